Source: an optimization exercise on an open RTL-to-GDS flow (aim: small area, a short achievable clock period and few clock cycles). Production flows keep margins and buffers that such runs may drop. RTL that was checked went through simulation tests only; none was proved equivalent to the original. Order is by start time. A run may have started before the one above it ended, and the first run may already hold edits. The series may have gaps, and a smaller design here may also do less where the tests do not look. Function not checked in runs 1, 3 to 8, 11 and 12: the RTL went through the layout flow alone. Power is estimated from default activity; no workload was simulated.

===== flow/config.mk =====
export PLATFORM = sky130hd
export DESIGN_NAME = lane_fold
export DESIGN_NICKNAME = lane_fold
export VERILOG_FILES = /design/flow/design.v
export SDC_FILE = /design/flow/constraint.sdc
export NUM_CORES = 4
export LEC_CHECK = 0
export CAP_MARGIN = 30
export CORE_MARGIN = 2
export CORE_UTILIZATION = 40
export SLEW_MARGIN = 30

===== flow/constraint.sdc =====
create_clock -name core_clock -period 20.0 [get_ports {clk}]
set_input_delay 4.0000 -clock core_clock [delete_from_list [all_inputs] [get_ports {clk}]]
set_output_delay 4.0000 -clock core_clock [all_outputs]
set_load 0.01 [all_outputs]

===== flow/design.v =====
module lane_fold (
    input  wire        clk,
    input  wire        rst,
    input  wire        in_valid,
    output wire        in_ready,
    input  wire        in_first,
    input  wire [47:0] in_s,
    input  wire [7:0]  in_ea,
    input  wire [7:0]  in_eb,
    input  wire [9:0]  in_anchor,
    output reg         out_valid,
    output reg  [47:0] out_acc,
    output reg         out_sticky,
    output reg         out_loss,
    output reg         out_sat
);
    localparam signed [97:0] ACC_MAX = (98'sd1 <<< 47) - 98'sd1;
    assign in_ready = 1'b1;
    reg        s1_valid;
    reg        s1_first;
    reg [47:0] s1_s;
    reg [7:0]  s1_ea;
    reg [7:0]  s1_eb;
    reg [9:0]  s1_anchor;
    always @(posedge clk) begin
        if (rst) s1_valid <= 1'b0;
        else     s1_valid <= in_valid;
        s1_first  <= in_first;
        s1_s      <= in_s;
        s1_ea     <= in_ea;
        s1_eb     <= in_eb;
        s1_anchor <= in_anchor;
    end
    reg  [47:0] acc;
    reg         sticky;
    wire signed [11:0] d = $signed({{4{s1_ea[7]}}, s1_ea}) + $signed({{4{s1_eb[7]}}, s1_eb})
                           - $signed({{2{s1_anchor[9]}}, s1_anchor});
    wire        s_neg  = s1_s[47];
    wire        s_zero = (s1_s == 48'd0);
    wire [47:0] s_mag  = s_neg ? (~s1_s + 48'd1) : s1_s;
    wire [11:0] n      = -d;
    reg  signed [97:0] t;
    reg                dropped;
    reg                force_sat;
    reg  [47:0]        q;
    always @(*) begin
        t         = 98'sd0;
        dropped   = 1'b0;
        force_sat = 1'b0;
        q         = 48'd0;
        if (s_zero) begin
            t = 98'sd0;
        end else if (!d[11]) begin
            if (d >= 12'sd48)
                force_sat = 1'b1;                       
            else
                t = $signed({{50{s1_s[47]}}, s1_s}) <<< d[5:0];
        end else begin
            if (n >= 12'd48) begin
                dropped = 1'b1;                         
            end else begin
                q       = s_mag >> n[5:0];
                dropped = ((q << n[5:0]) != s_mag);
                t       = s_neg ? -$signed({50'd0, q}) : $signed({50'd0, q});
            end
        end
    end
    wire signed [97:0] base = s1_first ? 98'sd0 : $signed({{50{acc[47]}}, acc});
    wire signed [97:0] v    = base + t;
    reg [47:0] acc_next;
    reg        sat;
    always @(*) begin
        sat = 1'b0;
        if (force_sat) begin
            sat      = 1'b1;
            acc_next = s_neg ? -ACC_MAX[47:0] : ACC_MAX[47:0];
        end else if (v > ACC_MAX) begin
            sat      = 1'b1;
            acc_next = ACC_MAX[47:0];
        end else if (v < -ACC_MAX) begin
            sat      = 1'b1;
            acc_next = -ACC_MAX[47:0];
        end else begin
            acc_next = v[47:0];
        end
    end
    wire sticky_next = (s1_first ? 1'b0 : sticky) | dropped;
    always @(posedge clk) begin
        if (s1_valid && !rst) begin
            acc    <= acc_next;
            sticky <= sticky_next;
        end
    end
    always @(posedge clk) begin
        if (rst) out_valid <= 1'b0;
        else     out_valid <= s1_valid;
        out_acc    <= acc_next;
        out_sticky <= sticky_next;
        out_loss   <= dropped;
        out_sat    <= sat;
    end
endmodule

===== flow/run.sh =====
#!/bin/bash
# synth_recipe.tcl (not shown) runs the flow's synth.tcl, then flattens the netlist and writes it again
# the make line also repeats each setting of config.mk as NAME=value (left out here)
make -C /OpenROAD-flow-scripts/flow DESIGN_CONFIG=/design/flow/config.mk WORK_HOME=/design/flow/orfs CLKGATE_MAP_FILE= SYNTH_SCRIPT=/design/flow/synth_recipe.tcl finish

==> flow_metrics.env, run 1 <==
export IMPL_synth_ff_type="dfxtp_1"
export IMPL_place_ws_ps=4610
export IMPL_ys_warn_count=1
export IMPL_p_int_mw=2.17
export IMPL_min_path_type="reg2reg"
export IMPL_synth_distinct_cells=119
export IMPL_die_h_um=278
export IMPL_post_cts_setup_buffers=0
export IMPL_path_class="reg2reg"
export IMPL_grt_max_degree=75
export IMPL_synth_area_leaders="dfxtp_1 (8.5%), a21oi_1 (6.8%), nand2_1 (6.1%), nor2_1 (5.0%), edfxtp_1 (4.9%)"
export IMPL_max_cap_violations=0
export IMPL_core_rowCount=100
export IMPL_cts_resized_gates=0
export IMPL_dieArea_mm2=0.0772
export IMPL_vias=39000
export IMPL_startpoint="s1_ea[1]$_DFF_P_"
export IMPL_cts_made_buffers=17
export IMPL_required_ps=20210
export IMPL_vias_per_cell=7.53
export IMPL_grt_pass1_wl_um=270000
export IMPL_area_growth_pct=10.5
export IMPL_fin_setup_tns_ps=0
export IMPL_ios=131
export IMPL_drt_iter0_markers=7433
export IMPL_syn_area_mm2=0.0300
export IMPL_p_per_area_mw_per_mm2=192
export IMPL_cpMaxStageDelayCell="fa_4"
export IMPL_pwr_share_comb=0.864
export IMPL_routabilityCongestion=1.14
export IMPL_clockRootBuffer="clkbuf_16"
export IMPL_core_area_mm2=0.0743
export IMPL_htree_levels=4
export IMPL_utilization=0.446
export IMPL_power_total_mw=6.36
export IMPL_drc_errors=0
export IMPL_outcome="no timing/DRC/antenna violations"
export IMPL_ff2ff_path_depth=40
export IMPL_holdWs_ps=477
export IMPL_synth_top_area_frac=0.0854
export IMPL_die_width_um=278
export IMPL_setup_viol_count_final=0
export IMPL_finalCriticalPeriod_ps=16080
export IMPL_grt_pass1_vias=35100
export IMPL_worstMarginPinSlew_ps=1180
export IMPL_fin_nets=4388
export IMPL_fin_ws_ps=3920
export IMPL_r2r_start="s1_ea[1]$_DFF_P_"
export IMPL_antenna_left=0
export IMPL_slew_headroom=0.214
export IMPL_antenna_found_initial=15
export IMPL_dpl_hpwl_um=151000
export IMPL_worst_path_buf_inv=3
export IMPL_fin_crit_sh=0.804
export IMPL_holdBufCountCts=0
export IMPL_synth_seq_area_share=0.135
export IMPL_grt_total_usage=0.484
export IMPL_endpoint="acc[0]$_DFFE_PP_"
export IMPL_synth_most_common_cell="nand2_1"
export IMPL_start_util=0.404
export IMPL_p_clk_frac=0.058
export IMPL_cts_tree="done"
export IMPL_crit_family="simple AND/OR/NAND/NOR gates"
export IMPL_synthCells=4259
export IMPL_syn_area_per_cell_um2=7.04
export IMPL_drt_wl_total_um=195000
export IMPL_p_leak_nw=12.5
export IMPL_cts_path_max_buffers=2
export IMPL_endpoint_kind="register"
export IMPL_synth_top_area_cell="dfxtp_1"
export IMPL_cp_num_cells=40
export IMPL_rrSetupSlack_ps=3920
export IMPL_clk_latency_ps=470
export IMPL_cts_sinks=177
export IMPL_cpPeakStageDelay_ps=1450
export IMPL_skew_ps=20.9
export IMPL_slew_violations=0
export IMPL_cp_arrival_ps=16290
export IMPL_rsz0062_at_grt="false"
export IMPL_async_flop_share=0
export IMPL_p_sw_mw=4.19
export IMPL_grt_overflow=0
export IMPL_synth_enable_flop_cells=49
export IMPL_first_pass_iters=9
export IMPL_yosys_register_bits=177
export IMPL_peakVddDrop_mv=0.0882
export IMPL_wl_per_cell_um=37.7
export IMPL_crit_fanout=63
export IMPL_r2r_end="acc[0]$_DFFE_PP_"
export IMPL_clk_pin_slew_ps=90
export IMPL_critPathLaunchType="register"
export IMPL_final_hold_viol_count=0
export IMPL_synth_common_cells="nand2_1 (487), a21oi_1 (407), nor2_1 (397)"
export IMPL_timing_fmax_mhz=62.2
export IMPL_port_buffer_count=129
export IMPL_drive_above_1_share=0.101
export IMPL_p_seq_frac=0.078
export IMPL_netSwitchingFraction=0.659
## layout by cell type (no fill, tap or decap), types with 61 or more instances in the layout
master / instances
dfxtp_1: 127
ha_1: 110
nor2b_1: 80
xnor2_1: 105
nand3_1: 109
nand2_1: 485
o211ai_1: 68
a21o_1: 111
clkdlybuf4s50_1: 129
nand4_1: 92
xor2_1: 73
a211oi_1: 68
nor3_1: 100
nor2_1: 383
a21oi_1: 407
buf_4: 145
mux2i_1: 97
o21ai_0: 245
inv_1: 61
## logic make-up (layout without fill, tap and decap cells)
family          after synthesis  count (layout)  synth area share
compound gates             1563            1563             0.358
xor+xnor                    191             191            0.0572
fa+ha+maj                   123             123            0.0541
buf+inv                     430             371            0.0574
flops                       177             177             0.135
mux                         166             166            0.0748
other cells                   1               7          0.000125
simple gates               1608            1608             0.264
## worst register-to-register path, delay by kind of cell (launching register included)
family	cells	cell delay (ps)
xor gates and xnor gates	2	610
adders and majority gates	4	3070
and+or+nand+nor	21	7370
buffers and inverters	3	1280
DFF	1	320
AOI/OAI and AO/OA	10	3210
## per-layer routing
metal / track usage / wire length (um) / vias to the layer above
met4: 0.235 / 12800 / 16
met3: 0.226 / 30900 / 785
met1: 0.637 / 77400 / 18600
met5: 0 / 116 / -
li1: - / - / 16100
met2: 0.656 / 73700 / 3406
## through the flow
stage / cells / instance area, um^2
after global placement: 5136 / 32400
final: 5175 / 33100
after global routing: 5169 / 33100
after detailed placement: 5136 / 32500
after CTS: 5168 / 33100
after floorplan: 4259 / 30000
## flip-flops by register name (all words and copies together), names as in the netlist
register    count
acc            48
out_acc        48
out_loss        1
out_sat         1
out_sticky      1
out_valid       1
s1_anchor      10
s1_ea           8
s1_eb           8
s1_first        1
s1_s           48
s1_valid        1
sticky          1
## power groups by stage
stage	Sequential, mW	Combinational, mW	Clock (mW)
finish	0.497	5.50	0.368
global route	0.501	5.53	0.384
CTS	0.495	5.07	0.375
detailed placement	0.502	5.03	0
global placement	0.505	5.11	0
floorplan	0.495	2.90	0
## final cells by class
type / count / area, um^2
sequential: 177 / 4040
fill: 7832 / 41200
clock buffer: 17 / 425
multi-input combinational: 3652 / 24600
inverter: 64 / 240
timing repair buffer: 275 / 2380
clock inverter: 15 / 201
antenna: 6 / 15.0
tap: 969 / 1210
## how the worst min path moves through the flow
| stage | start | endpoint | slack, ps | cells past startpoint |
|---|---|---|---|---|
| 2_1_floorplan | s1_valid$_SDFF_PP0_ | out_valid$_SDFF_PP0_ | 430 | 1 |
| 5_1_grt | s1_valid$_SDFF_PP0_ | out_valid$_SDFF_PP0_ | 500 | 1 |
| 3_3_place_gp | s1_valid$_SDFF_PP0_ | out_valid$_SDFF_PP0_ | 460 | 1 |
| 6_report | s1_valid$_SDFF_PP0_ | out_valid$_SDFF_PP0_ | 480 | 1 |
| 4_1_cts | s1_valid$_SDFF_PP0_ | out_valid$_SDFF_PP0_ | 490 | 1 |
| 3_5_place_dp | s1_valid$_SDFF_PP0_ | out_valid$_SDFF_PP0_ | 470 | 1 |
==> inputs of run 2 (changes only) <==
==> flow/design.v (replaced) <==
module lane_fold (
    input  wire        clk,
    input  wire        rst,
    input  wire        in_valid,
    output wire        in_ready,
    input  wire        in_first,
    input  wire [47:0] in_s,
    input  wire [7:0]  in_ea,
    input  wire [7:0]  in_eb,
    input  wire [9:0]  in_anchor,
    output reg         out_valid,
    output reg  [47:0] out_acc,
    output reg         out_sticky,
    output reg         out_loss,
    output reg         out_sat
);
    assign in_ready = 1'b1;
    reg        s1_valid;
    reg        s1_first;
    reg [47:0] s1_s;
    reg [10:0] s1_d;
    always @(posedge clk) begin
        if (rst) s1_valid <= 1'b0;
        else     s1_valid <= in_valid;
        s1_first <= in_first;
        s1_s     <= in_s;
        s1_d     <= {{3{in_ea[7]}}, in_ea} + {{3{in_eb[7]}}, in_eb}
                    - {in_anchor[9], in_anchor};
    end
    wire [5:0]  k     = s1_d[5:0];
    wire        dneg  = s1_d[10];
    wire        big_l = !dneg && ((s1_d[9:6] != 4'd0) || (k[5] && k[4]));
    wire        big_r = dneg && !((s1_d[9:6] == 4'hf) && (k >= 6'd17));
    wire        sgn   = s1_s[47];
    wire        s_nz  = |s1_s;
    wire        rmode = dneg | !s1_valid;
    wire        bigr  = big_r | !s1_valid;
    wire [63:0] r0 = {{16{sgn}}, s1_s};
    wire [63:0] r1 = k[0] ? {r0[62:0], r0[63]}    : r0;
    wire [63:0] r2 = k[1] ? {r1[61:0], r1[63:62]} : r1;
    wire [63:0] r3 = k[2] ? {r2[59:0], r2[63:60]} : r2;
    wire [63:0] r4 = k[3] ? {r3[55:0], r3[63:56]} : r3;
    wire [63:0] r5 = k[4] ? {r4[47:0], r4[63:48]} : r4;
    wire [63:0] r6 = k[5] ? {r5[31:0], r5[63:32]} : r5;
    reg  [63:0] th;
    integer j;
    always @(*) begin
        for (j = 0; j < 64; j = j + 1)
            th[j] = (j < k);
    end
    reg  [48:0] t;
    reg         loss_r, ovf_l;
    integer i;
    always @(*) begin
        for (i = 0; i < 49; i = i + 1)
            t[i] = rmode ? ((th[i] && !bigr) ? r6[i] : sgn)
                         : (th[i] ? 1'b0 : r6[i]);
        loss_r = 1'b0;
        for (i = 0; i < 48; i = i + 1)
            loss_r = loss_r | (s1_s[i] & !th[63-i]);
        ovf_l = 1'b0;
        for (i = 1; i < 47; i = i + 1)
            ovf_l = ovf_l | ((s1_s[i] ^ sgn) & th[47-i]);
    end
    wire loss      = rmode & (bigr ? s_nz : loss_r);
    wire force_sat = s1_valid & !dneg & (big_l ? s_nz : ovf_l);
    reg        s2_valid;
    reg        s2_first;
    reg [48:0] s2_t;
    reg        s2_cin;
    reg        s2_loss;
    reg        s2_force;
    reg        s2_sgn;
    always @(posedge clk) begin
        if (rst) s2_valid <= 1'b0;
        else     s2_valid <= s1_valid;
        s2_first <= s1_first & s1_valid;
        s2_t     <= t;
        s2_cin   <= sgn & loss;
        s2_loss  <= loss;
        s2_force <= force_sat;
        s2_sgn   <= sgn;
    end
    wire [49:0] base = s2_first ? 50'd0 : {{2{out_acc[47]}}, out_acc};
    wire [49:0] v    = base + {s2_t[48], s2_t} + {49'd0, s2_cin};
    wire hi  = !v[49] && (v[48] || v[47]);
    wire lo  = v[49] && (!v[48] || !v[47] || (v[46:0] == 47'd0));
    wire sat = s2_force | hi | lo;
    wire neg = s2_force ? s2_sgn : v[49];
    wire [47:0] acc_next = sat ? (neg ? 48'h8000_0000_0001 : 48'h7fff_ffff_ffff) : v[47:0];
    wire        sticky_next = (s2_first ? 1'b0 : out_sticky) | (s2_loss & s2_valid);
    always @(posedge clk) begin
        if (rst) out_valid <= 1'b0;
        else     out_valid <= s2_valid;
        out_acc    <= acc_next;
        out_sticky <= sticky_next;
        out_loss   <= s2_loss;
        out_sat    <= sat;
    end
endmodule
==> flow_metrics.env, run 2 <==
export IMPL_syn_area_per_cell_um2=7.58
export IMPL_crit_fanout=2
export IMPL_synth_ff_type="dfxtp_1"
export IMPL_dpl_hpwl_um=49000
export IMPL_first_pass_iters=6
export IMPL_startpoint="in_ea[1]"
export IMPL_synth_top_area_frac=0.227
export IMPL_r2r_start="s2_first$_DFF_P_"
export IMPL_largest_reg_flops=49
export IMPL_outcome="no timing/DRC/antenna violations"
export IMPL_clockRootBuffer="clkbuf_16"
export IMPL_ys_warn_count=1
export IMPL_port_buffer_count=129
export IMPL_finalCriticalPeriod_ps=6510
export IMPL_vias_per_cell=6.43
export IMPL_synth_distinct_cells=84
export IMPL_antenna_found_initial=0
export IMPL_fin_crit_sh=0.326
export IMPL_fin_nets=2131
export IMPL_endpoint="s1_d[9]$_DFF_P_"
export IMPL_cts_tree="done"
export IMPL_cts_sinks=168
export IMPL_start_util=0.406
export IMPL_required_ps=20390
export IMPL_largestRegisters="s2_t x49, out_acc x48, s1_s x48"
export IMPL_p_per_area_mw_per_mm2=190
export IMPL_synth_seq_area_share=0.227
export IMPL_crit_family="compound AO/OA/AOI/OAI gates"
export IMPL_setup_viol_count_final=0
export IMPL_cts_path_max_buffers=2
export IMPL_clk_latency_ps=470
export IMPL_path_class="in2reg"
export IMPL_die_width_um=197
export IMPL_endpoint_kind="register"
export IMPL_synth_enable_flop_cells=0
export IMPL_post_cts_setup_buffers=0
export IMPL_grt_pass1_wl_um=94000
export IMPL_slew_violations=0
export IMPL_instances_no_fill=2462
export IMPL_cp_arrival_ps=6900
export IMPL_n_antenna_cell=0
export IMPL_grt_max_degree=70
export IMPL_synth_most_common_cell="nand2_1"
export IMPL_cpMaxStageDelayCell="fa_1"
export IMPL_drt_iter0_markers=1899
export IMPL_core_area_mm2=0.0365
export IMPL_cp_num_cells=14
export IMPL_dieArea_mm2=0.0386
export IMPL_dp_cells=2430
export IMPL_rrSetupSlack_ps=14070
export IMPL_synth_top_area_cell="dfxtp_1"
export IMPL_cts_made_buffers=17
export IMPL_layout_common_cells="nand2_1 (260), o21ai_0 (169), a21oi_1 (162), dfxtp_1 (162), nor2_1 (161)"
export IMPL_regMostFlops="s2_t"
export IMPL_peakVddDrop_mv=0.0813
export IMPL_grt_overflow=0
export IMPL_min_path_type="reg2reg"
export IMPL_area_growth_pct=13.9
export IMPL_drt_wl_total_um=63300
export IMPL_worstMarginPinSlew_ps=1060
export IMPL_synth_common_cells="nand2_1 (260), o21ai_0 (169), dfxtp_1 (168)"
export IMPL_grt_pass1_vias=15000
export IMPL_crit_chain="clkdlybuf4s50_1 -> inv_1 -> fa_1 -> inv_1 -> ha_1 -> a21o_1 -> a21oi_1 -> o21ai_0 -> a21oi_1 -> o21bai_1 -> a21oi_1 -> o21bai_1 -> a21oi_1 -> xnor2_1"
export IMPL_wl_per_cell_um=25.7
export IMPL_power_total_mw=3.20
export IMPL_cts_resized_gates=0
export IMPL_routabilityCongestion=1.09
export IMPL_slew_headroom=0.285
export IMPL_yosys_register_bits=168
export IMPL_final_hold_viol_count=0
export IMPL_holdBufCountCts=0
export IMPL_p_leak_nw=6.80
export IMPL_synth_area_leaders="dfxtp_1 (23%), nand2_1 (6.6%), mux4_2 (6.5%), o21ai_0 (5.7%), a21oi_1 (5.5%)"
export IMPL_htree_levels=4
export IMPL_timing_fmax_mhz=154
export IMPL_crit_top_cell="a21oi_1"
export IMPL_drive_above_1_share=0.0838
export IMPL_critPathLaunchType="input port"
export IMPL_async_flop_share=0
export IMPL_clk_pin_slew_ps=70
export IMPL_grt_total_usage=0.324
export IMPL_core_rowCount=70
export IMPL_antenna_left=0
export IMPL_fin_setup_tns_ps=0
export IMPL_rsz0062_at_grt="false"
export IMPL_ff2ff_path_depth=15
export IMPL_die_h_um=197
export IMPL_vias=15800
export IMPL_skew_ps=22.0
export IMPL_final_common_cell="nand2_1"
export IMPL_r2r_end="out_acc[2]$_DFF_P_"
export IMPL_syn_area_mm2=0.0148
export IMPL_max_cap_violations=0
export IMPL_drc_errors=0
export IMPL_cpPeakStageDelay_ps=580
export IMPL_synthCells=1955
export IMPL_ios=131
export IMPL_worst_path_buf_inv=3
==> run 2: cells by family after synthesis <==
logic type / count (synthesis) / share of synthesized area
adders and majority gates: 72 / 0.0669
other: 1 / 0.000253
xor gates and xnor gates: 39 / 0.0230
AOI/OAI and AO/OA: 642 / 0.278
DFF: 168 / 0.227
buffers and inverters: 233 / 0.0639
and+or+nand+nor: 654 / 0.205
muxes: 146 / 0.137
==> run 2: where the power goes <==
part / leakage, nW / switching, mW / internal [mW]
registers: 1.42 / 0.0793 / 0.440
clock network: 0.280 / 0.159 / 0.179
logic: 5.10 / 1.51 / 0.839
total: 6.80 / 1.74 / 1.46
==> run 2: final cells by class <==
class / instances / area, um^2
Clock buffer: 19 / 443
Clock inverter: 13 / 136
Fill cell: 3691 / 19600
Inverter: 87 / 327
Multi-Input combinational cell: 1554 / 10500
Sequential cell: 168 / 3370
Tap cell: 468 / 586
Timing Repair Buffer: 153 / 1490
==> run 2: metal layers <==
layer	vias to the layer above	track usage	share of wire
met5	-	0	0
met4	0	0.166	0.056
met3	196	0.0645	0.088
met2	909	0.525	0.45
met1	7502	0.409	0.41
li1	7218	-	-
==> run 2: per-stage QoR <==
stage | util | hold slack (ps) | setup WS, ps | area, um^2
3_5_place_dp | 0.446 | 350 | 12980 | 16300
3_3_place_gp | 0.446 | 352 | 13070 | 16300
5_1_grt | 0.462 | 374 | 13300 | 16900
6_report | 0.462 | 360 | 13490 | 16900
2_1_floorplan | - | 329 | 13710 | 14800
4_1_cts | 0.462 | 361 | 13460 | 16900
==> run 2: worst min path at each step <==
stage                                 from               end  slack [ps]  cells after the start
after floorplan           s1_s[47]$_DFF_P_    s2_sgn$_DFF_P_         330                      0
after global placement     s2_loss$_DFF_P_  out_loss$_DFF_P_         350                      0
after detailed placement   s2_loss$_DFF_P_  out_loss$_DFF_P_         350                      0
after CTS                  s2_loss$_DFF_P_  out_loss$_DFF_P_         360                      0
after global routing       s2_loss$_DFF_P_  out_loss$_DFF_P_         370                      0
final                      s2_loss$_DFF_P_  out_loss$_DFF_P_         360                      0
Testbench counts for the RTL of run 2, summed over its fixed seeds: cycles 480,024.
==> inputs of run 3 (changes only) <==
==> flow/design.v (replaced) <==
module lane_fold (
    input  wire        clk,
    input  wire        rst,
    input  wire        in_valid,
    output wire        in_ready,
    input  wire        in_first,
    input  wire [47:0] in_s,
    input  wire [7:0]  in_ea,
    input  wire [7:0]  in_eb,
    input  wire [9:0]  in_anchor,
    output reg         out_valid,
    output reg  [47:0] out_acc,
    output reg         out_sticky,
    output reg         out_loss,
    output reg         out_sat
);
    assign in_ready = 1'b1;
    reg        s1_valid;
    reg        s1_first;
    reg [47:0] s1_s;
    reg [7:0]  s1_ea;
    reg [7:0]  s1_eb;
    reg [9:0]  s1_anchor;
    always @(posedge clk) begin
        if (rst) s1_valid <= 1'b0;
        else     s1_valid <= in_valid;
        s1_first  <= in_first;
        s1_s      <= in_s;
        s1_ea     <= in_ea;
        s1_eb     <= in_eb;
        s1_anchor <= in_anchor;
    end
    wire [48:0] t;
    wire        cin, loss, force_sat;
    fold_shift u_shift (
        .valid(s1_valid), .s(s1_s), .ea(s1_ea), .eb(s1_eb), .anchor(s1_anchor),
        .t(t), .cin(cin), .loss(loss), .force_sat(force_sat)
    );
    reg        s2_valid;
    reg        s2_first;
    reg [48:0] s2_t;
    reg        s2_cin;
    reg        s2_loss;
    reg        s2_force;
    reg        s2_sgn;
    always @(posedge clk) begin
        if (rst) s2_valid <= 1'b0;
        else     s2_valid <= s1_valid;
        s2_first <= s1_first & s1_valid;
        s2_t     <= t;
        s2_cin   <= cin;
        s2_loss  <= loss;
        s2_force <= force_sat;
        s2_sgn   <= s1_s[47];
    end
    wire [47:0] acc_next;
    wire        sat;
    fold_add u_add (
        .acc(out_acc), .first(s2_first), .t(s2_t), .cin(s2_cin),
        .force_sat(s2_force), .sgn(s2_sgn), .acc_next(acc_next), .sat(sat)
    );
    wire sticky_next = (s2_first ? 1'b0 : out_sticky) | (s2_loss & s2_valid);
    always @(posedge clk) begin
        if (rst) out_valid <= 1'b0;
        else     out_valid <= s2_valid;
        out_acc    <= acc_next;
        out_sticky <= sticky_next;
        out_loss   <= s2_loss;
        out_sat    <= sat;
    end
endmodule
module fold_shift (
    input  wire        valid,
    input  wire [47:0] s,
    input  wire [7:0]  ea,
    input  wire [7:0]  eb,
    input  wire [9:0]  anchor,
    output reg  [48:0] t,
    output wire        cin,
    output wire        loss,
    output wire        force_sat
);
    wire [10:0] d     = {{3{ea[7]}}, ea} + {{3{eb[7]}}, eb} - {anchor[9], anchor};
    wire [5:0]  k     = d[5:0];
    wire        dneg  = d[10];
    wire        big_l = !dneg && ((d[9:6] != 4'd0) || (k[5] && k[4]));
    wire        big_r = dneg && !((d[9:6] == 4'hf) && (k >= 6'd17));
    wire        sgn   = s[47];
    wire        s_nz  = |s;
    wire        rmode = dneg | !valid;
    wire        bigr  = big_r | !valid;
    wire [63:0] r0 = {{16{sgn}}, s};
    wire [63:0] r1 = k[0] ? {r0[62:0], r0[63]}    : r0;
    wire [63:0] r2 = k[1] ? {r1[61:0], r1[63:62]} : r1;
    wire [63:0] r3 = k[2] ? {r2[59:0], r2[63:60]} : r2;
    wire [63:0] r4 = k[3] ? {r3[55:0], r3[63:56]} : r3;
    wire [63:0] r5 = k[4] ? {r4[47:0], r4[63:48]} : r4;
    wire [63:0] r6 = k[5] ? {r5[31:0], r5[63:32]} : r5;
    reg  [63:0] th;
    integer j;
    always @(*) begin
        for (j = 0; j < 64; j = j + 1)
            th[j] = (j < k);
    end
    reg loss_r, ovf_l;
    integer i;
    always @(*) begin
        for (i = 0; i < 49; i = i + 1)
            t[i] = rmode ? ((th[i] && !bigr) ? r6[i] : sgn)
                         : (th[i] ? 1'b0 : r6[i]);
        loss_r = 1'b0;
        for (i = 0; i < 48; i = i + 1)
            loss_r = loss_r | (s[i] & !th[63-i]);
        ovf_l = 1'b0;
        for (i = 1; i < 47; i = i + 1)
            ovf_l = ovf_l | ((s[i] ^ sgn) & th[47-i]);
    end
    assign loss      = rmode & (bigr ? s_nz : loss_r);
    assign cin       = sgn & loss;
    assign force_sat = valid & !dneg & (big_l ? s_nz : ovf_l);
endmodule
module fold_add (
    input  wire [47:0] acc,
    input  wire        first,
    input  wire [48:0] t,
    input  wire        cin,
    input  wire        force_sat,
    input  wire        sgn,
    output wire [47:0] acc_next,
    output wire        sat
);
    wire [47:0] base = first ? 48'd0 : acc;
    wire [46:0] lo_s;
    wire        c47;
    assign {c47, lo_s} = {1'b0, base[46:0]} + {1'b0, t[46:0]} + {47'd0, cin};
    wire [46:0] x  = base[46:0] ^ t[46:0];
    wire [46:0] cz = {base[45:0] | t[45:0], cin};
    wire        z  = (x == cz);
    wire a47 = base[47];
    wire t47 = t[47];
    wire t48 = t[48];
    wire up1 = a47 ? (t47 & c47) : (t47 | c47);      
    wire eqm = a47 & !t47 & !c47;                     
    wire eq1 = a47 ? (t47 & c47) : (t47 ^ c47);       
    wire hi  = !t48 & up1;
    wire lo  = t48 ? (!up1 | (eq1 & z)) : (eqm & z);
    assign sat = force_sat | hi | lo;
    wire neg = force_sat ? sgn : (t48 | eqm);
    assign acc_next = sat ? (neg ? 48'h8000_0000_0001 : 48'h7fff_ffff_ffff)
                          : {a47 ^ t47 ^ c47, lo_s};
endmodule
--- a/flow/config.mk
+++ b/flow/config.mk
@@ -11 +11,2 @@
 export SLEW_MARGIN = 30
+export SYNTH_HIERARCHICAL = 1
==> flow_metrics.env, run 3 <==
export IMPL_worst_hold_path_num_cells=0
export IMPL_grt_pass1_vias=15400
export IMPL_vias_per_cell=6.14
export IMPL_syn_area_per_cell_um2=7.85
export IMPL_antenna_found_initial=1
export IMPL_dieArea_mm2=0.0423
export IMPL_p_clk_frac=0.109
export IMPL_holdBufCountCts=0
export IMPL_setup_viol_count_final=0
export IMPL_fin_crit_sh=0.277
export IMPL_synthCells=2074
export IMPL_max_cap_violations=0
export IMPL_netSwitchingFraction=0.541
export IMPL_outcome="no timing/DRC/antenna violations"
export IMPL_htree_levels=4
export IMPL_rsz0062_at_grt="false"
export IMPL_cts_resized_gates=0
export IMPL_async_flop_share=0
export IMPL_routabilityCongestion=1.07
export IMPL_regMostFlops="s2_t"
export IMPL_design_area_mm2=0.0183
export IMPL_drt_wl_total_um=65300
export IMPL_drive_above_1_share=0.0902
export IMPL_fin_setup_tns_ps=0
export IMPL_die_h_um=206
export IMPL_yosys_register_bits=183
export IMPL_synth_enable_flop_cells=0
export IMPL_ios=131
export IMPL_ys_warn_count=8
export IMPL_synth_common_cells="a21oi_1 (194), nand2_1 (189), dfxtp_1 (183)"
export IMPL_core_rowCount=73
export IMPL_synth_area_leaders="dfxtp_1 (23%), ha_1 (8.2%), mux4_2 (7.2%), a21oi_1 (6.0%), mux2i_1 (4.9%)"
export IMPL_p_per_area_mw_per_mm2=169
export IMPL_p_int_mw=1.42
export IMPL_final_hold_viol_count=0
export IMPL_drt_iter0_markers=1668
export IMPL_ff2ff_path_depth=16
export IMPL_p_seq_frac=0.171
export IMPL_drc_errors=0
export IMPL_die_width_um=206
export IMPL_grt_overflow=0
export IMPL_post_cts_setup_buffers=0
export IMPL_syn_area_mm2=0.0163
export IMPL_synth_top_area_cell="dfxtp_1"
export IMPL_largestRegisters="s2_t x49, out_acc x48, s1_s x48"
export IMPL_vias=16200
export IMPL_start_util=0.408
export IMPL_slew_headroom=0.369
export IMPL_layout_common_cells="a21oi_1 (194), nand2_1 (188), dfxtp_1 (182)"
export IMPL_crit_fanout=62
export IMPL_cts_tree="done"
export IMPL_final_common_cell="a21oi_1"
export IMPL_synth_seq_area_share=0.225
export IMPL_first_pass_iters=9
export IMPL_synth_most_common_cell="a21oi_1"
export IMPL_largest_reg_flops=49
export IMPL_fin_nets=2291
export IMPL_min_path_type="reg2reg"
export IMPL_synth_top_area_frac=0.225
export IMPL_peakVddDrop_mv=0.0731
export IMPL_required_ps=20340
export IMPL_worstMarginPinSlew_ps=947
export IMPL_pwr_share_comb=0.719
export IMPL_cts_sinks=183
export IMPL_synth_ff_type="dfxtp_1"
export IMPL_grt_total_usage=0.310
export IMPL_holdWs_ps=426
export IMPL_skew_ps=17.4
export IMPL_p_leak_nw=7.85
export IMPL_clockRootBuffer="clkbuf_16"
export IMPL_area_growth_pct=12.8
export IMPL_grt_pass1_wl_um=97600
export IMPL_clk_pin_slew_ps=80
export IMPL_finalCriticalPeriod_ps=5540
export IMPL_critPathLaunchType="register"
export IMPL_cp_arrival_ps=5880
export IMPL_p_sw_mw=1.67
export IMPL_antenna_left=0
export IMPL_endpoint_kind="register"
export IMPL_core_area_mm2=0.0399
export IMPL_place_area_mm2=0.0178
export IMPL_nFillCells=3964
export IMPL_port_buffer_count=129
export IMPL_dpl_hpwl_um=50000
export IMPL_slew_violations=0
export IMPL_instances_no_fill=2631
export IMPL_cts_path_max_buffers=2
export IMPL_timing_fmax_mhz=180
export IMPL_wl_per_cell_um=24.8
export IMPL_n_antenna_cell=0
export IMPL_cts_made_buffers=17
export IMPL_grt_max_degree=85
export IMPL_clk_latency_ps=470
export IMPL_dp_cells=2599
export IMPL_path_class="reg2reg"
export IMPL_synth_distinct_cells=87
-- run 3: cell types whose count changed after synthesis, moves of 28 or more --
| cell | previous run | this run |
|---|---|---|
| o31ai_1 | 42 | 13 |
| nand2_1 | 260 | 189 |
| nand2b_1 | 6 | 60 |
| nor2b_1 | 61 | 15 |
| buf_2 | 18 | 46 |
| inv_1 | 86 | 171 |
| o21ai_2 | 1 | 36 |
| a21oi_1 | 162 | 194 |
| ha_1 | 60 | 107 |
| o21ai_0 | 169 | 127 |
| xor2_1 | 17 | 59 |
-- run 3: power groups by stage --
stage | logic, mW | clock network, mW | registers (mW)
floorplan | 1.51 | 0 | 0.530
global route | 2.39 | 0.361 | 0.538
global placement | 2.17 | 0 | 0.536
detailed placement | 2.17 | 0 | 0.537
CTS | 2.18 | 0.345 | 0.529
finish | 2.22 | 0.338 | 0.530
-- run 3: worst max-delay path: stages (launching register included) --
cell       delay [ps]
dfxtp_1           310
inv_1              50
fa_1              530
fa_4              590
nand2b_1          210
o2bb2ai_1         250
xnor2_2           160
buf_4             230
buf_4             620
o21ai_1           150
buf_4             250
nor2_1            340
o31ai_1           140
a2111oi_0         740
o2111ai_1         200
or4_1             430
nor3b_1           150
-- run 3: cell families after synthesis --
logic type	Yosys count	synth area share
AO/OA/AOI/OAI	612	0.242
AND/OR/NAND/NOR	597	0.174
buffers and inverters	329	0.0855
flip-flops	183	0.225
multiplexers	136	0.124
adder cells (fa/ha/maj)	119	0.0970
XOR/XNOR	97	0.0522
other	1	0.000230
-- run 3: modules after synthesis, one instance, submodules excluded --
module | cells | flops+latches | copies in the design | area (um^2)
lane_fold | 192 | 183 | 1 | 3720
fold_add | 772 | 0 | 1 | 5320
fold_shift | 1110 | 0 | 1 | 7230
-- run 3: path summary, 6_finish.rpt --
path	startpoint	to	slack [ps]
worst max register to register	s1_ea[1]$_DFF_P_	s2_force$_DFF_P_	14460
worst min-delay path	s2_loss$_DFF_P_	out_loss$_DFF_P_	430
worst min register to register	s2_loss$_DFF_P_	out_loss$_DFF_P_	430
worst max-delay path	s1_ea[1]$_DFF_P_	s2_force$_DFF_P_	14460
-- run 3: cell type report --
type | instances | area [um^2] | share of cell area
clock buffers | 17 | 425 | 0.0232
clock inverters | 14 | 136 | 0.00743
multi-input cells | 1562 | 11300 | 0.616
inverters | 173 | 649 | 0.0354
repair buffers | 157 | 1520 | 0.0829
well taps | 525 | 657 | 0.0358
flip-flops and latches | 183 | 3660 | 0.200
-- run 3: through the flow --
stage	utilization	setup slack, ps	total power, mW
2_1_floorplan	-	15650	2.04
3_3_place_gp	0.445	14100	2.71
3_5_place_dp	0.445	14330	2.71
4_1_cts	0.459	14320	3.05
5_1_grt	0.460	14260	3.29
6_report	0.460	14460	3.09
-- run 3: metal layers --
| metal | global-route usage | share of wire | up-vias |
|---|---|---|---|
| li1 | - | - | 7403 |
| met3 | 0.0668 | 0.086 | 196 |
| met4 | 0.165 | 0.063 | 2 |
| met5 | 0 | 0.00018 | - |
| met2 | 0.497 | 0.45 | 890 |
| met1 | 0.390 | 0.40 | 7673 |
==> inputs of run 4 (changes only) <==
==> flow/flow/run.sh (new file) <==
#!/bin/bash
# The standard layout, except that the port buffers are buf_1 (inputs) and
# buf_2 (outputs) instead of the resizer's default delay buffer.
set -euo pipefail
here=$(pwd)
bash standard.sh DONT_BUFFER_PORTS=1 PRE_GLOBAL_PLACE_TCL="$here/flow/ports.tcl" finish > "$here/standard.log" 2>&1
==> flow/flow/ports.tcl (new file) <==
# every input and output port gets a buffer, as buffer_ports does by default
buffer_ports -inputs -buffer_cell sky130_fd_sc_hd__buf_1
buffer_ports -outputs -buffer_cell sky130_fd_sc_hd__buf_2
==> flow/standard.sh (new file) <==
#!/bin/bash
# synth_recipe.tcl (not shown) runs the flow's synth.tcl, then flattens the netlist and writes it again
# the make line also repeats each setting of config.mk as NAME=value (left out here)
make -C /OpenROAD-flow-scripts/flow DESIGN_CONFIG=/design/flow/config.mk WORK_HOME=/design/flow/orfs CLKGATE_MAP_FILE= SYNTH_SCRIPT=/design/flow/synth_recipe.tcl "${@:-finish}"
removed: flow/run.sh
==> flow_metrics.env, run 4 <==
export IMPL_outcome="no timing/DRC/antenna violations"
export IMPL_max_cap_violations=0
export IMPL_port_buffer_count=129
export IMPL_drt_iter0_markers=1740
export IMPL_fin_nets=2162
export IMPL_htree_levels=4
export IMPL_vias_per_cell=6.36
export IMPL_drive_above_1_share=0.0956
export IMPL_core_rowCount=73
export IMPL_crit_chain="inv_1 -> fa_1 -> fa_4 -> buf_6 -> nor2b_1 -> nand2_1 -> a21oi_1 -> nor2_1 -> nor2_1 -> nor3b_1 -> and4_1 -> buf_4 -> nor2_2 -> a21oi_1 -> mux2i_1"
export IMPL_cts_made_buffers=17
export IMPL_skew_ps=21.6
export IMPL_yosys_register_bits=183
export IMPL_final_hold_viol_count=0
export IMPL_antenna_found_initial=0
export IMPL_clk_pin_slew_ps=70
export IMPL_path_class="reg2reg"
export IMPL_place_ws_ps=13690
export IMPL_worstMarginPinSlew_ps=1010
export IMPL_synth_common_cells="a21oi_1 (194), nand2_1 (189), dfxtp_1 (183)"
export IMPL_drt_wl_total_um=67200
export IMPL_worst_path_buf_inv=3
export IMPL_synth_seq_area_share=0.225
export IMPL_hold_start="s1_first$_DFF_P_"
export IMPL_required_ps=20340
export IMPL_synth_area_leaders="dfxtp_1 (23%), ha_1 (8.2%), mux4_2 (7.2%), a21oi_1 (6.0%), mux2i_1 (4.9%)"
export IMPL_fin_crit_sh=0.310
export IMPL_wl_per_cell_um=26.9
export IMPL_fin_ws_ps=13800
export IMPL_finalCriticalPeriod_ps=6200
export IMPL_regMostFlops="s2_t"
export IMPL_clockRootBuffer="clkbuf_16"
export IMPL_utilization=0.427
export IMPL_timing_fmax_mhz=161
export IMPL_grt_max_degree=71
export IMPL_synth_top_area_frac=0.225
export IMPL_crit_fanout=55
export IMPL_slew_violations=0
export IMPL_peakVddDrop_mv=0.0896
export IMPL_min_path_type="reg2reg"
export IMPL_core_area_mm2=0.0399
export IMPL_start_util=0.408
export IMPL_endpoint_kind="register"
export IMPL_setup_viol_count_final=0
export IMPL_ios=131
export IMPL_p_leak_nw=7.34
export IMPL_largest_reg_flops=49
export IMPL_first_pass_iters=6
export IMPL_grt_total_usage=0.318
export IMPL_rsz0062_at_grt="false"
export IMPL_die_width_um=206
export IMPL_nFillCells=4048
export IMPL_holdBufCountCts=0
export IMPL_syn_area_per_cell_um2=7.85
export IMPL_post_cts_setup_buffers=0
export IMPL_synth_top_area_cell="dfxtp_1"
export IMPL_layout_common_cells="a21oi_1 (194), nand2_1 (188), dfxtp_1 (182)"
export IMPL_ys_warn_count=8
export IMPL_cts_resized_gates=0
export IMPL_drc_errors=0
export IMPL_synth_distinct_cells=87
export IMPL_routabilityCongestion=0.991
export IMPL_p_per_area_mw_per_mm2=176
export IMPL_n_antenna_cell=0
export IMPL_slew_headroom=0.330
export IMPL_grt_overflow=0
export IMPL_cts_tree="done"
export IMPL_syn_area_mm2=0.0163
export IMPL_dpl_hpwl_um=50900
export IMPL_cp_arrival_ps=6550
export IMPL_place_area_mm2=0.0165
export IMPL_power_total_mw=3.01
export IMPL_area_growth_pct=4.80
export IMPL_dieArea_mm2=0.0423
export IMPL_cpPeakStageDelay_ps=860
export IMPL_largestRegisters="s2_t x49, out_acc x48, s1_s x48"
export IMPL_async_flop_share=0
export IMPL_synthCells=2074
export IMPL_cts_sinks=183
export IMPL_grt_pass1_wl_um=98400
export IMPL_rrSetupSlack_ps=13800
export IMPL_critPathLaunchType="register"
export IMPL_die_h_um=206
export IMPL_grt_pass1_vias=15300
export IMPL_min_to="s2_first$_DFF_P_"
export IMPL_cts_path_max_buffers=2
export IMPL_synth_most_common_cell="a21oi_1"
export IMPL_worst_hold_path_num_cells=1
export IMPL_vias=15900
export IMPL_r2r_end="s2_t[9]$_DFF_P_"
export IMPL_synth_ff_type="dfxtp_1"
export IMPL_ff2ff_path_depth=15
export IMPL_synth_enable_flop_cells=0
export IMPL_design_area_mm2=0.0171
export IMPL_final_common_cell="a21oi_1"
export IMPL_fin_setup_tns_ps=0
export IMPL_cpMaxStageDelayCell="a21oi_1"
export IMPL_clk_latency_ps=500
export IMPL_antenna_left=0
export IMPL_crit_family="simple AND/OR/NAND/NOR gates"
export IMPL_r2r_start="s1_ea[1]$_DFF_P_"
==> run 4: changes by cell type in the layout (fill, tap and decap cells not counted), sizes merged <==
cell / delta
bufinv: +1
inv: -1
clkinv: -3
clkbuf: +2
clkdlybuf4s50: -129
clkinvlp: +2
==> run 4: metal layers <==
metal  GRT usage  vias to the layer above  share of wire
li1            -                     7151              -
met4       0.191                        0          0.064
met3      0.0721                      199          0.094
met5           0                        -              0
met1       0.398                     7635           0.40
met2       0.499                      926           0.44
==> run 4: metrics by stage <==
step | hold WS (ps) | std cells
2_1_floorplan | 329 | 2074
3_3_place_gp | 420 | 2471
3_5_place_dp | 424 | 2471
4_1_cts | 438 | 2503
5_1_grt | 437 | 2503
6_report | 433 | 2503
==> run 4: layout make-up <==
type,instances,area [um^2],area share
inverter,173,649,0.0381
timing repair buffer,28,214,0.0125
multi-input combinational,1562,11300,0.663
tap,525,657,0.0385
clock inverter,13,135,0.00792
sequential,183,3660,0.215
clock buffer,19,433,0.0254
==> run 4: cell families (layout without fill, tap and decap cells) <==
family / count (synthesis) / in the layout / synth area share
flip-flops: 183 / 183 / 0.225
AO/OA/AOI/OAI: 612 / 612 / 0.242
AND/OR/NAND/NOR: 597 / 597 / 0.174
buffers and inverters: 329 / 233 / 0.0855
XOR/XNOR: 97 / 97 / 0.0522
multiplexers: 136 / 136 / 0.124
other: 1 / 1 / 0.000230
adder cells (fa/ha/maj): 119 / 119 / 0.0970
==> run 4: worst max-delay path by stage <==
stage / start / endpoint / slack, ps / cells past startpoint
3_3_place_gp: s1_ea[1]$_DFF_P_ / s2_t[9]$_DFF_P_ / 13520 / 15
6_report: s1_ea[1]$_DFF_P_ / s2_t[9]$_DFF_P_ / 13800 / 15
2_1_floorplan: out_acc[0]$_DFF_P_ / out_acc[0] / 15650 / 0
5_1_grt: s1_ea[1]$_DFF_P_ / s2_t[9]$_DFF_P_ / 13490 / 15
4_1_cts: s1_ea[1]$_DFF_P_ / s2_t[9]$_DFF_P_ / 13660 / 15
3_5_place_dp: s1_ea[1]$_DFF_P_ / s2_t[9]$_DFF_P_ / 13690 / 15
==> run 4: power by group <==
group | internal (mW) | switching [mW]
combinational | 0.701 | 1.39
sequential | 0.458 | 0.109
clock | 0.175 | 0.168
==> run 4: per-module statistics from Yosys, one instance, submodules excluded <==
module	times used	cells inside	area (um^2)
fold_shift	1	1110	7230
fold_add	1	772	5320
lane_fold	1	192	3720
==> inputs of run 5 (changes only) <==
--- a/flow/design.v
+++ b/flow/design.v
@@ -20,5 +20,9 @@
     reg [47:0] s1_s;
-    reg [7:0]  s1_ea;
-    reg [7:0]  s1_eb;
-    reg [9:0]  s1_anchor;
+    reg [9:0]  s1_ds;         
+    reg [9:0]  s1_dc;
+    wire [10:0] op_a = {{3{in_ea[7]}}, in_ea};
+    wire [10:0] op_b = {{3{in_eb[7]}}, in_eb};
+    wire [10:0] op_c = ~{in_anchor[9], in_anchor};
+    wire [10:0] csa_s = op_a ^ op_b ^ op_c;
+    wire [10:0] csa_c = (op_a & op_b) | (op_a & op_c) | (op_b & op_c);
     always @(posedge clk) begin
@@ -28,5 +32,4 @@
         s1_s      <= in_s;
-        s1_ea     <= in_ea;
-        s1_eb     <= in_eb;
-        s1_anchor <= in_anchor;
+        s1_ds     <= csa_s[9:0];             
+        s1_dc     <= csa_c[9:0];
     end
@@ -35,3 +38,3 @@
     fold_shift u_shift (
-        .valid(s1_valid), .s(s1_s), .ea(s1_ea), .eb(s1_eb), .anchor(s1_anchor),
+        .valid(s1_valid), .s(s1_s), .ds(s1_ds), .dc(s1_dc),
         .t(t), .cin(cin), .loss(loss), .force_sat(force_sat)
@@ -74,5 +77,4 @@
     input  wire [47:0] s,
-    input  wire [7:0]  ea,
-    input  wire [7:0]  eb,
-    input  wire [9:0]  anchor,
+    input  wire [9:0]  ds,
+    input  wire [9:0]  dc,
     output reg  [48:0] t,
@@ -82,3 +84,3 @@
 );
-    wire [10:0] d     = {{3{ea[7]}}, ea} + {{3{eb[7]}}, eb} - {anchor[9], anchor};
+    wire [10:0] d     = {ds[9], ds} + {dc, 1'b1};
     wire [5:0]  k     = d[5:0];
@@ -132,8 +134,7 @@
     wire [47:0] base = first ? 48'd0 : acc;
-    wire [46:0] lo_s;
-    wire        c47;
-    assign {c47, lo_s} = {1'b0, base[46:0]} + {1'b0, t[46:0]} + {47'd0, cin};
-    wire [46:0] x  = base[46:0] ^ t[46:0];
-    wire [46:0] cz = {base[45:0] | t[45:0], cin};
-    wire        z  = (x == cz);
+    wire [47:0] sum48;
+    add_sk #(48) u_sum (.a({1'b0, base[46:0]}), .b({1'b0, t[46:0]}), .ci(cin), .s(sum48));
+    wire [46:0] lo_s = sum48[46:0];
+    wire        c47  = sum48[47];
+    wire        z    = (lo_s == 47'd0);
     wire a47 = base[47];
@@ -144,8 +145,23 @@
     wire eq1 = a47 ? (t47 & c47) : (t47 ^ c47);       
-    wire hi  = !t48 & up1;
-    wire lo  = t48 ? (!up1 | (eq1 & z)) : (eqm & z);
-    assign sat = force_sat | hi | lo;
-    wire neg = force_sat ? sgn : (t48 | eqm);
-    assign acc_next = sat ? (neg ? 48'h8000_0000_0001 : 48'h7fff_ffff_ffff)
-                          : {a47 ^ t47 ^ c47, lo_s};
+    wire sat_a = force_sat | (!t48 & up1) | (t48 & !up1);
+    wire at_min = (t48 ? eq1 : eqm) & z;
+    wire neg = force_sat ? sgn : t48;
+    wire [47:0] v = {a47 ^ t47 ^ c47, lo_s[46:1], lo_s[0] | at_min};
+    assign acc_next = sat_a ? (neg ? 48'h8000_0000_0001 : 48'h7fff_ffff_ffff) : v;
+    assign sat = sat_a | at_min;
 endmodule
+module add_sk #(parameter W = 50) (input [W-1:0] a, input [W-1:0] b, input ci, output [W-1:0] s);
+    reg [W-1:0] g, p;
+    integer i, j;
+    always @* begin
+        p = a ^ b; g = a & b;
+        g[0] = g[0] | (p[0] & ci);
+        for (i = 0; i < $clog2(W); i = i+1)
+            for (j = 0; j < W; j = j + 1)
+                if ((j >> i) & 1) begin
+                    g[j] = g[j] | p[j] & g[((j >> i) << i) - 1];
+                    p[j] = p[j] & p[((j >> i) << i) - 1];
+                end
+    end
+    assign s = a ^ b ^ {g[W-2:0], ci};
+endmodule
==> flow_metrics.env, run 5 <==
export IMPL_outcome="no timing/DRC/antenna violations"
export IMPL_synth_common_cells="dfxtp_1 (177), inv_1 (130), a21oi_1 (125)"
export IMPL_routabilityCongestion=0.993
export IMPL_finalCriticalPeriod_ps=5050
export IMPL_holdBufCountCts=0
export IMPL_fin_crit_sh=0.252
export IMPL_skew_ps=24.3
export IMPL_ys_warn_count=9
export IMPL_slew_violations=0
export IMPL_wl_per_cell_um=26.9
export IMPL_critPathLaunchType="register"
export IMPL_first_pass_iters=7
export IMPL_start_util=0.407
export IMPL_min_to="out_loss$_DFF_P_"
export IMPL_area_growth_pct=6.13
export IMPL_clk_latency_ps=470
export IMPL_syn_area_per_cell_um2=8.52
export IMPL_endpoint_kind="register"
export IMPL_ff2ff_path_depth=19
export IMPL_instances_no_fill=2096
export IMPL_largestRegisters="s2_t x49, out_acc x48, s1_s x48"
export IMPL_p_per_area_mw_per_mm2=174
export IMPL_drc_errors=0
export IMPL_place_area_mm2=0.0147
export IMPL_drt_iter0_markers=1846
export IMPL_rsz0062_at_grt="false"
export IMPL_hold_start="s2_loss$_DFF_P_"
export IMPL_crit_chain="nor2b_1 -> inv_1 -> fa_1 -> inv_1 -> fa_1 -> a211oi_2 -> nor3_2 -> o2111ai_2 -> a2111oi_4 -> o21bai_1 -> nand2_1 -> a211oi_1 -> a311oi_1 -> inv_1 -> ha_1 -> a21oi_4 -> mux2i_4 -> buf_4 -> o21ai_0"
export IMPL_antenna_found_initial=2
export IMPL_final_common_cell="dfxtp_1"
export IMPL_place_ws_ps=14760
export IMPL_clk_pin_slew_ps=70
export IMPL_cpMaxStageDelayCell="dfxtp_4"
export IMPL_final_hold_viol_count=0
export IMPL_layout_common_cells="dfxtp_1 (174), inv_1 (130), a21oi_1 (125)"
export IMPL_cts_tree="done"
export IMPL_core_rowCount=69
export IMPL_vias=13800
export IMPL_drive_above_1_share=0.121
export IMPL_ios=131
export IMPL_design_area_mm2=0.0154
export IMPL_antenna_left=0
export IMPL_yosys_register_bits=177
export IMPL_worst_hold_path_num_cells=0
export IMPL_cp_arrival_ps=5360
export IMPL_worst_path_buf_inv=4
export IMPL_cts_path_max_buffers=2
export IMPL_max_cap_violations=0
export IMPL_grt_overflow=0
export IMPL_synth_top_area_frac=0.245
export IMPL_async_flop_share=0
export IMPL_cts_sinks=177
export IMPL_grt_pass1_wl_um=83400
export IMPL_synthCells=1699
export IMPL_largest_reg_flops=49
export IMPL_r2r_start="s2_first$_DFF_P_"
export IMPL_post_cts_setup_buffers=0
export IMPL_grt_total_usage=0.292
export IMPL_synth_enable_flop_cells=0
export IMPL_synth_area_leaders="dfxtp_1 (24%), mux4_2 (7.5%), mux2i_1 (7.3%), ha_1 (5.2%), a21oi_1 (4.3%)"
export IMPL_power_total_mw=2.67
export IMPL_cpPeakStageDelay_ps=510
export IMPL_dieArea_mm2=0.0377
export IMPL_n_antenna_cell=0
export IMPL_fin_setup_tns_ps=0
export IMPL_dpl_hpwl_um=41500
export IMPL_grt_max_degree=75
export IMPL_dp_cells=2063
export IMPL_cts_resized_gates=0
export IMPL_crit_fanout=50
export IMPL_fin_nets=1778
export IMPL_worstMarginPinSlew_ps=1080
export IMPL_crit_top_cell="inv_1"
export IMPL_path_class="reg2reg"
export IMPL_synth_top_area_cell="dfxtp_1"
export IMPL_synth_most_common_cell="dfxtp_1"
export IMPL_slew_headroom=0.279
export IMPL_die_h_um=194
export IMPL_p_leak_nw=6.29
export IMPL_drt_wl_total_um=56300
export IMPL_clockRootBuffer="clkbuf_16"
export IMPL_regMostFlops="s2_t"
export IMPL_min_path_type="reg2reg"
export IMPL_rrSetupSlack_ps=14950
export IMPL_peakVddDrop_mv=0.114
export IMPL_fin_ws_ps=14950
export IMPL_port_buffer_count=129
export IMPL_grt_pass1_vias=12800
export IMPL_timing_fmax_mhz=198
export IMPL_synth_seq_area_share=0.245
export IMPL_core_area_mm2=0.0356
export IMPL_setup_viol_count_final=0
export IMPL_synth_distinct_cells=100
export IMPL_crit_family="compound AO/OA/AOI/OAI gates"
export IMPL_vias_per_cell=6.58
export IMPL_required_ps=20310
export IMPL_syn_area_mm2=0.0145
export IMPL_r2r_end="out_acc[2]$_DFF_P_"
export IMPL_die_width_um=194
export IMPL_synth_ff_type="dfxtp_1"
export IMPL_cts_made_buffers=17
export IMPL_htree_levels=4
export IMPL_startpoint="s2_first$_DFF_P_"
==> run 5: worst max-delay path by stage <==
stage | end | cells after the start
2_1_floorplan | s1_ds[7]$_DFF_P_ | 3
3_3_place_gp | out_acc[5]$_DFF_P_ | 19
3_5_place_dp | out_acc[3]$_DFF_P_ | 19
4_1_cts | out_acc[3]$_DFF_P_ | 19
5_1_grt | out_acc[3]$_DFF_P_ | 19
6_report | out_acc[2]$_DFF_P_ | 19
==> run 5: where the power goes <==
group,internal (mW),switching (mW)
Combinational,0.632,1.13
Clock,0.180,0.172
Sequential,0.446,0.109
Total,1.26,1.41
==> run 5: metrics by stage <==
stage | hold WS, ps | utilization
6_report | 352 | 0.432
5_1_grt | 357 | 0.432
4_1_cts | 354 | 0.431
3_5_place_dp | 339 | 0.414
3_3_place_gp | 339 | 0.414
2_1_floorplan | 331 | -
==> run 5: cell families (layout without fill, tap and decap cells) <==
family	count (synthesis)	count (layout)	synth area share
AOI/OAI and AO/OA	531	531	0.253
xor gates and xnor gates	41	41	0.0253
adders and majority gates	79	79	0.0775
buffers and inverters	252	187	0.0752
DFF	177	177	0.245
muxes	182	182	0.171
other	2	3	0.000519
and+or+nand+nor	435	435	0.153
==> run 5: layout make-up <==
type	count	area [um^2]
well taps	461	577
fillers	3560	20200
inverters	130	488
repair buffers	25	208
flip-flops and latches	177	3550
clock inverters	15	190
clock buffers	17	425
multi-input cells	1271	9920
==> run 5: per-module statistics from Yosys, one instance, submodules excluded, a selection <==
module | area (um^2) | copies in the design
fold_shift | 7350 | 1
lane_fold | 3930 | 1
fold_add | 1140 | 1
==> run 5: metal layers <==
layer	track usage	share of wire	vias to the layer above
met5	0	0.00094	-
met4	0.157	0.061	2
li1	-	-	6151
met2	0.445	0.43	886
met3	0.0757	0.10	202
met1	0.378	0.40	6546
==> inputs of run 6 (changes only) <==
==> flow/flow/run.sh (replaced) <==
#!/bin/bash
# The standard layout, except that:
# - the port buffers are buf_1 (inputs) and buf_2 (outputs) instead of the
#   resizer's default delay buffer (every port still gets its buffer);
# - the resizer's setup repair aims at a slack margin of SETUP_MARGIN ns, so
#   that it works on paths longer than (period - margin) while the clock and
#   the constraints stay those of the design.
set -euo pipefail
here=$(pwd)
SETUP_MARGIN=${SETUP_MARGIN:-15}
bash standard.sh DONT_BUFFER_PORTS=1 PRE_GLOBAL_PLACE_TCL="$here/flow/ports.tcl" \
    SETUP_SLACK_MARGIN=$SETUP_MARGIN finish > "$here/standard.log" 2>&1
==> flow_metrics.env, run 6 <==
export IMPL_drive_above_1_share=0.122
export IMPL_holdBufCountCts=0
export IMPL_synth_enable_flop_cells=0
export IMPL_drt_wl_total_um=56500
export IMPL_largest_reg_flops=49
export IMPL_core_area_mm2=0.0356
export IMPL_drc_errors=0
export IMPL_slew_headroom=0.299
export IMPL_wl_per_cell_um=26.9
export IMPL_crit_fanout=3
export IMPL_fin_nets=1779
export IMPL_async_flop_share=0
export IMPL_largestRegisters="s2_t x49, out_acc x48, s1_s x48"
export IMPL_grt_overflow=0
export IMPL_antenna_left=0
export IMPL_max_cap_violations=0
export IMPL_design_area_mm2=0.0154
export IMPL_clk_pin_slew_ps=70
export IMPL_synth_ff_type="dfxtp_1"
export IMPL_p_per_area_mw_per_mm2=174
export IMPL_synth_seq_area_share=0.245
export IMPL_yosys_register_bits=177
export IMPL_dieArea_mm2=0.0377
export IMPL_cts_tree="done"
export IMPL_peakVddDrop_mv=0.114
export IMPL_place_area_mm2=0.0147
export IMPL_htree_levels=4
export IMPL_synth_area_leaders="dfxtp_1 (24%), mux4_2 (7.5%), mux2i_1 (7.3%), ha_1 (5.2%), a21oi_1 (4.3%)"
export IMPL_syn_area_mm2=0.0145
export IMPL_ys_warn_count=9
export IMPL_vias_per_cell=6.62
export IMPL_skew_ps=26.9
export IMPL_clk_latency_ps=480
export IMPL_start_util=0.407
export IMPL_path_class="reg2out"
export IMPL_cts_sinks=177
export IMPL_synth_top_area_cell="dfxtp_1"
export IMPL_dpl_hpwl_um=41500
export IMPL_required_ps=16000
export IMPL_synthCells=1699
export IMPL_grt_pass1_wl_um=83400
export IMPL_nFillCells=3556
export IMPL_fin_setup_tns_ps=0
export IMPL_timing_fmax_mhz=203
export IMPL_drt_iter0_markers=1734
export IMPL_outcome="no timing/DRC/antenna violations"
export IMPL_final_hold_viol_count=0
export IMPL_endpoint_kind="output pin"
export IMPL_die_width_um=194
export IMPL_layout_common_cells="dfxtp_1 (174), inv_1 (130), a21oi_1 (125)"
export IMPL_finalCriticalPeriod_ps=4930
export IMPL_cts_made_buffers=17
export IMPL_holdWs_ps=353
export IMPL_synth_most_common_cell="dfxtp_1"
export IMPL_min_path_type="reg2reg"
export IMPL_critPathLaunchType="register"
export IMPL_syn_area_per_cell_um2=8.52
export IMPL_cp_arrival_ps=930
export IMPL_grt_max_degree=75
export IMPL_grt_total_usage=0.292
export IMPL_antenna_found_initial=2
export IMPL_area_growth_pct=6.41
export IMPL_worstMarginPinSlew_ps=1050
export IMPL_clockRootBuffer="clkbuf_16"
export IMPL_final_common_cell="dfxtp_1"
export IMPL_first_pass_iters=8
export IMPL_fin_crit_sh=0.247
export IMPL_vias=13900
export IMPL_cts_path_max_buffers=2
export IMPL_synth_distinct_cells=100
export IMPL_p_leak_nw=6.31
export IMPL_routabilityCongestion=0.993
export IMPL_setup_viol_count_final=0
export IMPL_ios=131
export IMPL_synth_common_cells="dfxtp_1 (177), inv_1 (130), a21oi_1 (125)"
export IMPL_synth_top_area_frac=0.245
export IMPL_die_h_um=194
export IMPL_slew_violations=0
export IMPL_rsz0062_at_grt="false"
export IMPL_core_rowCount=69
export IMPL_regMostFlops="s2_t"
export IMPL_grt_pass1_vias=12800
export IMPL_port_buffer_count=129
run 6: cell types whose count changed in the layout (fill, tap and decap cells not counted), sizes merged:
| cell | delta |
|---|---|
| buf | +1 |
| diode | +1 |
run 6: per-module statistics from Yosys, one instance, submodules excluded, a selection:
| module | times used | area, um^2 |
|---|---|---|
| lane_fold | 1 | 3930 |
| fold_add | 1 | 1140 |
| fold_shift | 1 | 7350 |
run 6: cell families (layout without fill, tap and decap cells):
kind of cell / count (synthesis) / in the layout / share of synthesized area
AO/OA/AOI/OAI: 531 / 531 / 0.253
XOR/XNOR: 41 / 41 / 0.0253
adder cells (fa/ha/maj): 79 / 79 / 0.0775
buffers and inverters: 252 / 188 / 0.0752
flip-flops: 177 / 177 / 0.245
multiplexers: 182 / 182 / 0.171
other: 2 / 4 / 0.000519
AND/OR/NAND/NOR: 435 / 435 / 0.153
run 6: per-layer routing:
metal,global-route usage,share of wire
met2,0.445,0.43
met5,0,0.00097
met1,0.378,0.40
met3,0.0757,0.10
met4,0.157,0.064
run 6: power breakdown:
group	switching, mW	internal [mW]
clock network	0.173	0.180
registers	0.108	0.446
logic	1.14	0.637
total	1.42	1.26
run 6: area by class of cell:
| type | count | area, um^2 | area share |
|---|---|---|---|
| clock inverters | 15 | 190 | 0.0123 |
| multi-input cells | 1271 | 9930 | 0.644 |
| diodes | 1 | 2.50 | 0.000162 |
| repair buffers | 26 | 240 | 0.0156 |
| flip-flops and latches | 177 | 3550 | 0.231 |
| well taps | 461 | 577 | 0.0375 |
| inverters | 130 | 488 | 0.0317 |
| clock buffers | 17 | 425 | 0.0276 |
run 6: final timing paths:
| path | start | end | slack [ps] | cells after the start |
|---|---|---|---|---|
| worst max register to register | s1_ds[0]$_DFF_P_ | s2_cin$_DFF_P_ | 15260 | 11 |
| worst max-delay path | out_acc[47]$_DFF_P_ | out_acc[47] | 15070 | 0 |
| worst min register to register | s2_loss$_DFF_P_ | out_loss$_DFF_P_ | 350 | 0 |
| worst min-delay path | s2_loss$_DFF_P_ | out_loss$_DFF_P_ | 350 | 0 |
run 6: per-stage QoR:
| stage | total power, mW | util | setup slack, ps | cells |
|---|---|---|---|---|
| 5_1_grt | 2.83 | 0.433 | 15040 | 2097 |
| 2_1_floorplan | 1.80 | - | 15250 | 1700 |
| 3_5_place_dp | 2.27 | 0.414 | 14760 | 2063 |
| 4_1_cts | 2.64 | 0.431 | 15040 | 2095 |
| 6_report | 2.68 | 0.433 | 15070 | 2098 |
| 3_3_place_gp | 2.26 | 0.414 | 14940 | 2063 |
run 6: timing repair:
item,CTS,global route
pin swaps,0,0
setup buffers,0,1
endpoints found under the setup margin,47,47
hold endpoints to repair,0,0
resized for setup,2,4
==> inputs of run 7 (changes only) <==
--- a/flow/design.v
+++ b/flow/design.v
@@ -36,6 +36,6 @@
     wire [48:0] t;
-    wire        cin, loss, force_sat;
+    wire        loss, force_sat;
     fold_shift u_shift (
         .valid(s1_valid), .s(s1_s), .ds(s1_ds), .dc(s1_dc),
-        .t(t), .cin(cin), .loss(loss), .force_sat(force_sat)
+        .t(t), .loss(loss), .force_sat(force_sat)
     );
@@ -44,3 +44,2 @@
     reg [48:0] s2_t;
-    reg        s2_cin;
     reg        s2_loss;
@@ -53,3 +52,2 @@
         s2_t     <= t;
-        s2_cin   <= cin;
         s2_loss  <= loss;
@@ -61,3 +59,3 @@
     fold_add u_add (
-        .acc(out_acc), .first(s2_first), .t(s2_t), .cin(s2_cin),
+        .acc(out_acc), .first(s2_first), .t(s2_t), .cin(s2_sgn & s2_loss),
         .force_sat(s2_force), .sgn(s2_sgn), .acc_next(acc_next), .sat(sat)
@@ -80,3 +78,2 @@
     output reg  [48:0] t,
-    output wire        cin,
     output wire        loss,
@@ -120,3 +117,2 @@
     assign loss      = rmode & (bigr ? s_nz : loss_r);
-    assign cin       = sgn & loss;
     assign force_sat = valid & !dneg & (big_l ? s_nz : ovf_l);
--- a/flow/config.mk
+++ b/flow/config.mk
@@ -7,6 +7,7 @@
 export LEC_CHECK = 0
-export CAP_MARGIN = 30
+export CAP_MARGIN = 15
 export CORE_MARGIN = 2
-export CORE_UTILIZATION = 40
-export SLEW_MARGIN = 30
+export CORE_UTILIZATION = 60
+export CTS_BUF_LIST = sky130_fd_sc_hd__clkbuf_8
+export SLEW_MARGIN = 15
 export SYNTH_HIERARCHICAL = 1
==> flow_metrics.env, run 7 <==
export IMPL_grt_pass1_wl_um=76200
export IMPL_r2r_start="s1_ds[0]$_DFF_P_"
export IMPL_ys_warn_count=9
export IMPL_final_hold_viol_count=0
export IMPL_regMostFlops="s2_t"
export IMPL_p_leak_nw=6.14
export IMPL_ff2ff_path_depth=11
export IMPL_ios=131
export IMPL_cts_path_max_buffers=2
export IMPL_layout_common_cells="dfxtp_1 (173), inv_1 (137), nor2_1 (130)"
export IMPL_finalCriticalPeriod_ps=4920
export IMPL_required_ps=16000
export IMPL_area_growth_pct=4.52
export IMPL_syn_area_per_cell_um2=8.26
export IMPL_grt_total_usage=0.414
export IMPL_final_common_cell="dfxtp_1"
export IMPL_crit_fanout=2
export IMPL_routabilityCongestion=1.16
export IMPL_grt_overflow=0
export IMPL_met1_length_um=18900
export IMPL_wl_met3_um=6230
export IMPL_dpl_hpwl_um=38000
export IMPL_r2r_end="s2_loss$_DFF_P_"
export IMPL_vias=14000
export IMPL_first_pass_iters=6
export IMPL_synth_seq_area_share=0.248
export IMPL_drt_wl_total_um=52600
export IMPL_outcome="no timing/DRC/antenna violations"
export IMPL_cts_sinks=176
export IMPL_core_area_mm2=0.0233
export IMPL_synth_common_cells="dfxtp_1 (176), inv_1 (137), nor2_1 (133)"
export IMPL_endpoint_kind="output pin"
export IMPL_synth_top_area_cell="dfxtp_1"
export IMPL_wl_per_cell_um=26.5
export IMPL_synth_most_common_cell="dfxtp_1"
export IMPL_clk_latency_ps=480
export IMPL_fin_crit_sh=0.246
export IMPL_critPathLaunchType="register"
export IMPL_clockRootBuffer="clkbuf_8"
export IMPL_dieArea_mm2=0.0249
export IMPL_p_per_area_mw_per_mm2=175
export IMPL_largest_reg_flops=49
export IMPL_wl_met2_um=23100
export IMPL_die_width_um=158
export IMPL_setup_viol_count_final=0
export IMPL_cts_made_buffers=17
export IMPL_port_buffer_count=129
export IMPL_synth_distinct_cells=95
export IMPL_peakVddDrop_mv=0.121
export IMPL_holdWs_ps=380
export IMPL_async_flop_share=0
export IMPL_syn_area_mm2=0.0142
export IMPL_nFillCells=2005
export IMPL_synthCells=1719
export IMPL_min_path_type="reg2reg"
export IMPL_drc_errors=0
export IMPL_largestRegisters="s2_t x49, out_acc x48, s1_s x48"
export IMPL_core_rowCount=56
export IMPL_drive_above_1_share=0.119
export IMPL_antenna_found_initial=1
export IMPL_skew_ps=19.0
export IMPL_rsz0062_at_grt="true"
export IMPL_fin_setup_tns_ps=0
export IMPL_endpoint="out_acc[14]"
export IMPL_timing_fmax_mhz=203
export IMPL_die_h_um=158
export IMPL_synth_area_leaders="dfxtp_1 (25%), mux4_2 (7.8%), mux2i_1 (5.6%), ha_1 (5.3%), a21oi_1 (4.4%)"
export IMPL_startpoint="out_acc[14]$_DFF_P_"
export IMPL_synth_ff_type="dfxtp_1"
export IMPL_grt_pass1_vias=12800
export IMPL_clk_pin_slew_ps=100
export IMPL_htree_levels=4
export IMPL_grt_max_degree=75
export IMPL_worstMarginPinSlew_ps=1200
export IMPL_cp_arrival_ps=920
export IMPL_hold_start="s2_loss$_DFF_P_"
export IMPL_max_cap_violations=0
export IMPL_slew_headroom=0.194
export IMPL_cts_tree="done"
export IMPL_n_antenna_cell=0
export IMPL_top_layer="met5"
export IMPL_worst_hold_path_num_cells=0
export IMPL_slew_violations=0
export IMPL_power_total_mw=2.59
export IMPL_synth_enable_flop_cells=0
export IMPL_yosys_register_bits=176
export IMPL_path_class="reg2out"
export IMPL_start_util=0.608
export IMPL_holdBufCountCts=0
export IMPL_cp_num_cells=0
export IMPL_vias_per_cell=7.05
export IMPL_antenna_left=0
export IMPL_fin_nets=1809
export IMPL_synth_top_area_frac=0.248
export IMPL_drt_iter0_markers=2221
export IMPL_rrSetupSlack_ps=15150
==> run 7: cells by family (layout without fill, tap and decap cells) <==
logic type / after synthesis / count (layout) / synth area share
mux: 153 / 153 / 0.154
fa+ha+maj: 78 / 78 / 0.0783
other cells: 2 / 3 / 0.000529
buf+inv: 254 / 200 / 0.0786
compound gates: 507 / 507 / 0.239
simple gates: 510 / 510 / 0.177
xor+xnor: 39 / 39 / 0.0241
flops: 176 / 176 / 0.248
==> run 7: report_power, final <==
part | switching (mW) | internal [mW]
combinational | 1.15 | 0.641
clock | 0.149 | 0.121
sequential | 0.0909 | 0.444
total | 1.39 | 1.21
==> run 7: modules after synthesis (local to each module, per instance), a selection <==
module	copies in the design	cell area (um^2)
fold_shift	1	7080
lane_fold	1	3920
fold_add	1	1140
==> run 7: final cells by class <==
class                      instances  area [um^2]  share of cell area
sequential                       176         3530               0.238
tap                              319          399              0.0269
timing repair buffer              31          319              0.0215
multi-input combinational       1290         9660               0.651
clock buffer                      19          262              0.0176
inverter                         137          514              0.0347
clock inverter                    13          151              0.0102
==> run 7: metrics by stage <==
step	setup WS (ps)	instance area [um^2]	util	std cells
floorplan	15250	14200	-	1720
global placement	14570	14200	0.609	1944
detailed placement	14360	14200	0.609	1944
CTS	15020	14700	0.629	1978
global route	14940	14800	0.636	1985
finish	15080	14800	0.636	1985
==> run 7: repair_timing <==
action	4_1_cts	5_1_grt
setup buffers	2	3
setup endpoints to repair	90	75
pin swaps	1	3
resized for setup	7	16
cloned	0	3
==> run 7: worst min path at each step <==
stage,end,slack [ps]
3_3_place_gp,out_loss$_DFF_P_,370
3_5_place_dp,out_loss$_DFF_P_,380
6_report,out_loss$_DFF_P_,380
4_1_cts,out_loss$_DFF_P_,390
2_1_floorplan,out_loss$_DFF_P_,340
5_1_grt,out_loss$_DFF_P_,390
==> run 7: layer usage <==
metal	vias up	global-route usage
met5	-	0
met4	2	0.263
met3	283	0.124
met2	1040	0.654
met1	6537	0.492
li1	6126	-
==> inputs of run 8 (changes only) <==
--- a/flow/design.v
+++ b/flow/design.v
@@ -36,6 +36,6 @@
     wire [48:0] t;
-    wire        loss, force_sat;
+    wire        cin, loss, force_sat;
     fold_shift u_shift (
         .valid(s1_valid), .s(s1_s), .ds(s1_ds), .dc(s1_dc),
-        .t(t), .loss(loss), .force_sat(force_sat)
+        .t(t), .cin(cin), .loss(loss), .force_sat(force_sat)
     );
@@ -44,2 +44,3 @@
     reg [48:0] s2_t;
+    reg        s2_cin;
     reg        s2_loss;
@@ -52,2 +53,3 @@
         s2_t     <= t;
+        s2_cin   <= cin;
         s2_loss  <= loss;
@@ -59,3 +61,3 @@
     fold_add u_add (
-        .acc(out_acc), .first(s2_first), .t(s2_t), .cin(s2_sgn & s2_loss),
+        .acc(out_acc), .first(s2_first), .t(s2_t), .cin(s2_cin),
         .force_sat(s2_force), .sgn(s2_sgn), .acc_next(acc_next), .sat(sat)
@@ -78,2 +80,3 @@
     output reg  [48:0] t,
+    output wire        cin,
     output wire        loss,
@@ -117,2 +120,3 @@
     assign loss      = rmode & (bigr ? s_nz : loss_r);
+    assign cin       = sgn & loss;
     assign force_sat = valid & !dneg & (big_l ? s_nz : ovf_l);
@@ -148,3 +152,3 @@
 endmodule
-module add_sk #(parameter W = 50) (input [W-1:0] a, input [W-1:0] b, input ci, output [W-1:0] s);
+module add_sk #(parameter W = 48, parameter LOGW = 6) (input [W-1:0] a, input [W-1:0] b, input ci, output [W-1:0] s);
     reg [W-1:0] g, p;
@@ -154,3 +158,3 @@
         g[0] = g[0] | (p[0] & ci);
-        for (i = 0; i < $clog2(W); i = i+1)
+        for (i = 0; i < LOGW; i = i+1)
             for (j = 0; j < W; j = j + 1)
==> flow/flow/run.sh (replaced) <==
#!/bin/bash
# The standard layout, except that:
# - buffer_ports gives every input and output port a buf_2 (inputs then
#   become buf_1) instead of the resizer's default delay buffer;
# - the resizer's setup repair aims at a slack margin of SETUP_MARGIN ns, so
#   that it works on paths longer than (period - margin) while the clock and
#   the constraints stay those of the design.
set -euo pipefail
here=$(pwd)
SETUP_MARGIN=${SETUP_MARGIN:-15}
bash standard.sh "BUFFER_PORTS_ARGS=-buffer_cell sky130_fd_sc_hd__buf_2" \
    PRE_RESIZE_TCL="$here/flow/inbuf.tcl" \
    SETUP_SLACK_MARGIN=$SETUP_MARGIN finish > "$here/standard.log" 2>&1
==> flow/flow/inbuf.tcl (new file) <==
# The input port buffers drive a single register or gate each: use buf_1
# for them instead of the buf_2 that buffer_ports put on every port.
foreach inst [[ord::get_db_block] getInsts] {
  if {[regexp {^input[0-9]+$} [$inst getName]] &&
      [[$inst getMaster] getName] eq "sky130_fd_sc_hd__buf_2"} {
    replace_cell [sta::find_instance [$inst getName]] sky130_fd_sc_hd__buf_1
  }
}
--- a/flow/config.mk
+++ b/flow/config.mk
@@ -7,7 +7,6 @@
 export LEC_CHECK = 0
-export CAP_MARGIN = 15
+export CAP_MARGIN = 30
 export CORE_MARGIN = 2
-export CORE_UTILIZATION = 60
-export CTS_BUF_LIST = sky130_fd_sc_hd__clkbuf_8
-export SLEW_MARGIN = 15
+export CORE_UTILIZATION = 40
+export SLEW_MARGIN = 30
 export SYNTH_HIERARCHICAL = 1
removed: flow/flow/ports.tcl
==> flow_metrics.env, run 8 <==
export IMPL_outcome="no timing/DRC/antenna violations"
export IMPL_p_leak_nw=6.65
export IMPL_grt_max_degree=74
export IMPL_clk_pin_slew_ps=80
export IMPL_r2r_end="out_acc[0]$_DFF_P_"
export IMPL_max_cap_violations=0
export IMPL_largestRegisters="s2_t x49, out_acc x48, s1_s x48"
export IMPL_synth_enable_flop_cells=0
export IMPL_core_rowCount=69
export IMPL_crit_family="flip-flops"
export IMPL_rrSetupSlack_ps=15220
export IMPL_setup_viol_count_final=0
export IMPL_wl_per_cell_um=26.1
export IMPL_worstMarginPinSlew_ps=1050
export IMPL_peakVddDrop_mv=0.0858
export IMPL_endpoint_kind="output pin"
export IMPL_synth_top_area_frac=0.245
export IMPL_routabilityCongestion=1.03
export IMPL_yosys_register_bits=177
export IMPL_synth_common_cells="dfxtp_1 (177), inv_1 (130), a21oi_1 (125)"
export IMPL_path_class="reg2out"
export IMPL_vias=14300
export IMPL_timing_fmax_mhz=201
export IMPL_synth_most_common_cell="dfxtp_1"
export IMPL_cpPeakStageDelay_ps=370
export IMPL_ios=131
export IMPL_first_pass_iters=8
export IMPL_largest_reg_flops=49
export IMPL_grt_overflow=0
export IMPL_htree_levels=4
export IMPL_skew_ps=30.8
export IMPL_cp_num_cells=1
export IMPL_slew_violations=0
export IMPL_port_buffer_count=129
export IMPL_fin_nets=1921
export IMPL_clockRootBuffer="clkbuf_16"
export IMPL_ff2ff_path_depth=17
export IMPL_die_h_um=194
export IMPL_critPathLaunchType="register"
export IMPL_holdWs_ps=351
export IMPL_dpl_hpwl_um=42800
export IMPL_area_growth_pct=10.9
export IMPL_antenna_found_initial=1
export IMPL_synthCells=1699
export IMPL_crit_chain="buf_2"
export IMPL_syn_area_mm2=0.0145
export IMPL_grt_pass1_vias=13300
export IMPL_cts_sinks=177
export IMPL_instances_no_fill=2241
export IMPL_crit_fanout=2
export IMPL_synth_area_leaders="dfxtp_1 (24%), mux4_2 (7.5%), mux2i_1 (7.3%), ha_1 (5.2%), a21oi_1 (4.3%)"
export IMPL_core_area_mm2=0.0356
export IMPL_drive_above_1_share=0.154
export IMPL_syn_area_per_cell_um2=8.52
export IMPL_drc_errors=0
export IMPL_fin_crit_sh=0.249
export IMPL_regMostFlops="s2_t"
export IMPL_endpoint="out_acc[45]"
export IMPL_die_width_um=194
export IMPL_fin_setup_tns_ps=0
export IMPL_layout_common_cells="dfxtp_1 (164), inv_1 (130), a21oi_1 (125)"
export IMPL_r2r_start="s2_first$_DFF_P_"
export IMPL_nFillCells=3572
export IMPL_async_flop_share=0
export IMPL_slew_headroom=0.299
export IMPL_final_common_cell="dfxtp_1"
export IMPL_drt_wl_total_um=58500
export IMPL_synth_seq_area_share=0.245
export IMPL_cts_tree="done"
export IMPL_dp_cells=2197
export IMPL_drt_iter0_markers=1675
export IMPL_hold_start="s2_loss$_DFF_P_"
export IMPL_min_path_type="reg2reg"
export IMPL_finalCriticalPeriod_ps=4970
export IMPL_grt_total_usage=0.303
export IMPL_antenna_left=0
export IMPL_startpoint="out_acc[45]$_DFF_P_"
export IMPL_start_util=0.407
export IMPL_synth_ff_type="dfxtp_1"
export IMPL_p_per_area_mw_per_mm2=172
export IMPL_ys_warn_count=9
export IMPL_dieArea_mm2=0.0377
export IMPL_synth_distinct_cells=100
export IMPL_cts_path_max_buffers=2
export IMPL_cts_made_buffers=17
export IMPL_cp_arrival_ps=970
export IMPL_vias_per_cell=6.37
export IMPL_rsz0062_at_grt="false"
export IMPL_grt_pass1_wl_um=85900
export IMPL_synth_top_area_cell="dfxtp_1"
export IMPL_final_hold_viol_count=0
export IMPL_clk_latency_ps=480
export IMPL_cpMaxStageDelayCell="dfxtp_2"
export IMPL_required_ps=16000
export IMPL_worst_path_buf_inv=1
[run 8: modules after synthesis (local to each module, per instance), excerpt]
module | area [um^2] | flip-flops and latches | cells | times used
lane_fold | 3930 | 177 | 232 | 1
fold_add | 1140 | 0 | 193 | 1
fold_shift | 7350 | 0 | 1012 | 1
[run 8: power breakdown]
part           internal, mW  switching, mW
Clock                 0.169          0.167
Sequential            0.449         0.0734
Combinational         0.694           1.20
Total                  1.31           1.44
[run 8: timing repair]
action                                  CTS  global route
endpoints found under the setup margin   55            75
pin swaps                                 0             3
gates resized for setup                   8            14
hold buffers                              0             0
cloned                                    1             1
setup buffers                             2             6
hold endpoints to repair                  0             0
[run 8: kinds of logic (layout without fill, tap and decap cells)]
family,Yosys count,after routing,synth area share
AOI/OAI and AO/OA,531,532,0.253
xor gates and xnor gates,41,41,0.0253
adders and majority gates,79,79,0.0775
buffers and inverters,252,328,0.0752
DFF,177,177,0.245
muxes,182,183,0.171
other,2,5,0.000519
and+or+nand+nor,435,435,0.153
[run 8: worst min-delay path by stage]
stage | to | slack (ps) | depth (start not counted)
after floorplan | out_loss$_DFF_P_ | 330 | 0
after global placement | out_loss$_DFF_P_ | 350 | 0
after detailed placement | out_loss$_DFF_P_ | 350 | 0
after CTS | out_loss$_DFF_P_ | 360 | 0
after global routing | out_loss$_DFF_P_ | 350 | 0
final | out_loss$_DFF_P_ | 350 | 0
[run 8: metal layers]
layer  track usage  wire length, um
met4         0.216             4700
met3        0.0614             5570
met1         0.394            23400
met5             0                0
met2         0.448            24800
[run 8: layout make-up]
class                           instances  area (um^2)  share of cell area
Timing Repair Buffer                  166          871              0.0543
Clock buffer                           21          450              0.0281
Sequential cell                       177         3560               0.222
Tap cell                              461          577              0.0359
Antenna cell                            2         5.00            0.000312
Multi-Input combinational cell       1273         9980               0.622
Clock inverter                         11          114             0.00710
Inverter                              130          488              0.0304
[run 8: per-stage QoR]
stage | worst slack [ps] | total power [mW] | instance area [um^2] | utilization
after detailed placement | 14730 | 2.33 | 15300 | 0.430
after floorplan | 15250 | 1.80 | 14500 | -
final | 15030 | 2.75 | 16000 | 0.451
after CTS | 14950 | 2.68 | 15900 | 0.448
after global routing | 15000 | 2.91 | 16000 | 0.451
after global placement | 14790 | 2.32 | 15400 | 0.433
==> inputs of run 9 (changes only) <==
--- a/flow/design.v
+++ b/flow/design.v
@@ -36,6 +36,6 @@
     wire [48:0] t;
-    wire        cin, loss, force_sat;
+    wire        loss, force_sat;
     fold_shift u_shift (
         .valid(s1_valid), .s(s1_s), .ds(s1_ds), .dc(s1_dc),
-        .t(t), .cin(cin), .loss(loss), .force_sat(force_sat)
+        .t(t), .loss(loss), .force_sat(force_sat)
     );
@@ -44,3 +44,2 @@
     reg [48:0] s2_t;
-    reg        s2_cin;
     reg        s2_loss;
@@ -53,3 +52,2 @@
         s2_t     <= t;
-        s2_cin   <= cin;
         s2_loss  <= loss;
@@ -61,3 +59,3 @@
     fold_add u_add (
-        .acc(out_acc), .first(s2_first), .t(s2_t), .cin(s2_cin),
+        .acc(out_acc), .first(s2_first), .t(s2_t), .cin(s2_sgn & s2_loss),
         .force_sat(s2_force), .sgn(s2_sgn), .acc_next(acc_next), .sat(sat)
@@ -80,3 +78,2 @@
     output reg  [48:0] t,
-    output wire        cin,
     output wire        loss,
@@ -120,3 +117,2 @@
     assign loss      = rmode & (bigr ? s_nz : loss_r);
-    assign cin       = sgn & loss;
     assign force_sat = valid & !dneg & (big_l ? s_nz : ovf_l);
--- a/flow/config.mk
+++ b/flow/config.mk
@@ -7,6 +7,7 @@
 export LEC_CHECK = 0
-export CAP_MARGIN = 30
+export CAP_MARGIN = 15
 export CORE_MARGIN = 2
-export CORE_UTILIZATION = 40
-export SLEW_MARGIN = 30
+export CORE_UTILIZATION = 60
+export CTS_BUF_LIST = sky130_fd_sc_hd__clkbuf_8
+export SLEW_MARGIN = 15
 export SYNTH_HIERARCHICAL = 1
==> flow_metrics.env, run 9 <==
export IMPL_layout_common_cells="dfxtp_1 (160), inv_1 (138), nor2_1 (131)"
export IMPL_first_pass_iters=6
export IMPL_holdWs_ps=410
export IMPL_cts_sinks=176
export IMPL_p_sw_mw=1.39
export IMPL_skew_ps=19.0
export IMPL_cts_tree="done"
export IMPL_n_antenna_cell=0
export IMPL_grt_pass1_vias=13500
export IMPL_ios=131
export IMPL_synth_top_area_cell="dfxtp_1"
export IMPL_routabilityCongestion=1.10
export IMPL_grt_pass1_wl_um=80000
export IMPL_synth_most_common_cell="dfxtp_1"
export IMPL_clk_latency_ps=490
export IMPL_grt_total_usage=0.433
export IMPL_syn_area_per_cell_um2=8.26
export IMPL_syn_area_mm2=0.0142
export IMPL_die_width_um=158
export IMPL_max_cap_violations=0
export IMPL_dpl_hpwl_um=39300
export IMPL_synth_enable_flop_cells=0
export IMPL_port_buffer_count=129
export IMPL_synth_area_leaders="dfxtp_1 (25%), mux4_2 (7.8%), mux2i_1 (5.6%), ha_1 (5.3%), a21oi_1 (4.4%)"
export IMPL_endpoint_kind="output pin"
export IMPL_finalCriticalPeriod_ps=4980
export IMPL_outcome="no timing/DRC/antenna violations"
export IMPL_p_int_mw=1.23
export IMPL_synth_common_cells="dfxtp_1 (176), inv_1 (137), nor2_1 (133)"
export IMPL_grt_max_degree=76
export IMPL_fin_nets=1936
export IMPL_die_h_um=158
export IMPL_async_flop_share=0
export IMPL_antenna_left=0
export IMPL_antenna_found_initial=0
export IMPL_min_path_type="reg2reg"
export IMPL_drive_above_1_share=0.144
export IMPL_synth_ff_type="dfxtp_1"
export IMPL_synthCells=1719
export IMPL_dieArea_mm2=0.0249
export IMPL_timing_fmax_mhz=201
export IMPL_hold_start="s2_loss$_DFF_P_"
export IMPL_cts_made_buffers=17
export IMPL_drt_wl_total_um=54000
export IMPL_final_hold_viol_count=0
export IMPL_drt_iter0_markers=2015
export IMPL_required_ps=16000
export IMPL_wl_per_cell_um=25.6
export IMPL_r2r_end="out_acc[0]$_DFF_P_"
export IMPL_crit_chain="buf_6"
export IMPL_rrSetupSlack_ps=15220
export IMPL_htree_levels=4
export IMPL_crit_fanout=2
export IMPL_cpPeakStageDelay_ps=380
export IMPL_min_to="out_loss$_DFF_P_"
export IMPL_critPathLaunchType="register"
export IMPL_clockRootBuffer="clkbuf_8"
export IMPL_p_clk_frac=0.105
export IMPL_vias=14400
export IMPL_holdBufCountCts=0
export IMPL_synth_distinct_cells=95
export IMPL_rsz0062_at_grt="false"
export IMPL_final_common_cell="dfxtp_1"
export IMPL_largest_reg_flops=49
export IMPL_crit_family="flip-flops"
export IMPL_path_class="reg2out"
export IMPL_grt_overflow=0
export IMPL_pwr_share_comb=0.701
export IMPL_largestRegisters="s2_t x49, out_acc x48, s1_s x48"
export IMPL_peakVddDrop_mv=0.0982
export IMPL_p_leak_nw=6.43
export IMPL_clk_pin_slew_ps=110
export IMPL_worstMarginPinSlew_ps=1160
export IMPL_fin_setup_tns_ps=0
export IMPL_worst_hold_path_num_cells=0
export IMPL_area_growth_pct=8.30
export IMPL_cp_arrival_ps=980
export IMPL_core_area_mm2=0.0233
export IMPL_r2r_start="s2_first$_DFF_P_"
export IMPL_yosys_register_bits=176
export IMPL_regMostFlops="s2_t"
export IMPL_core_rowCount=56
export IMPL_synth_seq_area_share=0.248
export IMPL_ff2ff_path_depth=17
export IMPL_worst_path_buf_inv=1
export IMPL_cts_path_max_buffers=2
export IMPL_vias_per_cell=6.82
export IMPL_setup_viol_count_final=0
export IMPL_ys_warn_count=9
export IMPL_p_per_area_mw_per_mm2=170
export IMPL_synth_top_area_frac=0.248
export IMPL_slew_headroom=0.228
export IMPL_cpMaxStageDelayCell="dfxtp_4"
export IMPL_p_seq_frac=0.194
export IMPL_fin_crit_sh=0.249
export IMPL_start_util=0.608
export IMPL_netSwitchingFraction=0.532
export IMPL_drc_errors=0
export IMPL_slew_violations=0
## run 9: layout make-up
cell class	instances	area [um^2]
Clock buffer	18	248
Fill cell	2003	7960
Tap cell	319	399
Timing Repair Buffer	157	823
Sequential cell	176	3560
Inverter	137	514
Clock inverter	14	173
Multi-Input combinational cell	1291	9660
## run 9: worst max-delay path by stage
stage | startpoint | to | slack (ps) | cells past startpoint
after floorplan | in_ea[7] | s1_ds[7]$_DFF_P_ | 15250 | 3
after global placement | s1_ds[0]$_DFF_P_ | s2_t[2]$_DFF_P_ | 14530 | 11
after global routing | s2_first$_DFF_P_ | out_acc[2]$_DFF_P_ | 14920 | 19
after CTS | out_acc[47]$_DFF_P_ | out_acc[47] | 15000 | 1
final | out_acc[46]$_DFF_P_ | out_acc[46] | 15020 | 1
after detailed placement | s1_ds[0]$_DFF_P_ | s2_t[2]$_DFF_P_ | 14450 | 11
## run 9: power by group through the flow
stage / Clock (mW) / Sequential (mW) / Combinational [mW]
6_report: 0.275 / 0.510 / 1.84
4_1_cts: 0.278 / 0.508 / 1.75
2_1_floorplan: 0 / 0.512 / 1.27
3_3_place_gp: 0 / 0.514 / 1.70
3_5_place_dp: 0 / 0.517 / 1.73
5_1_grt: 0.290 / 0.517 / 1.97
## run 9: repair_timing
action / in CTS / in global routing
endpoints found under the setup margin: 73 / 78
pin swaps: 0 / 3
cloned: 0 / 1
gates resized for setup: 16 / 14
setup buffers: 1 / 5
## run 9: cells by family (layout without fill, tap and decap cells)
group	after synthesis	after routing	share of synthesized area
XOR/XNOR	39	39	0.0241
other	2	3	0.000529
multiplexers	153	153	0.154
AND/OR/NAND/NOR	510	511	0.177
AO/OA/AOI/OAI	507	507	0.239
flip-flops	176	176	0.248
adder cells (fa/ha/maj)	78	78	0.0783
buffers and inverters	254	326	0.0786
## run 9: metal layers
layer,global-route usage,share of wire,vias up
met5,0.0124,0,-
met4,0.331,0.092,0
met3,0.108,0.12,299
met2,0.668,0.44,1076
met1,0.516,0.36,6640
li1,-,-,6385
## run 9: Yosys stat by module, one instance, submodules excluded, excerpt
module	flip-flops and latches	times used	area, um^2
fold_shift	0	1	7080
fold_add	0	1	1140
lane_fold	176	1	3920
## run 9: per-stage QoR
stage	area, um^2	total power, mW	setup slack (ps)	cells	util
floorplan	14200	1.78	15250	1720	-
global placement	14900	2.21	14530	2072	0.637
detailed placement	14800	2.24	14450	2072	0.632
CTS	15200	2.54	15000	2105	0.653
global route	15400	2.78	14920	2112	0.659
finish	15400	2.62	15020	2112	0.659
Testbench counts for the RTL of run 9, summed over its fixed seeds: cycles 480,024.
==> inputs of run 10 (changes only) <==
--- a/flow/flow/run.sh
+++ b/flow/flow/run.sh
@@ -9,3 +9,3 @@
 here=$(pwd)
-SETUP_MARGIN=${SETUP_MARGIN:-15}
+SETUP_MARGIN=${SETUP_MARGIN:-15.15}
 bash standard.sh "BUFFER_PORTS_ARGS=-buffer_cell sky130_fd_sc_hd__buf_2" \
==> flow_metrics.env, run 10 <==
export IMPL_crit_chain="buf_6"
export IMPL_rsz0062_at_grt="true"
export IMPL_critPathLaunchType="register"
export IMPL_setup_viol_count_final=0
export IMPL_wl_per_cell_um=26.5
export IMPL_fin_crit_sh=0.249
export IMPL_antenna_left=0
export IMPL_max_cap_violations=0
export IMPL_drc_errors=0
export IMPL_grt_total_usage=0.439
export IMPL_dp_cells=2072
export IMPL_start_util=0.608
export IMPL_crit_fanout=2
export IMPL_cts_made_buffers=17
export IMPL_syn_area_per_cell_um2=8.26
export IMPL_power_total_mw=2.78
export IMPL_area_growth_pct=11.8
export IMPL_endpoint_kind="output pin"
export IMPL_worstMarginPinSlew_ps=1230
export IMPL_timing_fmax_mhz=201
export IMPL_path_class="reg2out"
export IMPL_synth_ff_type="dfxtp_1"
export IMPL_synth_most_common_cell="dfxtp_1"
export IMPL_finalCriticalPeriod_ps=4980
export IMPL_wl_met2_um=24700
export IMPL_holdBufCountCts=0
export IMPL_synth_area_leaders="dfxtp_1 (25%), mux4_2 (7.8%), mux2i_1 (5.6%), ha_1 (5.3%), a21oi_1 (4.4%)"
export IMPL_min_path_type="reg2reg"
export IMPL_cpMaxStageDelayCell="dfxtp_4"
export IMPL_place_ws_ps=14450
export IMPL_required_ps=16000
export IMPL_vias=14900
export IMPL_synthCells=1719
export IMPL_met1_length_um=19800
export IMPL_outcome="no timing/DRC/antenna violations"
export IMPL_antenna_found_initial=1
export IMPL_cts_sinks=176
export IMPL_grt_overflow=0
export IMPL_rrSetupSlack_ps=15120
export IMPL_vias_per_cell=7.00
export IMPL_dpl_hpwl_um=39300
export IMPL_grt_pass1_wl_um=81100
export IMPL_fin_ws_ps=15020
export IMPL_peakVddDrop_mv=0.0911
export IMPL_dieArea_mm2=0.0249
export IMPL_cts_tree="done"
export IMPL_skew_ps=20.2
export IMPL_nFillCells=1882
export IMPL_grt_max_degree=76
export IMPL_die_width_um=158
export IMPL_layout_common_cells="inv_1 (138), nor2_1 (131), a21oi_1 (125)"
export IMPL_drive_above_1_share=0.170
export IMPL_cts_path_max_buffers=2
export IMPL_first_pass_iters=12
export IMPL_ys_warn_count=9
export IMPL_synth_seq_area_share=0.248
export IMPL_largestRegisters="s2_t x49, out_acc x48, s1_s x48"
export IMPL_core_rowCount=56
export IMPL_die_h_um=158
export IMPL_design_area_mm2=0.0159
export IMPL_syn_area_mm2=0.0142
export IMPL_synth_common_cells="dfxtp_1 (176), inv_1 (137), nor2_1 (133)"
export IMPL_regArea_mm2=0.00360
export IMPL_clockRootBuffer="clkbuf_8"
export IMPL_cp_arrival_ps=980
export IMPL_drt_iter0_markers=2273
export IMPL_core_area_mm2=0.0233
export IMPL_synth_distinct_cells=95
export IMPL_slew_headroom=0.171
export IMPL_utilization=0.681
export IMPL_async_flop_share=0
export IMPL_wl_met3_um=6560
export IMPL_worst_path_buf_inv=1
export IMPL_slew_violations=0
export IMPL_place_area_mm2=0.0148
export IMPL_port_buffer_count=129
export IMPL_synth_top_area_cell="dfxtp_1"
export IMPL_p_leak_nw=6.60
export IMPL_multi_input_area_mm2=0.00968
export IMPL_drt_wl_total_um=56300
export IMPL_largest_reg_flops=49
export IMPL_synth_top_area_frac=0.248
export IMPL_grt_pass1_vias=13600
export IMPL_final_common_cell="inv_1"
export IMPL_instances_no_fill=2126
export IMPL_p_per_area_mw_per_mm2=175
export IMPL_ios=131
export IMPL_routabilityCongestion=1.10
export IMPL_yosys_register_bits=176
export IMPL_holdWs_ps=422
export IMPL_fin_nets=1947
export IMPL_final_hold_viol_count=0
export IMPL_clk_latency_ps=490
export IMPL_htree_levels=4
export IMPL_regMostFlops="s2_t"
export IMPL_cpPeakStageDelay_ps=380
export IMPL_clk_pin_slew_ps=110
export IMPL_synth_enable_flop_cells=0
export IMPL_crit_family="flip-flops"
export IMPL_fin_setup_tns_ps=0
export IMPL_top_layer="met4"
[run 10: cell counts after synthesis]
Identical to the previous run, type by type.
[run 10: Yosys stat by module, one instance, submodules excluded, a selection]
module      cell area [um^2]  flops+latches  copies in the design  cells inside
lane_fold               3920            176                     1           232
fold_add                1140              0                     1           193
fold_shift              7080              0                     1          1032
[run 10: area by class of cell]
cell class	count	area share
clock buffers	18	0.0156
inverters	137	0.0324
diodes	3	0.000473
well taps	319	0.0251
repair buffers	168	0.0793
multi-input cells	1291	0.609
flip-flops and latches	176	0.227
clock inverters	14	0.0109
[run 10: worst paths after layout]
check	end	cells past startpoint	start
max	out_acc[45]	1	out_acc[45]$_DFF_P_
min	out_loss$_DFF_P_	0	s2_loss$_DFF_P_
max reg2reg	out_acc[0]$_DFF_P_	17	s2_first$_DFF_P_
min reg2reg	out_loss$_DFF_P_	0	s2_loss$_DFF_P_
[run 10: metal layers]
metal,vias to the layer above,track usage
li1,6430,-
met1,6945,0.524
met2,1169,0.689
met3,341,0.105
met4,0,0.325
met5,-,0
[run 10: logic make-up after synthesis]
family / after synthesis / share of synthesized area
adder cells (fa/ha/maj): 78 / 0.0783
multiplexers: 153 / 0.154
flip-flops: 176 / 0.248
AO/OA/AOI/OAI: 507 / 0.239
buffers and inverters: 254 / 0.0786
XOR/XNOR: 39 / 0.0241
other: 2 / 0.000529
AND/OR/NAND/NOR: 510 / 0.177
[run 10: timing repair]
action                     4_1_cts  5_1_grt
setup endpoints to repair      127      115
pin swaps                        2        5
resized for setup              106       12
cloned                           0        4
setup buffers                    6        9
hold endpoints to repair         0        0
[run 10: worst reg2reg max path: stages, from the launching register on]
cell       delay, ps
dfxtp_4          480
nor2b_1           80
inv_1             80
fa_1             170
inv_1             50
fa_1             440
a211oi_2         340
nor3_4           110
o2111ai_4        330
a21oi_1          140
a41oi_1          450
o21bai_1         190
a21oi_1          210
xnor2_1          140
nor4_2           570
nand4_1          340
a211o_1          400
o211ai_1         280
[run 10: report_power, final]
group | leakage (nW) | total (mW) | internal [mW] | switching, mW
clock network | 0.211 | 0.275 | 0.119 | 0.156
registers | 1.49 | 0.531 | 0.456 | 0.0755
logic | 4.90 | 1.97 | 0.738 | 1.23
total | 6.60 | 2.78 | 1.31 | 1.46
==> inputs of run 11 (changes only) <==
--- a/flow/design.v
+++ b/flow/design.v
@@ -107,4 +107,3 @@
         for (i = 0; i < 49; i = i + 1)
-            t[i] = rmode ? ((th[i] && !bigr) ? r6[i] : sgn)
-                         : (th[i] ? 1'b0 : r6[i]);
+            t[i] = (rmode ? (!th[i] || bigr) : th[i]) ? (rmode & sgn) : r6[i];
         loss_r = 1'b0;
--- a/flow/flow/run.sh
+++ b/flow/flow/run.sh
@@ -9,3 +9,3 @@
 here=$(pwd)
-SETUP_MARGIN=${SETUP_MARGIN:-15.15}
+SETUP_MARGIN=${SETUP_MARGIN:-15}
 bash standard.sh "BUFFER_PORTS_ARGS=-buffer_cell sky130_fd_sc_hd__buf_2" \
==> flow_metrics.env, run 11 <==
export IMPL_outcome="no timing/DRC/antenna violations"
export IMPL_grt_max_degree=69
export IMPL_first_pass_iters=7
export IMPL_utilization=0.671
export IMPL_critPathLaunchType="register"
export IMPL_cp_num_cells=1
export IMPL_cts_tree="done"
export IMPL_synth_xor_area_frac=0.0255
export IMPL_dieArea_mm2=0.0247
export IMPL_synth_ff_type="dfxtp_1"
export IMPL_fin_nets=2009
export IMPL_p_per_area_mw_per_mm2=174
export IMPL_synth_seq_area_share=0.250
export IMPL_clockRootBuffer="clkbuf_8"
export IMPL_vias=14900
export IMPL_synthAdderAreaFrac=0.0796
export IMPL_yosys_register_bits=176
export IMPL_min_path_type="reg2reg"
export IMPL_final_hold_viol_count=0
export IMPL_p_int_mw=1.26
export IMPL_crit_family="flip-flops"
export IMPL_clk_latency_ps=490
export IMPL_drt_iter0_markers=2237
export IMPL_die_width_um=157
export IMPL_ys_warn_count=9
export IMPL_ff2ff_path_depth=21
export IMPL_hold_start="s2_loss$_DFF_P_"
export IMPL_antenna_found_initial=2
export IMPL_drt_wl_total_um=54300
export IMPL_place_ws_ps=14660
export IMPL_synth_top_area_frac=0.250
export IMPL_synth_compound_area_frac=0.257
export IMPL_ios=131
export IMPL_rsz0062_at_grt="true"
export IMPL_port_buffer_count=129
export IMPL_clk_pin_slew_ps=120
export IMPL_power_total_mw=2.71
export IMPL_synth_comb_area_leader="compound AO/OA/AOI/OAI gates"
export IMPL_antenna_left=0
export IMPL_slew_headroom=0.121
export IMPL_wl_per_cell_um=24.9
export IMPL_grt_total_usage=0.418
export IMPL_cts_path_max_buffers=2
export IMPL_syn_area_mm2=0.0141
export IMPL_design_area_mm2=0.0156
export IMPL_regArea_mm2=0.00358
export IMPL_area_growth_pct=10.8
export IMPL_regMostFlops="s2_t"
export IMPL_grt_pass1_wl_um=77700
export IMPL_routabilityCongestion=1.11
export IMPL_max_cap_violations=0
export IMPL_synthMuxAreaShare=0.134
export IMPL_dpl_hpwl_um=37900
export IMPL_synth_common_cells="dfxtp_1 (176), a21oi_1 (162), nor2_1 (155)"
export IMPL_r2r_end="out_acc[7]$_DFF_P_"
export IMPL_htree_levels=4
export IMPL_finalCriticalPeriod_ps=4980
export IMPL_core_rowCount=56
export IMPL_timing_fmax_mhz=201
export IMPL_slew_violations=0
export IMPL_worstMarginPinSlew_ps=1310
export IMPL_netSwitchingFraction=0.536
export IMPL_multi_input_area_mm2=0.00964
export IMPL_cpMaxStageDelayCell="dfxtp_2"
export IMPL_async_flop_share=0
export IMPL_fin_ws_ps=15020
export IMPL_min_to="out_loss$_DFF_P_"
export IMPL_skew_ps=19.5
export IMPL_core_area_mm2=0.0233
export IMPL_synth_most_common_cell="dfxtp_1"
export IMPL_fin_crit_sh=0.249
export IMPL_peakVddDrop_mv=0.124
export IMPL_synth_top_area_cell="dfxtp_1"
export IMPL_cpPeakStageDelay_ps=380
export IMPL_grt_pass1_vias=13200
export IMPL_p_seq_frac=0.193
export IMPL_final_common_cell="a21oi_1"
export IMPL_largestRegisters="s2_t x49, out_acc x48, s1_s x48"
export IMPL_required_ps=16000
export IMPL_p_clk_frac=0.102
export IMPL_drc_errors=0
export IMPL_pwr_share_comb=0.705
export IMPL_instances_no_fill=2185
export IMPL_synth_distinct_cells=92
export IMPL_drive_above_1_share=0.144
export IMPL_synth_enable_flop_cells=0
export IMPL_setup_viol_count_final=0
export IMPL_cts_sinks=176
export IMPL_p_leak_nw=6.65
export IMPL_worst_hold_path_num_cells=0
export IMPL_path_class="reg2out"
export IMPL_cp_arrival_ps=980
export IMPL_nFillCells=2014
export IMPL_cts_made_buffers=17
export IMPL_rrSetupSlack_ps=15090
export IMPL_synth_area_leaders="dfxtp_1 (25%), mux2i_1 (7.6%), a21oi_1 (5.8%), ha_1 (5.3%), mux4_2 (4.2%)"
export IMPL_crit_fanout=2
export IMPL_die_h_um=157
export IMPL_endpoint_kind="output pin"
export IMPL_vias_per_cell=6.81
export IMPL_worst_path_buf_inv=1
export IMPL_p_sw_mw=1.45
export IMPL_syn_area_per_cell_um2=7.91
export IMPL_yosys_area_share_simple=0.179
export IMPL_layout_common_cells="a21oi_1 (162), nor2_1 (154), nand2_1 (143)"
export IMPL_place_area_mm2=0.0147
export IMPL_grt_overflow=0
export IMPL_crit_chain="buf_6"
export IMPL_start_util=0.606
export IMPL_fin_setup_tns_ps=0
export IMPL_holdWs_ps=434
export IMPL_n_antenna_cell=0
export IMPL_dp_cells=2135
export IMPL_largest_reg_flops=49
export IMPL_r2r_start="s2_first$_DFF_P_"
export IMPL_synthCells=1781
[run 11: cell families (layout without fill, tap and decap cells)]
family,Yosys count,in the layout
AO/OA/AOI/OAI,561,564
AND/OR/NAND/NOR,519,519
buffers and inverters,251,332
flip-flops,176,176
multiplexers,152,152
adder cells (fa/ha/maj),79,79
XOR/XNOR,41,41
other,2,3
[run 11: timing repair]
action | CTS | global route
endpoints found under the hold margin | 0 | 0
gates resized for setup | 21 | 51
setup endpoints to repair | 59 | 96
hold buffers | 0 | 0
cloned | 1 | 5
setup buffers | 1 | 11
pin swaps | 1 | 6
[run 11: area by class of cell]
type | instances | share of cell area
clock buffers | 17 | 0.0150
flip-flops and latches | 176 | 0.229
multi-input cells | 1358 | 0.618
clock inverters | 15 | 0.0133
well taps | 319 | 0.0256
repair buffers | 168 | 0.0676
inverters | 132 | 0.0318
[run 11: Yosys stat by module (local to each module, per instance), excerpt]
module | area [um^2] | copies in the design | flip-flops and latches
fold_add | 1140 | 1 | 0
fold_shift | 6970 | 1 | 0
lane_fold | 3920 | 1 | 176
[run 11: power groups by stage]
stage | clock network [mW] | logic (mW) | registers, mW
floorplan | 0 | 1.25 | 0.512
global placement | 0 | 1.69 | 0.516
detailed placement | 0 | 1.72 | 0.517
CTS | 0.278 | 1.74 | 0.513
global route | 0.295 | 2.04 | 0.530
finish | 0.276 | 1.91 | 0.523
[run 11: how the worst max path moves through the flow]
stage,endpoint,slack [ps],start
floorplan,s1_ds[7]$_DFF_P_,15250,in_ea[7]
global placement,out_acc[4]$_DFF_P_,14850,s2_first$_DFF_P_
detailed placement,out_acc[3]$_DFF_P_,14660,s2_first$_DFF_P_
CTS,out_acc[46],15000,out_acc[46]$_DFF_P_
global route,out_acc[7]$_DFF_P_,14880,s2_first$_DFF_P_
finish,out_acc[41],15020,out_acc[41]$_DFF_P_
[run 11: per-layer routing]
| metal | vias to the layer above | global-route usage | share of wire |
|---|---|---|---|
| met5 | - | 0 | 0 |
| met4 | 0 | 0.304 | 0.093 |
| met3 | 335 | 0.109 | 0.12 |
| met2 | 1134 | 0.621 | 0.42 |
| met1 | 6820 | 0.524 | 0.37 |
| li1 | 6588 | - | - |
==> inputs of run 12 (changes only) <==
--- a/flow/config.mk
+++ b/flow/config.mk
@@ -9,3 +9,3 @@
 export CORE_MARGIN = 2
-export CORE_UTILIZATION = 60
+export CORE_UTILIZATION = 65
 export CTS_BUF_LIST = sky130_fd_sc_hd__clkbuf_8
==> flow_metrics.env, run 12 <==
export IMPL_worstMarginPinSlew_ps=1210
export IMPL_htree_levels=4
export IMPL_worst_path_buf_inv=1
export IMPL_utilization=0.728
export IMPL_yosys_register_bits=176
export IMPL_fin_setup_tns_ps=0
export IMPL_drive_above_1_share=0.136
export IMPL_synth_top_area_frac=0.250
export IMPL_clk_latency_ps=500
export IMPL_antenna_found_initial=3
export IMPL_setup_viol_count_final=0
export IMPL_regArea_mm2=0.00356
export IMPL_crit_chain="buf_2"
export IMPL_path_class="reg2out"
export IMPL_port_buffer_count=129
export IMPL_dp_cells=2089
export IMPL_netSwitchingFraction=0.543
export IMPL_drc_errors=0
export IMPL_place_area_mm2=0.0147
export IMPL_clk_pin_slew_ps=120
export IMPL_grt_pass1_vias=13700
export IMPL_required_ps=16000
export IMPL_fin_nets=2001
export IMPL_min_path_type="reg2reg"
export IMPL_p_seq_frac=0.192
export IMPL_design_area_mm2=0.0154
export IMPL_peakVddDrop_mv=0.0788
export IMPL_outcome="no timing/DRC/antenna violations"
export IMPL_vias=15100
export IMPL_critPathLaunchType="register"
export IMPL_synth_area_leaders="dfxtp_1 (25%), mux2i_1 (7.6%), a21oi_1 (5.8%), ha_1 (5.3%), mux4_2 (4.2%)"
export IMPL_async_flop_share=0
export IMPL_first_pass_iters=8
export IMPL_start_util=0.666
export IMPL_crit_family="flip-flops"
export IMPL_final_hold_viol_count=0
export IMPL_holdBufCountCts=0
export IMPL_skew_ps=23.6
export IMPL_p_int_mw=1.22
export IMPL_holdWs_ps=438
export IMPL_fin_ws_ps=15030
export IMPL_max_cap_violations=0
export IMPL_final_common_cell="a21oi_1"
export IMPL_vias_per_cell=7.05
export IMPL_pwr_share_comb=0.708
export IMPL_slew_violations=0
export IMPL_drt_wl_total_um=54300
export IMPL_largest_reg_flops=49
export IMPL_area_growth_pct=9.27
export IMPL_wl_per_cell_um=25.4
export IMPL_cpPeakStageDelay_ps=350
export IMPL_syn_area_mm2=0.0141
export IMPL_layout_common_cells="a21oi_1 (162), nor2_1 (154), dfxtp_1 (146)"
export IMPL_p_per_area_mw_per_mm2=174
export IMPL_cts_sinks=176
export IMPL_synth_distinct_cells=92
export IMPL_p_sw_mw=1.45
export IMPL_ys_warn_count=9
export IMPL_rsz0062_at_grt="true"
export IMPL_cts_tree="done"
export IMPL_routabilityCongestion=1.10
export IMPL_p_clk_frac=0.100
export IMPL_antenna_left=0
export IMPL_core_area_mm2=0.0212
export IMPL_regMostFlops="s2_t"
export IMPL_dieArea_mm2=0.0229
export IMPL_p_leak_nw=6.58
export IMPL_slew_headroom=0.187
export IMPL_clockRootBuffer="clkbuf_8"
export IMPL_fin_crit_sh=0.249
export IMPL_synth_seq_area_share=0.250
export IMPL_instances_no_fill=2135
export IMPL_synth_top_area_cell="dfxtp_1"
export IMPL_dpl_hpwl_um=37400
export IMPL_synth_enable_flop_cells=0
export IMPL_grt_total_usage=0.459
export IMPL_core_rowCount=53
export IMPL_finalCriticalPeriod_ps=4970
export IMPL_synth_ff_type="dfxtp_1"
export IMPL_synth_most_common_cell="dfxtp_1"
export IMPL_multi_input_area_mm2=0.00965
export IMPL_cts_path_max_buffers=2
export IMPL_cp_arrival_ps=970
export IMPL_die_width_um=151
export IMPL_place_ws_ps=14560
export IMPL_crit_fanout=2
export IMPL_syn_area_per_cell_um2=7.91
export IMPL_drt_iter0_markers=2540
export IMPL_grt_overflow=0
export IMPL_grt_pass1_wl_um=78400
export IMPL_power_total_mw=2.68
export IMPL_synth_common_cells="dfxtp_1 (176), a21oi_1 (162), nor2_1 (155)"
export IMPL_ios=131
export IMPL_endpoint_kind="output pin"
export IMPL_nFillCells=1662
export IMPL_cts_made_buffers=17
export IMPL_cpMaxStageDelayCell="dfxtp_2"
export IMPL_timing_fmax_mhz=201
export IMPL_largestRegisters="s2_t x49, out_acc x48, s1_s x48"
export IMPL_grt_max_degree=88
export IMPL_synthCells=1781
export IMPL_die_h_um=151
## run 12: cell counts after synthesis
No cell type changed its count.
## run 12: per-layer routing
layer	vias up	global-route usage	routed length [um]
met2	1239	0.705	23200
met4	4	0.321	4880
met1	6879	0.550	18900
met5	-	0	27
li1	6580	-	-
met3	360	0.136	7240
## run 12: worst paths after layout
path,from,end,slack [ps],cells after the start
hold / removal,s2_loss$_DFF_P_,out_loss$_DFF_P_,440,0
setup reg to reg,s2_first$_DFF_P_,out_acc[4]$_DFF_P_,15070,20
setup / recovery,out_acc[40]$_DFF_P_,out_acc[40],15030,1
hold reg to reg,s2_loss$_DFF_P_,out_loss$_DFF_P_,440,0
## run 12: timing repair
| item | 4_1_cts | 5_1_grt |
|---|---|---|
| setup buffers | 1 | 7 |
| resized for setup | 9 | 38 |
| pin swaps | 2 | 4 |
| cloned | 1 | 2 |
| hold endpoints to repair | 0 | 0 |
| setup endpoints to repair | 51 | 78 |
## run 12: cell families (layout without fill, tap and decap cells)
logic type / Yosys count / count (layout) / synth area share
flip-flops: 176 / 176 / 0.250
buffers and inverters: 251 / 324 / 0.0748
AO/OA/AOI/OAI: 561 / 564 / 0.257
AND/OR/NAND/NOR: 519 / 519 / 0.179
other: 2 / 5 / 0.000533
adder cells (fa/ha/maj): 79 / 79 / 0.0796
XOR/XNOR: 41 / 41 / 0.0255
multiplexers: 152 / 152 / 0.134
## run 12: cell type report
| cell class | instances | area share |
|---|---|---|
| antenna | 2 | 0.000325 |
| clock buffer | 17 | 0.0152 |
| clock inverter | 15 | 0.0127 |
| inverter | 132 | 0.0322 |
| multi-input combinational | 1358 | 0.627 |
| sequential | 176 | 0.232 |
| tap | 275 | 0.0224 |
| timing repair buffer | 160 | 0.0590 |
## run 12: power by group through the flow
stage                     sequential, mW  clock (mW)  combinational, mW
after floorplan                    0.512           0               1.25
after global placement             0.511           0               1.67
after detailed placement           0.513           0               1.72
after CTS                          0.506       0.267               1.74
after global routing               0.521       0.284               2.02
final                              0.513       0.268               1.90
## run 12: Yosys stat by module, one instance, submodules excluded, a selection
module,cells inside,area (um^2),times used,flops+latches
fold_add,193,1140,1,0
fold_shift,1094,6970,1,0
lane_fold,232,3920,1,176
==> inputs of run 13 (changes only) <==
--- a/flow/design.v
+++ b/flow/design.v
@@ -107,3 +107,4 @@
         for (i = 0; i < 49; i = i + 1)
-            t[i] = (rmode ? (!th[i] || bigr) : th[i]) ? (rmode & sgn) : r6[i];
+            t[i] = rmode ? ((th[i] && !bigr) ? r6[i] : sgn)
+                         : (th[i] ? 1'b0 : r6[i]);
         loss_r = 1'b0;
--- a/flow/config.mk
+++ b/flow/config.mk
@@ -9,4 +9,4 @@
 export CORE_MARGIN = 2
-export CORE_UTILIZATION = 65
-export CTS_BUF_LIST = sky130_fd_sc_hd__clkbuf_8
+export CORE_UTILIZATION = 60
+export CTS_BUF_LIST = sky130_fd_sc_hd__clkbuf_16 sky130_fd_sc_hd__clkbuf_8
 export SLEW_MARGIN = 15
==> flow_metrics.env, run 13 <==
export IMPL_largest_reg_flops=49
export IMPL_finalCriticalPeriod_ps=4970
export IMPL_syn_area_per_cell_um2=8.26
export IMPL_min_path_type="reg2reg"
export IMPL_worstMarginPinSlew_ps=1210
export IMPL_crit_fanout=3
export IMPL_slew_headroom=0.189
export IMPL_cpPeakStageDelay_ps=380
export IMPL_p_int_mw=1.29
export IMPL_synth_enable_flop_cells=0
export IMPL_cpMaxStageDelayCell="dfxtp_2"
export IMPL_syn_area_mm2=0.0142
export IMPL_p_seq_frac=0.189
export IMPL_grt_pass1_wl_um=79800
export IMPL_core_rowCount=56
export IMPL_grt_max_degree=76
export IMPL_drive_above_1_share=0.136
export IMPL_fin_nets=1932
export IMPL_crit_family="flip-flops"
export IMPL_grt_pass1_vias=13500
export IMPL_vias=14400
export IMPL_drt_wl_total_um=53800
export IMPL_r2r_start="s1_ds[1]$_DFF_P_"
export IMPL_slew_violations=0
export IMPL_cts_tree="done"
export IMPL_clk_pin_slew_ps=70
export IMPL_met1_length_um=19000
export IMPL_worst_hold_path_num_cells=0
export IMPL_start_util=0.608
export IMPL_wl_met3_um=6360
export IMPL_synth_common_cells="dfxtp_1 (176), inv_1 (137), nor2_1 (133)"
export IMPL_antenna_left=0
export IMPL_cts_made_buffers=17
export IMPL_final_hold_viol_count=0
export IMPL_cts_path_max_buffers=2
export IMPL_design_area_mm2=0.0155
export IMPL_antenna_found_initial=0
export IMPL_r2r_end="s2_loss$_DFF_P_"
export IMPL_fin_crit_sh=0.248
export IMPL_drc_errors=0
export IMPL_utilization=0.664
export IMPL_regMostFlops="s2_t"
export IMPL_clockRootBuffer="clkbuf_16"
export IMPL_first_pass_iters=9
export IMPL_setup_viol_count_final=0
export IMPL_p_sw_mw=1.40
export IMPL_port_buffer_count=129
export IMPL_synth_area_leaders="dfxtp_1 (25%), mux4_2 (7.8%), mux2i_1 (5.6%), ha_1 (5.3%), a21oi_1 (4.4%)"
export IMPL_synth_most_common_cell="dfxtp_1"
export IMPL_pwr_share_comb=0.678
export IMPL_timing_fmax_mhz=201
export IMPL_cp_arrival_ps=970
export IMPL_p_per_area_mw_per_mm2=174
export IMPL_holdWs_ps=406
export IMPL_critPathLaunchType="register"
export IMPL_top_layer="met4"
export IMPL_ff2ff_path_depth=12
export IMPL_dp_cells=2072
export IMPL_place_ws_ps=14450
export IMPL_async_flop_share=0
export IMPL_dieArea_mm2=0.0249
export IMPL_max_cap_violations=0
export IMPL_fin_setup_tns_ps=0
export IMPL_crit_chain="buf_2"
export IMPL_synthCells=1719
export IMPL_area_growth_pct=9.16
export IMPL_drt_iter0_markers=1839
export IMPL_clk_latency_ps=450
export IMPL_p_leak_nw=6.49
export IMPL_final_common_cell="dfxtp_1"
export IMPL_core_area_mm2=0.0233
export IMPL_dpl_hpwl_um=39300
export IMPL_routabilityCongestion=1.10
export IMPL_worst_path_buf_inv=1
export IMPL_netSwitchingFraction=0.521
export IMPL_cts_sinks=176
export IMPL_synth_distinct_cells=95
export IMPL_ios=131
export IMPL_largestRegisters="s2_t x49, out_acc x48, s1_s x48"
export IMPL_synth_top_area_frac=0.248
export IMPL_wl_met2_um=23200
export IMPL_yosys_register_bits=176
export IMPL_rrSetupSlack_ps=15160
export IMPL_p_clk_frac=0.133
export IMPL_n_antenna_cell=0
export IMPL_path_class="reg2out"
export IMPL_required_ps=16000
export IMPL_ys_warn_count=9
export IMPL_place_area_mm2=0.0148
export IMPL_hold_start="s2_loss$_DFF_P_"
export IMPL_synth_ff_type="dfxtp_1"
export IMPL_wl_per_cell_um=25.5
export IMPL_power_total_mw=2.69
export IMPL_instances_no_fill=2108
export IMPL_vias_per_cell=6.84
export IMPL_rsz0062_at_grt="false"
export IMPL_synth_seq_area_share=0.248
export IMPL_endpoint_kind="output pin"
export IMPL_min_to="out_loss$_DFF_P_"
export IMPL_skew_ps=15.0
export IMPL_outcome="no timing/DRC/antenna violations"
export IMPL_grt_total_usage=0.431
export IMPL_grt_overflow=0
export IMPL_peakVddDrop_mv=0.0948
export IMPL_htree_levels=4
export IMPL_layout_common_cells="dfxtp_1 (171), inv_1 (138), nor2_1 (131)"
export IMPL_fin_ws_ps=15030
export IMPL_die_h_um=158
export IMPL_die_width_um=158
export IMPL_synth_top_area_cell="dfxtp_1"
-- run 13: cell types whose count changed after synthesis, sizes merged, moves of 17 or more --
| cell | delta |
|---|---|
| nand3 | +39 |
| nor2 | -24 |
| o21ai | -17 |
| a21oi | -37 |
| nand2 | -25 |
| mux2i | -28 |
| mux4 | +23 |
-- run 13: logic make-up after synthesis --
group,after synthesis,share of synthesized area
flops,176,0.248
simple gates,510,0.177
mux,153,0.154
compound gates,507,0.239
xor+xnor,39,0.0241
fa+ha+maj,78,0.0783
buf+inv,254,0.0786
other cells,2,0.000529
-- run 13: layout make-up --
cell class              count  area (um^2)
multi-input cells        1291         9670
fillers                  1974         7840
flip-flops and latches    176         3530
repair buffers            153          767
inverters                 137          514
clock buffers              18          439
well taps                 319          399
clock inverters            14          173
-- run 13: worst max path at each step --
| stage | startpoint | to | slack [ps] | depth (start not counted) |
|---|---|---|---|---|
| floorplan | in_ea[7] | s1_ds[7]$_DFF_P_ | 15250 | 3 |
| global placement | s1_ds[0]$_DFF_P_ | s2_t[2]$_DFF_P_ | 14530 | 11 |
| detailed placement | s1_ds[0]$_DFF_P_ | s2_t[2]$_DFF_P_ | 14450 | 11 |
| CTS | s2_first$_DFF_P_ | out_acc[4]$_DFF_P_ | 15030 | 19 |
| global route | s2_first$_DFF_P_ | out_acc[2]$_DFF_P_ | 14950 | 19 |
| finish | out_acc[47]$_DFF_P_ | out_acc[47] | 15030 | 1 |
-- run 13: power by group through the flow --
| stage | Clock (mW) | Sequential, mW | Combinational [mW] |
|---|---|---|---|
| global placement | 0 | 0.514 | 1.70 |
| detailed placement | 0 | 0.517 | 1.73 |
| global route | 0.376 | 0.517 | 1.96 |
| floorplan | 0 | 0.512 | 1.27 |
| CTS | 0.363 | 0.506 | 1.75 |
| finish | 0.359 | 0.509 | 1.83 |
-- run 13: layer usage --
| layer | GRT usage | vias up |
|---|---|---|
| met5 | 0 | - |
| met1 | 0.502 | 6692 |
| met3 | 0.126 | 305 |
| li1 | - | 6377 |
| met2 | 0.661 | 1039 |
| met4 | 0.343 | 0 |
-- run 13: per-module statistics from Yosys, one instance, submodules excluded, excerpt --
module | area, um^2 | cells
lane_fold | 3920 | 232
fold_shift | 7080 | 1032
fold_add | 1140 | 193
-- run 13: timing repair --
| item | CTS | global route |
|---|---|---|
| setup buffers | 1 | 2 |
| pin swaps | 0 | 3 |
| resized for setup | 9 | 6 |
| setup endpoints to repair | 71 | 66 |
| hold buffers | 0 | 0 |
| cloned | 0 | 1 |
Testbench counts for the RTL of run 13, summed over its fixed seeds: cycles 480,024.
==> inputs of run 14 (changes only) <==
==> flow/flow/run.sh (replaced) <==
#!/bin/bash
# The standard layout, except that buffer_ports gives every input and output
# port a buf_2 (inputs then become buf_1) instead of the resizer's default
# delay buffer.
set -euo pipefail
here=$(pwd)
bash standard.sh "BUFFER_PORTS_ARGS=-buffer_cell sky130_fd_sc_hd__buf_2" \
    PRE_RESIZE_TCL="$here/flow/inbuf.tcl" finish > "$here/standard.log" 2>&1
--- a/flow/config.mk
+++ b/flow/config.mk
@@ -10,3 +10,3 @@
 export CORE_UTILIZATION = 60
-export CTS_BUF_LIST = sky130_fd_sc_hd__clkbuf_16 sky130_fd_sc_hd__clkbuf_8
+export CTS_BUF_LIST = sky130_fd_sc_hd__clkbuf_8
 export SLEW_MARGIN = 15
==> flow_metrics.env, run 14 <==
export IMPL_outcome="no timing/DRC/antenna violations"
export IMPL_synth_top_area_cell="dfxtp_1"
export IMPL_syn_area_per_cell_um2=8.26
export IMPL_core_area_mm2=0.0233
export IMPL_cts_resized_gates=0
export IMPL_cts_sinks=176
export IMPL_core_rowCount=56
export IMPL_p_per_area_mw_per_mm2=170
export IMPL_p_leak_nw=6.35
export IMPL_synth_most_common_cell="dfxtp_1"
export IMPL_ff2ff_path_depth=11
export IMPL_vias_per_cell=6.83
export IMPL_first_pass_iters=8
export IMPL_clk_latency_ps=500
export IMPL_dieArea_mm2=0.0249
export IMPL_fin_nets=1928
export IMPL_grt_overflow=0
export IMPL_dpl_hpwl_um=39300
export IMPL_startpoint="s1_ds[0]$_DFF_P_"
export IMPL_synth_area_leaders="dfxtp_1 (25%), mux4_2 (7.8%), mux2i_1 (5.6%), ha_1 (5.3%), a21oi_1 (4.4%)"
export IMPL_ios=131
export IMPL_yosys_register_bits=176
export IMPL_peakVddDrop_mv=0.102
export IMPL_final_hold_viol_count=0
export IMPL_grt_pass1_vias=13500
export IMPL_vias=14400
export IMPL_wl_per_cell_um=25.3
export IMPL_synthCells=1719
export IMPL_grt_met2_usage=0.665
export IMPL_design_area_mm2=0.0152
export IMPL_largestRegisters="s2_t x49, out_acc x48, s1_s x48"
export IMPL_max_cap_violations=0
export IMPL_drt_wl_total_um=53300
export IMPL_r2r_end="s2_t[2]$_DFF_P_"
export IMPL_async_flop_share=0
export IMPL_place_area_mm2=0.0148
export IMPL_crit_fanout=58
export IMPL_cts_tree="done"
export IMPL_hold_start="s2_loss$_DFF_P_"
export IMPL_worstMarginPinSlew_ps=1200
export IMPL_synth_ff_type="dfxtp_1"
export IMPL_port_buffer_count=129
export IMPL_post_cts_setup_buffers=0
export IMPL_cts_path_max_buffers=2
export IMPL_setup_viol_count_final=0
export IMPL_drt_iter0_markers=1795
export IMPL_endpoint_kind="register"
export IMPL_path_class="reg2reg"
export IMPL_area_growth_pct=7.04
export IMPL_largest_reg_flops=49
export IMPL_htree_levels=4
export IMPL_layout_common_cells="dfxtp_1 (174), inv_1 (138), nor2_1 (131)"
export IMPL_die_h_um=158
export IMPL_critPathLaunchType="register"
export IMPL_grt_pass1_wl_um=79400
export IMPL_skew_ps=22.8
export IMPL_power_total_mw=2.59
export IMPL_routabilityCongestion=1.10
export IMPL_fin_setup_tns_ps=0
export IMPL_drc_errors=0
export IMPL_finalCriticalPeriod_ps=5600
export IMPL_rsz0062_at_grt="false"
export IMPL_slew_headroom=0.199
export IMPL_min_path_type="reg2reg"
export IMPL_grt_max_degree=76
export IMPL_synth_common_cells="dfxtp_1 (176), inv_1 (137), nor2_1 (133)"
export IMPL_top_usage_layer="met2"
export IMPL_timing_fmax_mhz=178
export IMPL_cp_arrival_ps=5930
export IMPL_rrSetupSlack_ps=14400
export IMPL_synth_enable_flop_cells=0
export IMPL_antenna_found_initial=1
export IMPL_global_route_usage_met3=0.113
export IMPL_clockRootBuffer="clkbuf_8"
export IMPL_die_width_um=158
export IMPL_holdBufCountCts=0
export IMPL_r2r_start="s1_ds[0]$_DFF_P_"
export IMPL_grt_total_usage=0.429
export IMPL_synth_top_area_frac=0.248
export IMPL_slew_violations=0
export IMPL_synth_seq_area_share=0.248
export IMPL_grtUsageMet1=0.504
export IMPL_regMostFlops="s2_t"
export IMPL_synth_distinct_cells=95
export IMPL_start_util=0.608
export IMPL_ys_warn_count=9
export IMPL_drive_above_1_share=0.131
export IMPL_worst_hold_path_num_cells=0
export IMPL_required_ps=20320
export IMPL_min_to="out_loss$_DFF_P_"
export IMPL_clk_pin_slew_ps=110
export IMPL_final_common_cell="dfxtp_1"
export IMPL_syn_area_mm2=0.0142
export IMPL_antenna_left=0
export IMPL_fin_crit_sh=0.280
export IMPL_cts_made_buffers=17
run 14: final cells by class:
type	instances	area, um^2
Timing Repair Buffer	150	707
Sequential cell	176	3530
Multi-Input combinational cell	1290	9620
Clock inverter	14	173
Fill cell	2028	8140
Tap cell	319	399
Inverter	137	514
Clock buffer	18	248
Antenna cell	2	5.00
run 14: kinds of logic after synthesis:
kind of cell	share of synthesized area
AOI/OAI and AO/OA	0.239
xor gates and xnor gates	0.0241
adders and majority gates	0.0783
buffers and inverters	0.0786
DFF	0.248
muxes	0.154
other	0.000529
and+or+nand+nor	0.177
run 14: report_power, final:
part,internal [mW],switching (mW),leakage [nW]
combinational,0.644,1.16,4.66
clock,0.119,0.156,0.211
sequential,0.443,0.0683,1.48
run 14: per-module statistics from Yosys, one instance, submodules excluded, a selection:
module,area [um^2],cells inside
fold_shift,7080,1032
lane_fold,3920,232
fold_add,1140,193
run 14: routing by layer:
layer	part of all wire	vias up
met2	0.43	989
li1	-	6366
met3	0.12	289
met1	0.36	6736
met5	0	-
met4	0.091	0
run 14: worst max path at each step:
stage / end
CTS: s2_t[2]$_DFF_P_
detailed placement: s2_t[2]$_DFF_P_
global placement: s2_t[2]$_DFF_P_
floorplan: s1_ds[7]$_DFF_P_
finish: s2_t[2]$_DFF_P_
global route: s2_t[2]$_DFF_P_
run 14: critical path, stage by stage (launching register included):
cell and delay [ps]:
dfxtp_4 1000, fa_2 500, nand3_1 220, and3b_1 460, nor2_4 500, buf_4 520, a21oi_1 130, nor4b_1 380
and4_1 850, nor2_2 340, o21ai_0 290, o41ai_1 200
run 14: stage by stage:
step	worst slack, ps	utilization	hold WS, ps	std cells
floorplan	15250	-	343	1720
global placement	14530	0.637	399	2072
detailed placement	14450	0.632	400	2072
CTS	14390	0.650	414	2104
global route	13970	0.651	424	2104
finish	14400	0.651	410	2106
==> inputs of run 15 (changes only) <==
==> flow/flow/run.sh (replaced) <==
#!/bin/bash
# The standard layout, except that:
# - buffer_ports gives every input and output port a buf_2 (inputs then
#   become buf_1) instead of the resizer's default delay buffer;
# - the resizer's setup repair aims at a slack margin of SETUP_MARGIN ns, so
#   that it works on paths longer than (period - margin) while the clock and
#   the constraints stay those of the design.
set -euo pipefail
here=$(pwd)
SETUP_MARGIN=${SETUP_MARGIN:-15}
bash standard.sh "BUFFER_PORTS_ARGS=-buffer_cell sky130_fd_sc_hd__buf_2" \
    PRE_RESIZE_TCL="$here/flow/inbuf.tcl" \
    SETUP_SLACK_MARGIN=$SETUP_MARGIN finish > "$here/standard.log" 2>&1
--- a/flow/config.mk
+++ b/flow/config.mk
@@ -7,3 +7,3 @@
 export LEC_CHECK = 0
-export CAP_MARGIN = 15
+export CAP_MARGIN = 5
 export CORE_MARGIN = 2
@@ -11,3 +11,3 @@
 export CTS_BUF_LIST = sky130_fd_sc_hd__clkbuf_8
-export SLEW_MARGIN = 15
+export SLEW_MARGIN = 5
 export SYNTH_HIERARCHICAL = 1
==> flow_metrics.env, run 15 <==
export IMPL_syn_area_per_cell_um2=8.26
export IMPL_grt_total_usage=0.433
export IMPL_cts_path_max_buffers=2
export IMPL_drt_iter0_markers=1923
export IMPL_cpMaxStageDelayCell="dfxtp_2"
export IMPL_synthCells=1719
export IMPL_fin_setup_tns_ps=0
export IMPL_grt_pass1_wl_um=80000
export IMPL_crit_family="flip-flops"
export IMPL_largest_reg_flops=49
export IMPL_synth_top_area_frac=0.248
export IMPL_max_cap_violations=0
export IMPL_die_h_um=158
export IMPL_synth_enable_flop_cells=0
export IMPL_grt_max_degree=76
export IMPL_synth_xor_area_frac=0.0241
export IMPL_antenna_left=0
export IMPL_netSwitchingFraction=0.532
export IMPL_ys_warn_count=9
export IMPL_utilization=0.658
export IMPL_cpPeakStageDelay_ps=360
export IMPL_outcome="no timing/DRC/antenna violations"
export IMPL_vias=14400
export IMPL_endpoint_kind="output pin"
export IMPL_cp_arrival_ps=980
export IMPL_synth_common_cells="dfxtp_1 (176), inv_1 (137), nor2_1 (133)"
export IMPL_core_rowCount=56
export IMPL_final_common_cell="dfxtp_1"
export IMPL_dieArea_mm2=0.0249
export IMPL_pwr_share_comb=0.700
export IMPL_crit_chain="buf_2"
export IMPL_yosys_area_share_simple=0.177
export IMPL_clockRootBuffer="clkbuf_8"
export IMPL_yosys_register_bits=176
export IMPL_drive_above_1_share=0.143
export IMPL_grt_overflow=0
export IMPL_die_width_um=158
export IMPL_layout_common_cells="dfxtp_1 (160), inv_1 (138), nor2_1 (131)"
export IMPL_drc_errors=0
export IMPL_p_per_area_mw_per_mm2=171
export IMPL_p_leak_nw=6.42
export IMPL_ios=131
export IMPL_synth_seq_area_share=0.248
export IMPL_p_clk_frac=0.105
export IMPL_fin_crit_sh=0.249
export IMPL_required_ps=16000
export IMPL_synth_ff_type="dfxtp_1"
export IMPL_n_antenna_cell=0
export IMPL_timing_fmax_mhz=201
export IMPL_slew_violations=0
export IMPL_synth_most_common_cell="dfxtp_1"
export IMPL_clk_latency_ps=490
export IMPL_p_int_mw=1.23
export IMPL_p_seq_frac=0.195
export IMPL_async_flop_share=0
export IMPL_rsz0062_at_grt="false"
export IMPL_worst_path_buf_inv=1
export IMPL_htree_levels=4
export IMPL_cts_sinks=176
export IMPL_path_class="reg2out"
export IMPL_clk_pin_slew_ps=110
export IMPL_cts_tree="done"
export IMPL_worstMarginPinSlew_ps=1330
export IMPL_start_util=0.608
export IMPL_dpl_hpwl_um=39300
export IMPL_fin_nets=1935
export IMPL_r2r_start="s2_first$_DFF_P_"
export IMPL_regMostFlops="s2_t"
export IMPL_area_growth_pct=8.16
export IMPL_hold_start="s2_loss$_DFF_P_"
export IMPL_power_total_mw=2.62
export IMPL_synth_compound_area_frac=0.239
export IMPL_synth_area_leaders="dfxtp_1 (25%), mux4_2 (7.8%), mux2i_1 (5.6%), ha_1 (5.3%), a21oi_1 (4.4%)"
export IMPL_synth_top_area_cell="dfxtp_1"
export IMPL_holdWs_ps=411
export IMPL_slew_headroom=0.101
export IMPL_vias_per_cell=6.84
export IMPL_synthAdderAreaFrac=0.0783
export IMPL_fin_ws_ps=15020
export IMPL_final_hold_viol_count=0
export IMPL_startpoint="out_acc[14]$_DFF_P_"
export IMPL_synthMuxAreaShare=0.154
export IMPL_routabilityCongestion=1.10
export IMPL_antenna_found_initial=0
export IMPL_core_area_mm2=0.0233
export IMPL_crit_fanout=2
export IMPL_min_path_type="reg2reg"
export IMPL_first_pass_iters=6
export IMPL_synth_distinct_cells=95
export IMPL_setup_viol_count_final=0
export IMPL_cts_made_buffers=17
export IMPL_grt_pass1_vias=13500
export IMPL_wl_per_cell_um=25.6
export IMPL_finalCriticalPeriod_ps=4980
export IMPL_p_sw_mw=1.39
export IMPL_drt_wl_total_um=54100
export IMPL_place_ws_ps=14450
export IMPL_critPathLaunchType="register"
export IMPL_peakVddDrop_mv=0.0982
export IMPL_synth_comb_area_leader="compound AO/OA/AOI/OAI gates"
export IMPL_skew_ps=20.4
export IMPL_port_buffer_count=129
export IMPL_largestRegisters="s2_t x49, out_acc x48, s1_s x48"
export IMPL_syn_area_mm2=0.0142
==> run 15: power groups by stage <==
stage / Combinational [mW] / Clock, mW / Sequential, mW
2_1_floorplan: 1.27 / 0 / 0.512
3_3_place_gp: 1.70 / 0 / 0.514
3_5_place_dp: 1.73 / 0 / 0.517
4_1_cts: 1.75 / 0.278 / 0.508
5_1_grt: 1.97 / 0.290 / 0.518
6_report: 1.83 / 0.275 / 0.510
==> run 15: through the flow <==
step           cells  area [um^2]
2_1_floorplan   1720        14200
6_report        2111        15400
5_1_grt         2111        15400
4_1_cts         2105        15200
3_5_place_dp    2072        14800
3_3_place_gp    2072        14900
==> run 15: cell families after synthesis <==
group	after synthesis
flops	176
xor+xnor	39
simple gates	510
compound gates	507
buf+inv	254
fa+ha+maj	78
other cells	2
mux	153
==> run 15: Yosys stat by module, one instance, submodules excluded, a selection <==
module,cells inside,times used,cell area (um^2),flip-flops and latches
fold_shift,1032,1,7080,0
lane_fold,232,1,3920,176
fold_add,193,1,1140,0
==> run 15: area by class of cell <==
cell class / instances / area [um^2]
Timing Repair Buffer: 156 / 818
Clock buffer: 18 / 248
Clock inverter: 14 / 173
Inverter: 137 / 514
Tap cell: 319 / 399
Sequential cell: 176 / 3560
Multi-Input combinational cell: 1291 / 9650
Fill cell: 2008 / 7980
==> run 15: what timing repair did <==
action,CTS,global route
setup buffers,1,5
hold buffers,0,0
setup endpoints to repair,73,76
gates cloned,0,1
pin swaps,0,3
gates resized for setup,16,14
hold endpoints to repair,0,0
==> run 15: path summary, 6_finish.rpt <==
kind	endpoint	slack, ps	cells after the start
max	out_acc[14]	15020	1
min	out_loss$_DFF_P_	410	0
max reg2reg	out_acc[0]$_DFF_P_	15210	17
min reg2reg	out_loss$_DFF_P_	410	0
==> run 15: routing by layer <==
metal,global-route usage,up-vias,share of wire
met4,0.331,2,0.094
met3,0.108,318,0.11
li1,-,6387,-
met5,0.0124,-,0.00070
met2,0.668,1096,0.43
met1,0.516,6642,0.36

what the ideal ports hide:
In the flow no input, the clock included, has a driving cell. The finished layouts below were timed again as built, in two steps.
Step 1: set_driving_cell puts a clkbuf_16 on clk and a buf_2 on each other input, an assumption about the parent block.
Step 2 times the ports against the registers' clock, not the clock port: input delays grow and output delays shrink by t, the midpoint of the rising clock arrivals with the driver on.
a / b / c = ideal ports / drivers / drivers and shift; a / b = the first two.
run	t, ns	slack for setup (ns)	clock arrival spread, ns	worst data-port slew with drivers (ns)
run 1	0.514	3.916 / 3.916 / 3.916	0.022 / 0.022	0.09
run 2	0.519	13.487 / 13.513 / 12.994	0.022 / 0.022	0.05
run 3	0.524	14.459 / 14.459 / 14.459	0.017 / 0.018	0.04
run 4	0.547	13.796 / 13.796 / 13.796	0.022 / 0.022	0.06
run 5	0.516	14.954 / 14.954 / 14.954	0.024 / 0.025	0.06
run 6	0.516	15.067 / 15.012 / 15.215	0.027 / 0.027	0.06
run 7	0.522	15.079 / 15.032 / 15.150	0.019 / 0.019	0.06
run 8	0.523	15.030 / 14.971 / 15.103	0.030 / 0.030	0.04
run 9	0.532	15.018 / 14.968 / 15.111	0.019 / 0.019	0.04
run 10	0.529	15.020 / 14.973 / 15.113	0.021 / 0.020	0.04
run 11	0.522	15.023 / 14.980 / 15.087	0.019 / 0.019	0.03
run 12	0.532	15.026 / 14.978 / 15.068	0.023 / 0.024	0.05
run 13	0.494	15.034 / 14.982 / 15.106	0.015 / 0.015	0.04
run 14	0.534	14.396 / 14.396 / 14.396	0.023 / 0.023	0.04
run 15	0.532	15.020 / 14.969 / 15.111	0.020 / 0.021	0.04
After both steps setup and hold are still met in every run listed. For run 2, which loses most, drivers alone change the setup slack by +0.026 ns; drivers and shift together by -0.493 ns.
